Source: an optimization exercise on an open RTL-to-GDS flow (aim: small area, a short achievable clock period and few clock cycles per item). Production flows keep margins and buffers that such runs may drop.
Only simulation tests tie the RTL to the original design; equivalence was not proved.
Runs are listed by start time; runs that overlapped did not see each other's results, and the first one shown may already differ from the original design.
Not every run is shown, and edits may drop behaviour that the tests do not exercise.

$ cat config.mk
export PLATFORM = sky130hd
export DESIGN_NAME = das_combine
export DESIGN_NICKNAME = das_combine
export VERILOG_FILES = /design/flow/design.v
export SDC_FILE = /design/flow/constraint.sdc
export NUM_CORES = 4
export LEC_CHECK = 0
export CAP_MARGIN = 20
export CORE_MARGIN = 2
export CORE_UTILIZATION = 40
export PLACE_DENSITY = 0.6
export SLEW_MARGIN = 20
$ cat constraint.sdc
create_clock -name core_clock -period 15.0 [get_ports {clk}]
set_input_delay 3.0000 -clock core_clock [delete_from_list [all_inputs] [get_ports {clk}]]
set_output_delay 3.0000 -clock core_clock [all_outputs]
set_load 0.01 [all_outputs]
$ cat design.v
module das_combine (
    input  wire        clk,
    input  wire        rst,           
    input  wire        in_valid,
    output wire        in_ready,
    input  wire [23:0] in_phx,        
    input  wire [23:0] in_phy,
    input  wire [23:0] in_px,
    input  wire [23:0] in_py,
    input  wire [15:0] in_ax,         
    input  wire [15:0] in_ay,
    input  wire [15:0] in_qx,
    input  wire [15:0] in_qy,
    input  wire [31:0] in_fade_thr,   
    output reg         out_valid,
    output reg  [23:0] out_d,         
    output reg         out_fade
);
    localparam [1:0] S_IDLE = 2'd0,
                     S_MUL  = 2'd1,
                     S_DIV  = 2'd2,
                     S_FIN  = 2'd3;
    reg [1:0]  state;
    reg [4:0]  cnt;
    reg [23:0] dx;           
    reg [23:0] e;            
    reg [31:0] wy;
    reg [32:0] w;
    reg        w_zero;
    reg        fade;
    reg        neg;          
    reg [32:0] rem;          
    reg [23:0] nlow;         
    reg [23:0] quo;          
    assign in_ready = (state == S_IDLE);
    wire [23:0] dx_in = in_phx - in_px;
    wire [23:0] dy_in = in_phy - in_py;
    wire [31:0] wx_in = in_ax * in_qx;
    wire [31:0] wy_in = in_ay * in_qy;
    wire [32:0] w_in  = {1'b0, wx_in} + {1'b0, wy_in};
    wire signed [32:0] wy_s    = {1'b0, wy};
    wire signed [23:0] e_s     = e;
    wire signed [56:0] num     = wy_s * e_s;
    wire        [56:0] num_neg = -num;
    wire        [54:0] num_abs = num[56] ? num_neg[54:0] : num[54:0];
    wire [33:0] rem_sh = {rem, nlow[23]};
    wire        q_bit  = (rem_sh >= {1'b0, w});
    wire [33:0] rem_nx = q_bit ? (rem_sh - {1'b0, w}) : rem_sh;
    wire [33:0] rem2    = {rem, 1'b0};
    wire        round   = (rem2 > {1'b0, w}) || ((rem2 == {1'b0, w}) && quo[0]);
    wire [24:0] mag     = {1'b0, quo} + {24'd0, round};
    wire [24:0] q_s     = neg ? -mag : mag;
    wire [24:0] d_full  = {dx[23], dx} + q_s;
    always @(posedge clk) begin
        if (rst) begin
            state     <= S_IDLE;
            out_valid <= 1'b0;
        end else begin
            out_valid <= 1'b0;
            case (state)
                S_IDLE: begin
                    if (in_valid) begin
                        dx     <= dx_in;
                        e      <= dy_in - dx_in;
                        wy     <= wy_in;
                        w      <= w_in;
                        w_zero <= (w_in == 33'd0);
                        fade   <= (w_in < {1'b0, in_fade_thr});
                        state  <= S_MUL;
                    end
                end
                S_MUL: begin
                    neg   <= num[56];
                    rem   <= {2'b00, num_abs[54:24]};
                    nlow  <= num_abs[23:0];
                    quo   <= 24'd0;
                    cnt   <= 5'd0;
                    state <= S_DIV;
                end
                S_DIV: begin
                    rem   <= rem_nx[32:0];
                    nlow  <= {nlow[22:0], 1'b0};
                    quo   <= {quo[22:0], q_bit};
                    cnt   <= cnt + 5'd1;
                    if (cnt == 5'd23)
                        state <= S_FIN;
                end
                S_FIN: begin
                    out_valid <= 1'b1;
                    out_d     <= w_zero ? 24'd0 : d_full[23:0];
                    out_fade  <= fade;
                    state     <= S_IDLE;
                end
                default: state <= S_IDLE;
            endcase
        end
    end
endmodule
$ cat run.sh
#!/bin/bash
# synth_recipe.tcl (not shown) runs the flow's synth.tcl, then flattens the netlist and writes it again
# the make line also repeats each setting of config.mk as NAME=value (left out here)
make -C /OpenROAD-flow-scripts/flow DESIGN_CONFIG=/design/flow/config.mk WORK_HOME=/design/flow/orfs CLKGATE_MAP_FILE= SYNTH_SCRIPT=/design/flow/synth_recipe.tcl finish
==> summary.txt, run 1 <==
CTS Buffer Depth 3; Die Width around 390 um; Worst path slowest cell clkdlybuf4s50_1; final wirelength roughly 170000 um; Max Freq roughly 72 MHz; Critical Path Most Common Cell fa_1; Reg2Reg Setup Slack approximately 5.4 ns; Hold Worst Slack about 0.52 ns; Nets between 8000 and 9000; Die H approximately 400 um; most common library cell in the layout ignoring fill and taps inv_1; final hold vios 0; Vias between 40000 and 50000; status complete, no violations; die area 0.1556 mm2; total grt overflow 0; vias in the first global route roughly 50000; Rows between 100 and 150; ys flop type edfxtp_1; Area growth syn-to-layout 9.061%; DRT iter0 DRCs approximately 2900; TritonCTS buffer count 29; Post-synth EDFFs roughly 230; cell count after synthesis 6824; dpl hpwl between 100000 and 150000 um; Synth cell types 92; First-pass DRT Iterations 7; Yosys warning count 1; Arr. time, crit path 14.32 ns; Starting Density approximately 40%; Post-CTS Setup Bufs 0; critical-path maximum fanout 11; Via density 5.201; largest net degree at the start of global routing slightly above 70; final antenna-violating net count 0; CTS tree built; synthesized cell area between 0.06 and 0.07 mm2; pre-CTS setup slack 0.5232 ns; core region area 0.1517 mm2; RSZ-0062 raised after global routing false; Clock Root Buffer clkbuf_16; Fill cells about 15000; worst relative slew slack between 20% and 30%; Crit Path Category in -> reg; post-synth top area cell fa_1; crit end category register; Fin Setup TNS 0 ns; Clock Skew 0.02596 ns; Num Clock Sinks 230; Area contributors post-synth fa_1 36%, ha_1 12%, edfxtp_1 11%; Yosys top cell area share ~36%; post-DR wirelength/cell approximately 19 um; Hold Path Class reg -> reg; average size of a mapped cell roughly 9 um2; syn_nets between 8000 and 9000; type of origin of the critical path primary input; ratio of final minimum period to clock period between 90% and 100%; GRT Overall Usage around 22%; worst slew pin tran between 1 and 1.5 ns; Async S/R FF share, synth 0%; final worst slack about 1.1 ns; clock-pin slew on the worst setup and hold paths approximately 0.070 ns; fin crit period about 14 ns; sequential share of the synthesized area a little under an eighth; # port buffers between 200 and 250; Resized Gates After CTS 0; Slew Limit Fails 0; Area after DPL 0.06553 mm2; global-route wire length before repair about 280000 um; WP data required around 15 ns; Yosys reg bits between 200 and 250; DRC Markers 0; routability cong. approximately 0.93; setup violators final 0; layout cell share with drive strength beyond 1 3.496%; Finished Cell Area approximately 0.067 mm2; initial antenna violation count 10; hold_buf cts 0; Ports roughly 220; H-tree depth 1; Max stage delay on crit path between 0.6 and 0.7 ns; clk latency of the worst-skew pair 0.58 ns; max_cap viols 0; most frequent cells in the layout 1381 x inv_1, 1104 x fa_1, 957 x nand2_1
## Yosys cell counts (15+ instances only)
library cell  number
a211oi_1          42
a21boi_0          18
a21o_1           104
a21oi_1          202
a31oi_1           31
and2_1           511
and3_1            45
clkbuf_1         270
edfxtp_1         227
fa_1            1104
ha_1             570
inv_1           1381
mux2_2            26
nand2_1          957
nand2b_1          65
nand3_1           79
nand4_1           39
nor2_1           199
nor2b_1           45
nor3_1            83
nor4_1            15
o211ai_1          26
o21a_1            29
o21ai_0          140
o21bai_1          20
or2_2             18
or3_1             32
xnor2_1          162
xor2_1            96
## flip-flops by register name, indices dropped and copies added, names as in the netlist, 5 cells and up
| signal | cells |
|---|---|
| out_d | 24 |
| rem | 33 |
| e | 24 |
| dx | 24 |
| nlow | 24 |
| cnt | 5 |
| quo | 24 |
| wy | 32 |
| w | 33 |
## per-layer routing
metal	vias to the layer above	share of wire [%]	track usage, %
li1	21530	-	-
met1	23680	43	29.69
met2	1123	49	39.35
met3	216	5.2	2.155
met4	12	2.6	5.466
met5	-	0.045	0
## worst paths after layout
path | startpoint | to | cells past startpoint
worst min-delay path | nlow[5] | nlow[6] | 2
worst max register to register | e[0] | rem[30] | 25
worst min register to register | nlow[5] | nlow[6] | 2
worst max-delay path | in_qy[1] | fade | 45
## worst max-delay path: cells and delay by family
kind | cells | cell delay, ns
AOI/OAI and AO/OA | 18 | 3.64
xor gates and xnor gates | 2 | 0.55
adders and majority gates | 13 | 5.53
buffers and inverters | 8 | 1.20
and+or+nand+nor | 4 | 0.35
## stage by stage
stage / instances / utilization, %
after CTS: 8950 / 43.82
after floorplan: 6824 / -
after global routing: 8952 / 43.84
final: 8953 / 43.84
after global placement: 8897 / 43.18
after detailed placement: 8898 / 43.19
## logic make-up (layout without fill, tap and decap cells)
family	after synthesis	in the layout	synth area share (%)
compound gates	793	793	8.725
xor+xnor	258	258	3.705
fa+ha+maj	1674	1674	47.93
buf+inv	1670	1768	10.31
flops	230	230	11.28
mux	37	37	0.6606
other cells	0	1	0
simple gates	2162	2162	17.40
## final cells by class
type                       count  area, um2  share of cell area (%)
inverter                    1382       5187                   7.799
clock inverter                23      231.5                  0.3480
tap                         2030       2540                   3.819
sequential                   230       6877                   10.34
clock buffer                  29      725.7                   1.091
timing repair buffer         334       3083                   4.635
multi-input combinational   4924      47870                   71.97
antenna                        1      2.502                0.003762
Testbench counts, summed over its fixed seeds: cycles 324,008, items 12,000.
Power of run 1 is not shown: default switching activity piles up to over one toggle a cycle in this logic, so the estimate is an artifact.
==> inputs of run 2 (changes only) <==
==> design.v (replaced) <==
module das_combine (
    input  wire        clk,
    input  wire        rst,           
    input  wire        in_valid,
    output wire        in_ready,
    input  wire [23:0] in_phx,        
    input  wire [23:0] in_phy,
    input  wire [23:0] in_px,
    input  wire [23:0] in_py,
    input  wire [15:0] in_ax,         
    input  wire [15:0] in_ay,
    input  wire [15:0] in_qx,
    input  wire [15:0] in_qy,
    input  wire [31:0] in_fade_thr,   
    output reg         out_valid,
    output reg  [23:0] out_d,         
    output reg         out_fade
);
    localparam NSTEP = 12;            
    localparam SPS   = 2;             
    localparam NDS   = 5;             
    localparam FST   = NSTEP - SPS * NDS;    
    localparam [1:0] ST_IDLE = 2'd0, ST_WAIT = 2'd1, ST_P2 = 2'd2;
    reg  [1:0] st;
    reg        rdy_q;
    assign in_ready = rdy_q;
    reg        v0;
    reg [23:0] phx0, phy0, px0, py0;
    reg [15:0] ax0, ay0, qx0, qy0;
    reg [31:0] thr0;
    wire [23:0] dxA = phx0 - px0;
    wire [23:0] dyA = phy0 - py0;
    wire [23:0] eA  = dyA - dxA;
    wire        sA  = eA[23];
    wire [23:0] eaA = sA ? (24'd0 - eA) : eA;       
    wire [31:0] wxA = ax0 * qx0;
    wire [31:0] wyA = ay0 * qy0;
    wire [32:0] wA  = {1'b0, wxA} + {1'b0, wyA};
    wire        fadeA = (wA < {1'b0, thr0});
    wire        slowA = |eaA[23:12];
    reg        vF, slowF, sF, fadeF;
    reg [31:0] wyF;
    reg [32:0] wF;
    reg [23:0] eaF, dxF;
    wire hold = vF & slowF & (st != ST_P2);
    reg  [32:0] r1;                   
    reg  [11:0] q1;                   
    wire        p2M = (st == ST_P2);
    wire        p1M = vF & slowF & (st == ST_IDLE);
    wire [11:0] cM  = p2M ? {eaF[23], eaF[10:0]} :
                      slowF ? (eaF[22:11] | {12{eaF[23]}}) : eaF[11:0];
    wire [44:0] xM  = wyF * cM + (p2M ? {r1, 11'd0} : 45'd0);
    wire        vM  = (vF & ~slowF) | p1M | p2M;
    function [44:0] dstep;            
        input [44:0] rl;
        input [32:0] w;
        reg   [33:0] sh;
        reg   [34:0] df;
        begin
            sh = rl[44:11];
            df = {1'b0, sh} - {2'b0, w};
            dstep[44:12] = df[34] ? sh[32:0] : df[32:0];
            dstep[11:0]  = {rl[10:0], ~df[34]};
        end
    endfunction
    wire [44:0] rlD [0:NDS];
    wire [32:0] wD  [0:NDS];
    wire [23:0] dxD [0:NDS];
    wire        vD  [0:NDS];
    wire        sD  [0:NDS];
    wire        fD  [0:NDS];
    wire        p1D [0:NDS];
    wire [44:0] rlN [0:NDS];
    genvar g, h;
    generate
        for (g = 0; g <= NDS; g = g + 1) begin : ds
            reg [44:0] rl;
            reg [32:0] w;
            reg [23:0] dx;
            reg        v, s, f, p1;
            assign rlD[g] = rl; assign wD[g] = w; assign dxD[g] = dx;
            assign vD[g] = v; assign sD[g] = s; assign fD[g] = f; assign p1D[g] = p1;
            localparam NS = (g < NDS) ? SPS : FST;
            wire [44:0] t [0:NS];
            assign t[0] = rl;
            for (h = 0; h < NS; h = h + 1) begin : stp
                assign t[h+1] = dstep(t[h], w);
            end
            assign rlN[g] = t[NS];
            if (g == 0) begin : first
                always @(posedge clk) begin
                    v  <= vM & ~rst;
                    p1 <= p1M;
                    rl <= xM;
                    w  <= wF;
                    dx <= dxF;
                    s  <= sF;
                    f  <= fadeF;
                end
            end else begin : rest
                always @(posedge clk) begin
                    v  <= vD[g-1] & ~rst;
                    p1 <= p1D[g-1];
                    rl <= rlN[g-1];
                    w  <= wD[g-1];
                    dx <= dxD[g-1];
                    s  <= sD[g-1];
                    f  <= fD[g-1];
                end
            end
        end
    endgenerate
    wire [32:0] rE  = rlN[NDS][44:12];
    wire [11:0] qE  = rlN[NDS][11:0];
    wire [32:0] wE  = wD[NDS];
    wire [33:0] r2E = {rE, 1'b0};
    wire        rndE = (r2E > {1'b0, wE}) || ((r2E == {1'b0, wE}) && qE[0]);
    wire        sE  = sD[NDS];
    wire [23:0] SE  = {24{sE}};
    wire [23:0] dE  = dxD[NDS] + ({1'b0, q1, 11'd0} ^ SE) + ({12'd0, qE} ^ SE)
                      + {22'd0, sE & ~rndE, rndE};
    wire        wzE = ~|wE;
    wire        vE  = vD[NDS];
    wire        p1E = p1D[NDS];
    always @(posedge clk) begin
        if (!hold) begin
            v0   <= in_valid & rdy_q & ~rst;
            phx0 <= in_phx; phy0 <= in_phy; px0 <= in_px; py0 <= in_py;
            ax0  <= in_ax;  ay0  <= in_ay;  qx0 <= in_qx; qy0 <= in_qy;
            thr0 <= in_fade_thr;
        end
        if (!hold) begin
            vF    <= v0;
            slowF <= slowA;
            sF    <= sA;
            fadeF <= fadeA;
            wyF   <= wyA;
            wF    <= wA;
            eaF   <= eaA;
            dxF   <= dxA;
        end
        out_valid <= vE & ~p1E;
        out_d     <= wzE ? 24'd0 : dE;
        out_fade  <= fD[NDS];
        r1        <= rE;
        if (vE) q1 <= p1E ? qE : 12'd0;
        case (st)
            ST_IDLE: if (p1M) st <= ST_WAIT;
            ST_WAIT: if (vE & p1E) st <= ST_P2;
            default: st <= ST_IDLE;
        endcase
        if (hold)
            rdy_q <= (st == ST_WAIT) & vE & p1E;
        else
            rdy_q <= ~(v0 & slowA);
        if (rst) begin
            v0 <= 1'b0; vF <= 1'b0; st <= ST_IDLE; rdy_q <= 1'b1; q1 <= 12'd0;
            out_valid <= 1'b0;
        end
    end
endmodule
--- a/config.mk
+++ b/config.mk
@@ -5,6 +5,7 @@
 export SDC_FILE = /design/flow/constraint.sdc
 export NUM_CORES = 4
 export LEC_CHECK = 0
+export ABC_AREA = 1
 export CAP_MARGIN = 20
 export CORE_MARGIN = 2
 export CORE_UTILIZATION = 40
==> run 2 against run 1 <==
Against the previous run: area after synthesis grew 44%; worst setup slack gained 2.7 ns; largest cell class unchanged; critical path depth grew 17; synthesized cell count grew 59%; fmax grew 24%; sequential cell count grew 790; die area grew 43%; still clean; core utilization grew 0.55 points; final area grew 45%; non-clock buffer count shrank 82.
==> summary.txt, run 2 <==
Rows 171 (was 143); DRT iter0 DRCs 4892 (was 2930); buffer and inverter count on the worst path 9 (was 8); cell count after synthesis 10820 (was 6824); Die Width 472.5 um (was 394.5 um); Nets 12730 (was 8770); worst relative slew slack 33.34% (was 22.93%); ys flop type dfxtp_1 (was edfxtp_1); post-synth top area cell fa_1 (unchanged); Hold Path Class reg -> reg (unchanged); Async S/R FF share, synth 0% (unchanged); DRC Markers 0 (unchanged); leading post-synthesis cells by instance count 2403 x nand2_1, 2010 x inv_1, 846 x ha_1 (was 1381 x inv_1, 1104 x fa_1, 957 x nand2_1); Fin Setup TNS 0 ns (unchanged); hold_buf cts 0 (unchanged); TritonCTS buffer count 113 (was 29); WP data required 15.68 ns (was 15.38 ns); initial antenna violation count 14 (was 10); core region area 0.2176 mm2 (was 0.1517 mm2); clock-pin slew on the worst setup and hold paths 0.07 ns (about the same); Starting Density 40.34% (was 40.20%); max_cap viols 0 (unchanged); Yosys top cell area share 18.11% (was 36.24%); Yosys warning count 1 (unchanged); Ports 222 (unchanged); H-tree depth 3 (was 1); syn_nets 12660 (was 8693); CTS tree built (unchanged); Area contributors post-synth fa_1 18%, dfxtp_1 16%, ha_1 12% (was fa_1 36%, ha_1 12%, edfxtp_1 11%); R2R Path Start ds[5].w[3] (was e[0]); status complete, no violations (unchanged); area of the multi-input gates 0.05533 mm2 (was 0.04787 mm2); # port buffers 221 (unchanged); Clock Root Buffer clkbuf_16 (unchanged); dpl hpwl 227900 um (was 141500 um); Post-CTS Setup Bufs 0 (unchanged); Die H 472.5 um (was 394.5 um); sequential share of the synthesized area 26.77% (was 11.28%); ratio of final minimum period to clock period 74.70% (was 92.90%); Critical Path Most Common Cell nand2_1 (was fa_1); CTS Buffer Depth 3 (unchanged); total grt overflow 0 (unchanged); Max Freq 89.25 MHz (was 71.76 MHz); largest net degree at the start of global routing 124 (was 72); worst min-delay path startpoint ds[3].w[11] (was nlow[5]); global-route wire length before repair 418400 um (was 277300 um); max reg flops 270; RSZ-0062 raised after global routing false (unchanged); count leader, synth nand2_1 (was inv_1); most common library cell in the layout ignoring fill and taps nand2_1 (was inv_1); final antenna-violating net count 0 (unchanged); synthesized cell area 0.08778 mm2 (was 0.06099 mm2); final wirelength 271700 um (was 172200 um); final hold vios 0 (unchanged); launch point of the worst path ds[5].w[3] (was in_qy[1]); vias in the first global route 71270 (was 49870); setup violators final 0 (unchanged); Crit Path Category reg -> reg (was in -> reg); Slew Limit Fails 0 (unchanged); average size of a mapped cell 8.111 um2 (was 8.938 um2); Resized Gates After CTS 0 (unchanged); Worst path slowest cell inv_6 (was clkdlybuf4s50_1); post-DR wirelength/cell 19.61 um (was 19.23 um); Yosys reg bits 1020 (was 230); First-pass DRT Iterations 6 (was 7); layout cell share with drive strength beyond 1 3.973% (was 3.496%); Via density 5.118 (was 5.201); Post-synth EDFFs 308 (was 227); critical-path maximum fanout 41 (was 11); CP delay by family, top simple AND/OR/NAND/NOR gates (was adder cells); most frequent cells in the layout 2402 x nand2_1, 2010 x inv_1, 846 x ha_1 (was 1381 x inv_1, 1104 x fa_1, 957 x nand2_1); biggest regs ds.rl: 270 flops, ds.w: 198 flops, ds.dx: 144 flops (was rem: 33 flops, w: 33 flops, wy: 32 flops); Clock Skew 0.06929 ns (was 0.02596 ns); Max stage delay on crit path 0.47 ns (was 0.69 ns); GRT Overall Usage 24.24% (was 22.42%); fin crit period 11.20 ns (was 13.94 ns); Seq. cell area 0.02350 mm2 (was 0.006877 mm2); clk latency of the worst-skew pair 0.81 ns (was 0.58 ns); Reg2Reg Setup Slack 3.80 ns (was 5.41 ns); Area growth syn-to-layout 10.02% (was 9.061%); type of origin of the critical path register (was primary input); crit end category register (unchanged); die area 0.2232 mm2 (was 0.1556 mm2); Biggest register ds.rl; Vias 70900 (was 46560); Arr. time, crit path 11.88 ns (was 14.32 ns); Synth cell types 76 (was 92); routability cong. 0.9726 (was 0.9264); Num Clock Sinks 1020 (was 230); worst slew pin tran 0.9966 ns (was 1.144 ns); Fill cells 21610 (was 15000)
==> run 2: cell count changes after synthesis, sizes merged, moves of 241 or more <==
cell,before,now
nand2,957,2436
dfxtp,3,712
inv,1381,2036
a21oi,203,736
and2,511,3
o21ai,146,586
nor2,199,637
fa,1104,794
ha,570,846
nand3,80,321
==> run 2: layout make-up <==
type | count | share of cell area, %
timing repair buffer | 252 | 2.539
inverter | 2040 | 7.939
multi-input combinational | 7470 | 57.29
clock buffer | 135 | 3.205
sequential | 1020 | 24.33
tap | 2854 | 3.697
clock inverter | 81 | 0.9949
antenna | 2 | 0.005182
==> run 2: routing by layer <==
layer,global-route usage (%),wire length (um)
met1,33.02,122700
met2,39.74,124900
met3,2.692,13180
met4,8.754,10980
met5,0,16
==> run 2: path summary, 6_finish.rpt <==
kind	depth (start not counted)	to
setup / recovery	62	out_d[21]
setup reg to reg	62	out_d[21]
hold / removal	0	ds[4].w[11]
hold reg to reg	0	ds[4].w[11]
==> run 2: cell families (layout without fill, tap and decap cells) <==
family	after synthesis	count (layout)	synth area share, %
AO/OA/AOI/OAI	1633	1633	10.38
XOR/XNOR	487	487	4.876
adder cells (fa/ha/maj)	1640	1640	30.17
buffers and inverters	2333	2508	10.24
flip-flops	1020	1020	26.77
multiplexers	20	20	0.2566
other	0	2	0
AND/OR/NAND/NOR	3690	3690	17.31
==> run 2: through the flow <==
step / hold slack, ns / cells / utilization, % / worst slack [ns] / area, um2
detailed placement: 0.3121 / 13640 / 42.52 / 3.838 / 92530
global route: 0.3224 / 13850 / 44.38 / 2.796 / 96580
CTS: 0.3143 / 13850 / 44.39 / 3.776 / 96580
finish: 0.3141 / 13850 / 44.39 / 3.796 / 96580
floorplan: 0.3096 / 10820 / - / 5.224 / 87780
global placement: 0.3096 / 13640 / 42.52 / 3.862 / 92520
Testbench counts for the RTL of run 2, summed over its fixed seeds: cycles 12,072, items 12,000.
Power of run 2 is left out for the same reason.
--- run 3: outline of the changes from run 2 ---
design.v: 161 -> 1279 lines; modules unchanged: 0
  das_combine: edited, 161 -> 189 lines
  das_mul16: new, 432 lines, not shown
  das_mul32x12: new, 658 lines, shown in part
==> module das_combine as of run 3 <==
module das_combine (
    input  wire        clk,
    input  wire        rst,           
    input  wire        in_valid,
    output wire        in_ready,
    input  wire [23:0] in_phx,        
    input  wire [23:0] in_phy,
    input  wire [23:0] in_px,
    input  wire [23:0] in_py,
    input  wire [15:0] in_ax,         
    input  wire [15:0] in_ay,
    input  wire [15:0] in_qx,
    input  wire [15:0] in_qy,
    input  wire [31:0] in_fade_thr,   
    output reg         out_valid,
    output reg  [23:0] out_d,         
    output reg         out_fade
);
    localparam NDS = 6;               
    function [24:0] benc16;           
        input [15:0] b;
        integer i;
        reg [17:0] x;
        begin
            x = {1'b0, b, 1'b0};
            for (i = 0; i < 8; i = i + 1) begin
                benc16[i]      = x[2*i+1] ^ x[2*i];
                benc16[9+i]    = (x[2*i+2] & ~x[2*i+1] & ~x[2*i]) |
                                 (~x[2*i+2] & x[2*i+1] & x[2*i]);
                benc16[17+i]   = x[2*i+2];
            end
            benc16[8] = b[15];
        end
    endfunction
    function [18:0] benc12;           
        input [11:0] b;
        integer i;
        reg [13:0] x;
        begin
            x = {1'b0, b, 1'b0};
            for (i = 0; i < 6; i = i + 1) begin
                benc12[i]      = x[2*i+1] ^ x[2*i];
                benc12[7+i]    = (x[2*i+2] & ~x[2*i+1] & ~x[2*i]) |
                                 (~x[2*i+2] & x[2*i+1] & x[2*i]);
                benc12[13+i]   = x[2*i+2];
            end
            benc12[6] = b[11];
        end
    endfunction
    reg        wait_q;                
    reg        rdy_q;
    assign in_ready = rdy_q;
    reg        v0;
    reg [23:0] dx0, dy0;
    reg [15:0] ax0, ay0;
    reg [24:0] qxe0, qye0;
    reg [31:0] thr0;
    wire [23:0] eA  = dy0 - dx0;
    wire        sA  = eA[23];
    wire [23:0] eaA = sA ? (24'd0 - eA) : eA;       
    wire        slowA = |eaA[23:12];
    wire [11:0] chiA = eaA[22:11] | {12{eaA[23]}};
    wire [11:0] cloA = {eaA[23], eaA[10:0]};
    wire [11:0] c1A  = slowA ? chiA : eaA[11:0];
    wire [31:0] wxs, wxc, wys, wyc;
    das_mul16 mx (.a(ax0), .one(qxe0[8:0]), .two(qxe0[16:9]), .neg(qxe0[24:17]), .s(wxs), .c(wxc));
    das_mul16 my (.a(ay0), .one(qye0[8:0]), .two(qye0[16:9]), .neg(qye0[24:17]), .s(wys), .c(wyc));
    wire [31:0] wxA = wxs + wxc;
    wire [31:0] wyA = wys + wyc;
    reg        vF, slowF, sF;
    reg [31:0] wxF, wyF, thrF;
    reg [18:0] ceF;                   
    reg [11:0] cloF;
    reg [23:0] dxF;
    wire        vE, p1E;
    wire [32:0] rE;
    wire [23:0] dE;
    wire        p2M  = wait_q & vE & p1E;           
    wire        p1M  = vF & slowF & ~wait_q;
    wire        hold = vF & slowF & ~p2M;
    wire        vM   = (vF & ~slowF) | p1M | p2M;
    wire [44:0] xs, xc;
    das_mul32x12 mm (.a(wyF), .one(ceF[6:0]), .two(ceF[12:7]), .neg(ceF[18:13]),
                     .r(rE & {33{p2M}}), .s(xs), .c(xc));
    wire [44:0] xM    = xs + xc;
    wire [32:0] wM    = {1'b0, wxF} + {1'b0, wyF};
    wire        fadeM = (wM < {1'b0, thrF});
    function [44:0] dstep;            
        input [44:0] rl;
        input [32:0] w;
        reg   [33:0] sh;
        reg   [34:0] df;
        begin
            sh = rl[44:11];
            df = {1'b0, sh} - {2'b0, w};
            dstep[44:12] = df[34] ? sh[32:0] : df[32:0];
            dstep[11:0]  = {rl[10:0], ~df[34]};
        end
    endfunction
    wire [44:0] rlD [0:NDS];
    wire [32:0] wD  [0:NDS];
    wire [23:0] dxD [0:NDS];
    wire        vD  [0:NDS];
    wire        sD  [0:NDS];
    wire        fD  [0:NDS];
    wire        p1D [0:NDS];
    genvar g;
    generate
        for (g = 0; g <= NDS; g = g + 1) begin : ds
            reg [44:0] rl;
            reg [32:0] w;
            reg [23:0] dx;
            reg        v, s, f, p1;
            assign rlD[g] = rl; assign wD[g] = w; assign dxD[g] = dx;
            assign vD[g] = v; assign sD[g] = s; assign fD[g] = f; assign p1D[g] = p1;
            if (g == 0) begin : first
                always @(posedge clk) begin
                    v  <= vM & ~rst;
                    p1 <= p1M;
                    rl <= xM;
                    w  <= wM;
                    dx <= p2M ? dE : dxF;
                    s  <= sF;
                    f  <= fadeM;
                end
            end else begin : rest
                always @(posedge clk) begin
                    v  <= vD[g-1] & ~rst;
                    p1 <= p1D[g-1];
                    rl <= dstep(dstep(rlD[g-1], wD[g-1]), wD[g-1]);
                    w  <= wD[g-1];
                    dx <= dxD[g-1];
                    s  <= sD[g-1];
                    f  <= fD[g-1];
                end
            end
        end
    endgenerate
    assign rE  = rlD[NDS][44:12];
    assign vE  = vD[NDS];
    assign p1E = p1D[NDS];
    wire [11:0] qE  = rlD[NDS][11:0];
    wire [32:0] wE  = wD[NDS];
    wire [33:0] r2E = {rE, 1'b0};
    wire        rndE = (r2E > {1'b0, wE}) || ((r2E == {1'b0, wE}) && qE[0]);
    wire        sE  = sD[NDS];
    wire [23:0] qxE = p1E ? {qE, 11'd0} : {12'd0, qE};
    wire        rcE = p1E ? 1'b0 : rndE;
    assign      dE  = dxD[NDS] + (qxE ^ {24{sE}}) + {23'd0, sE ^ rcE};
    wire        wzE = ~|wE;
    always @(posedge clk) begin
        if (!hold) begin
            v0   <= in_valid & rdy_q & ~rst;
            dx0  <= in_phx - in_px;
            dy0  <= in_phy - in_py;
            ax0  <= in_ax;
            ay0  <= in_ay;
            qxe0 <= benc16(in_qx);
            qye0 <= benc16(in_qy);
            thr0 <= in_fade_thr;
        end
        if (!hold) begin
            vF    <= v0;
            slowF <= slowA;
            sF    <= sA;
            wxF   <= wxA;
            wyF   <= wyA;
            thrF  <= thr0;
            ceF   <= benc12(c1A);
            cloF  <= cloA;
            dxF   <= dx0;
        end else if (p1M) begin
            ceF   <= benc12(cloF);    
        end
        out_valid <= vE & ~p1E;
        out_d     <= wzE ? 24'd0 : dE;
        out_fade  <= fD[NDS];
        if (p1M) wait_q <= 1'b1;
        else if (p2M) wait_q <= 1'b0;
        if (hold)
            rdy_q <= 1'b0;
        else
            rdy_q <= ~(v0 & slowA);
        if (rst) begin
            v0 <= 1'b0; vF <= 1'b0; wait_q <= 1'b0; rdy_q <= 1'b1;
            out_valid <= 1'b0;
        end
    end
endmodule
==> module das_mul32x12 as of run 3, first 22 of 658 lines <==
module das_mul32x12 (input wire [31:0] a, input wire [6:0] one, input wire [5:0] two, input wire [5:0] neg, input wire [32:0] r, output wire [44:0] s, output wire [44:0] c);
    wire das_mul32x12_n0 = ((one[0] & a[0]) | (two[0] & 1'b0)) ^ neg[0];
    wire das_mul32x12_n1 = ((one[0] & a[1]) | (two[0] & a[0])) ^ neg[0];
    wire das_mul32x12_n2 = ((one[0] & a[2]) | (two[0] & a[1])) ^ neg[0];
    wire das_mul32x12_n3 = ((one[0] & a[3]) | (two[0] & a[2])) ^ neg[0];
    wire das_mul32x12_n4 = ((one[0] & a[4]) | (two[0] & a[3])) ^ neg[0];
    wire das_mul32x12_n5 = ((one[0] & a[5]) | (two[0] & a[4])) ^ neg[0];
    wire das_mul32x12_n6 = ((one[0] & a[6]) | (two[0] & a[5])) ^ neg[0];
    wire das_mul32x12_n7 = ((one[0] & a[7]) | (two[0] & a[6])) ^ neg[0];
    wire das_mul32x12_n8 = ((one[0] & a[8]) | (two[0] & a[7])) ^ neg[0];
    wire das_mul32x12_n9 = ((one[0] & a[9]) | (two[0] & a[8])) ^ neg[0];
    wire das_mul32x12_n10 = ((one[0] & a[10]) | (two[0] & a[9])) ^ neg[0];
    wire das_mul32x12_n11 = ((one[0] & a[11]) | (two[0] & a[10])) ^ neg[0];
    wire das_mul32x12_n12 = ((one[0] & a[12]) | (two[0] & a[11])) ^ neg[0];
    wire das_mul32x12_n13 = ((one[0] & a[13]) | (two[0] & a[12])) ^ neg[0];
    wire das_mul32x12_n14 = ((one[0] & a[14]) | (two[0] & a[13])) ^ neg[0];
    wire das_mul32x12_n15 = ((one[0] & a[15]) | (two[0] & a[14])) ^ neg[0];
    wire das_mul32x12_n16 = ((one[0] & a[16]) | (two[0] & a[15])) ^ neg[0];
    wire das_mul32x12_n17 = ((one[0] & a[17]) | (two[0] & a[16])) ^ neg[0];
    wire das_mul32x12_n18 = ((one[0] & a[18]) | (two[0] & a[17])) ^ neg[0];
    wire das_mul32x12_n19 = ((one[0] & a[19]) | (two[0] & a[18])) ^ neg[0];
    wire das_mul32x12_n20 = ((one[0] & a[20]) | (two[0] & a[19])) ^ neg[0];
==> run 3 against run 2 <==
Against the previous run: die area down 4.2%; sequential share of layout area up 2.1 points; first-iteration DRC count up 21%; synthesized cell count down 3.3%; area after synthesis down 4.2%; cell count down 2.6%; global-route usage up 0.24 points; count of clock-buffer cells in the layout up 31; worst setup slack better by 4.4 ns; hold slack worse by 0.021 ns; via count up 0.79%; register-to-register slack better by 4.4 ns; critical path type unchanged; highest routed layer is now met4.
==> summary.txt, run 3 <==
Post-CTS Setup Bufs 0 (unchanged); Via density 5.295 (was 5.118); final non-filler cell total 13500 (was 13850); Vias 71460 (was 70900); Ports 222 (unchanged); routability cong. 0.9571 (was 0.9726); Area contributors post-synth dfxtp_1 18%, ha_1 11%, edfxtp_1 11% (was fa_1 18%, dfxtp_1 16%, ha_1 12%); leading post-synthesis cells by instance count 1712 x nand2_1, 1704 x inv_1, 844 x a21oi_1 (was 2403 x nand2_1, 2010 x inv_1, 846 x ha_1); Num Clock Sinks 1084 (was 1020); max_cap viols 0 (unchanged); GRT Overall Usage 24.48% (was 24.24%); global-route wire length before repair 411400 um (was 418400 um); Rows 168 (was 171); DR WL met3 16910 um (was 13180 um); Die Width 462.5 um (was 472.5 um); Clock Root Buffer clkbuf_16 (unchanged); die area 0.2139 mm2 (was 0.2232 mm2); RSZ-0062 raised after global routing false (unchanged); vias in the first global route 70930 (was 71270); core region area 0.2094 mm2 (was 0.2176 mm2); Max Freq 146.8 MHz (was 89.25 MHz); # port buffers 221 (unchanged); final antenna-violating net count 0 (unchanged); cell count after synthesis 10470 (was 10820); Yosys top cell area share 18.38% (was 18.11%); post-synth top area cell dfxtp_1 (was fa_1); max reg flops 315 (was 270); Post-synth EDFFs 312 (was 308); Async S/R FF share, synth 0% (unchanged); synthesized cell area 0.08410 mm2 (was 0.08778 mm2); H-tree depth 4 (was 3); Yosys reg bits 1084 (was 1020); Area growth syn-to-layout 11.56% (was 10.02%); max layer used met4 (was met5); crit end category register (unchanged); ratio of final minimum period to clock period 45.43% (was 74.70%); CTS Buffer Depth 3 (unchanged); clk latency of the worst-skew pair 0.81 ns (about the same); Clock Skew 0.05805 ns (was 0.06929 ns); post-synthesis compound-gate area fraction 15.26% (was 10.38%); setup violators final 0 (unchanged); syn_nets 11830 (was 12660); Arr. time, crit path 7.47 ns (was 11.88 ns); ys flop type dfxtp_1 (unchanged); type of origin of the critical path register (unchanged); met2 routed WL 123900 um (was 124900 um); TritonCTS buffer count 130 (was 113); largest net degree at the start of global routing 143 (was 124); most common library cell in the layout ignoring fill and taps nand2_1 (unchanged); fin crit period 6.814 ns (was 11.20 ns); Die H 462.5 um (was 472.5 um); Slew Limit Fails 0 (unchanged); Biggest register ds.rl (unchanged); worst slew pin tran 1.043 ns (was 0.9966 ns); most frequent cells in the layout 1710 x nand2_1, 1704 x inv_1, 843 x a21oi_1 (was 2402 x nand2_1, 2010 x inv_1, 846 x ha_1); count leader, synth nand2_1 (unchanged); largest family of logic cells by synthesized area adder cells (unchanged); post-synthesis mux area share 0.2544% (was 0.2566%); CTS tree built (unchanged); sequential share of the synthesized area 29.52% (was 26.77%); average size of a mapped cell 8.032 um2 (was 8.111 um2); Starting Density 40.17% (was 40.34%); dpl hpwl 216700 um (was 227900 um); First-pass DRT Iterations 6 (unchanged); final hold vios 0 (unchanged); status complete, no violations (unchanged); biggest regs ds.rl: 315 flops, ds.w: 231 flops, ds.dx: 168 flops (was ds.rl: 270 flops, ds.w: 198 flops, ds.dx: 144 flops); post-synthesis xor/xnor area fraction 11.13% (was 4.876%); Resized Gates After CTS 0 (unchanged); final wirelength 268500 um (was 271700 um); M1 WL 114000 um (was 122700 um); total grt overflow 0 (unchanged); hold_buf cts 0 (unchanged); adder-cell share of the synthesized area 20.91% (was 30.17%); Yosys warning count 1 (unchanged); layout cell share with drive strength beyond 1 3.594% (was 3.973%); Crit Path Category reg -> reg (unchanged); WP data required 15.66 ns (was 15.68 ns); clock-pin slew on the worst setup and hold paths 0.06 ns (was 0.07 ns); final core area utilization 44.82% (was 44.39%); placed cell count 13250 (was 13640); simple-gate area share of the yosys netlist 13.83% (was 17.31%); Hold Path Class reg -> reg (unchanged); Fin Setup TNS 0 ns (unchanged); post-DR wirelength/cell 19.89 um (was 19.61 um); DRT iter0 DRCs 5935 (was 4892); critical-path maximum fanout 55 (was 41); DRC Markers 0 (unchanged); worst relative slew slack 30.48% (was 33.34%); initial antenna violation count 12 (was 14); Nets 11930 (was 12730); Synth cell types 59 (was 76)
[run 3: layout make-up]
class / instances / area [um2]
diodes: 8 / 20.02
inverters: 1736 / 6516
multi-input cells: 7362 / 51660
clock inverters: 74 / 1112
repair buffers: 262 / 2532
fillers: 20970 / 115500
clock buffers: 166 / 3652
flip-flops and latches: 1084 / 24820
well taps: 2805 / 3510
[run 3: final timing paths]
kind / start / endpoint / slack [ns] / cells past startpoint
min: ds[2].rl[3] / ds[3].rl[5] / 0.29 / 0
max: ds[5].w[31] / ds[6].rl[27] / 8.19 / 24
max reg2reg: ds[5].w[31] / ds[6].rl[27] / 8.19 / 24
min reg2reg: ds[2].rl[3] / ds[3].rl[5] / 0.29 / 0
[run 3: stage by stage]
step | setup slack (ns) | hold slack [ns] | cell area [um2]
6_report | 8.186 | 0.2932 | 93830
5_1_grt | 7.756 | 0.2993 | 93810
4_1_cts | 8.338 | 0.2889 | 93810
3_5_place_dp | 8.319 | 0.3121 | 89040
3_3_place_gp | 8.087 | 0.3099 | 89040
2_1_floorplan | 9.310 | 0.3096 | 84100
[run 3: cell families (layout without fill, tap and decap cells)]
kind of cell	Yosys count	in the layout
DFF	1084	1084
AOI/OAI and AO/OA	2265	2265
adders and majority gates	1163	1163
buffers and inverters	2025	2238
xor gates and xnor gates	1067	1067
other	0	8
muxes	19	19
and+or+nand+nor	2848	2848
[run 3: per-layer routing]
layer  track usage [%]  vias to the layer above
li1                  -                    34660
met1             31.26                    33760
met2             40.58                     2464
met3             3.669                      581
met4             11.54                        0
met5                 0                        -
[run 3: critical path, stage by stage, from the launching register on]
cell      delay (ns)
dfxtp_1         0.42
inv_1           0.10
ha_1            0.34
nand2_1         0.11
nor3_1          0.29
nand2_1         0.12
nor4_1          0.62
o21ai_0         0.25
nand3_2         0.30
buf_4           0.55
nor2_1          0.08
a21oi_1         0.20
ha_1            0.32
a21oi_1         0.17
a21boi_0        0.38
o21ai_1         0.26
a21oi_1         0.39
o21ai_1         0.21
nand4_1         0.12
nand2_1         0.09
a21oi_1         0.12
nand2_1         0.22
inv_2           0.31
buf_4           0.44
o21ai_0         0.21
Testbench counts for the RTL of run 3, summed over its fixed seeds: cycles 12,080, items 12,000.
Power of run 3 is left out for the same reason.
==> inputs of run 4 (changes only) <==
--- a/design.v
+++ b/design.v
@@ -75,7 +75,7 @@
     wire        vE, p1E;
     wire [32:0] rE;
     wire [23:0] dE;
-    wire        p2M  = wait_q & vE & p1E;           
+    reg         p2M;                                
     wire        p1M  = vF & slowF & ~wait_q;
     wire        hold = vF & slowF & ~p2M;
     wire        vM   = (vF & ~slowF) | p1M | p2M;
@@ -177,12 +177,13 @@
         out_fade  <= fD[NDS];
         if (p1M) wait_q <= 1'b1;
         else if (p2M) wait_q <= 1'b0;
+        p2M <= vD[NDS-1] & p1D[NDS-1] & ~rst;
         if (hold)
-            rdy_q <= 1'b0;
+            rdy_q <= p2M;
         else
             rdy_q <= ~(v0 & slowA);
         if (rst) begin
-            v0 <= 1'b0; vF <= 1'b0; wait_q <= 1'b0; rdy_q <= 1'b1;
+            v0 <= 1'b0; vF <= 1'b0; wait_q <= 1'b0; rdy_q <= 1'b1; p2M <= 1'b0;
             out_valid <= 1'b0;
         end
     end
==> flow/run.sh (new file) <==
#!/bin/bash
# Layout flow: the standard ORFS layout (standard.sh, unchanged synthesis,
# floorplan, placement, CTS, routing), with the resizer's setup repair asked to
# leave 9.5 ns of slack on the 15 ns clock instead of 0, so that it sizes and
# buffers the critical paths for a shorter achieved period.  The clock period,
# the SDC and all constraints are the design's; only the repair target moves.
set -euo pipefail
bash standard.sh SETUP_SLACK_MARGIN=9.5 finish > standard_flow.log 2>&1
==> standard.sh (new file) <==
#!/bin/bash
# synth_recipe.tcl (not shown) runs the flow's synth.tcl, then flattens the netlist and writes it again
# the make line also repeats each setting of config.mk as NAME=value (left out here)
make -C /OpenROAD-flow-scripts/flow DESIGN_CONFIG=/design/flow/config.mk WORK_HOME=/design/flow/orfs CLKGATE_MAP_FILE= SYNTH_SCRIPT=/design/flow/synth_recipe.tcl "${@:-finish}"
removed: run.sh
==> run 4 against run 3 <==
Against the previous run: still clean on timing, DRC and antenna; global-route usage up 0.55 points; area after synthesis down 0.16%; core utilization is 2.3 points higher; critical path depth shrank 2; first-iteration DRC count up 1.0%; clock skew is 0.0099 ns higher.
==> summary.txt, run 4 <==
Arr. time, crit path 6.11 ns (was 7.47 ns); pre-CTS setup slack 7.735 ns (was 8.319 ns); type of origin of the critical path register (unchanged); critical-path maximum fanout 31 (was 55); CTS tree built (unchanged); ratio of final minimum period to clock period 36.43% (was 45.43%); worst relative slew slack 34.79% (was 30.48%); Rows 168 (unchanged); Worst path slowest cell fa_1 (was nor4_1); Async S/R FF share, synth 0% (unchanged); Max Freq 183.0 MHz (was 146.8 MHz); leading post-synthesis cells by instance count 1717 x inv_1, 1686 x nand2_1, 896 x a21oi_1 (was 1712 x nand2_1, 1704 x inv_1, 844 x a21oi_1); final non-filler cell total 13800 (was 13500); max_cap viols 0 (unchanged); clock-pin slew on the worst setup and hold paths 0.06 ns (about the same); Area contributors post-synth dfxtp_1 18%, ha_1 11%, edfxtp_1 11% (unchanged); setup violators final 0 (unchanged); Num Clock Sinks 1085 (was 1084); Post-synth EDFFs 312 (unchanged); Nets 12250 (was 11930); Yosys top cell area share 18.43% (was 18.38%); placed cell count 13230 (was 13250); dpl hpwl 214900 um (was 216700 um); Fill cells 20460 (was 20970); Ports 222 (unchanged); synthesized cell area 0.08397 mm2 (was 0.08410 mm2); Yosys warning count 1 (unchanged); max reg flops 315 (unchanged); Vias 73080 (was 71460); Biggest register ds.rl (unchanged); most common library cell in the layout ignoring fill and taps nand2_1 (unchanged); critical-path cell list buf_4 -> inv_1 -> buf_6 -> o22ai_1 -> xor2_1 -> fa_1 -> inv_1 -> fa_1 -> fa_1 -> inv_1 -> fa_1 -> inv_1 -> ha_1 -> a21oi_1 -> inv_1 -> a31oi_2 -> o21ai_0 -> a21boi_1 -> o21ai_4 -> nand3_1 -> nand3_1 -> xor2_1 (was inv_1 -> ha_1 -> nand2_1 -> nor3_1 -> nand2_1 -> nor4_1 -> o21ai_0 -> nand3_2 -> buf_4 -> nor2_1 -> a21oi_1 -> ha_1 -> a21oi_1 -> a21boi_0 -> o21ai_1 -> a21oi_1 -> o21ai_1 -> nand4_1 -> nand2_1 -> a21oi_1 -> nand2_1 -> inv_2 -> buf_4 -> o21ai_0); post-DR wirelength/cell 20.01 um (was 19.89 um); Finished Cell Area 0.09851 mm2 (was 0.09383 mm2); largest net degree at the start of global routing 119 (was 143); Yosys reg bits 1085 (was 1084); Area growth syn-to-layout 17.32% (was 11.56%); Critical Path Most Common Cell inv_1; most frequent cells in the layout 1670 x nand2_1, 1639 x inv_1, 824 x a21oi_1 (was 1710 x nand2_1, 1704 x inv_1, 843 x a21oi_1); # port buffers 221 (unchanged); crit end category register (unchanged); Die Width 462.2 um (was 462.5 um); DRC Markers 0 (unchanged); GRT Overall Usage 25.03% (was 24.48%); count leader, synth inv_1 (was nand2_1); Fin Setup TNS 0 ns (unchanged); TritonCTS buffer count 130 (unchanged); Synth cell types 61 (was 59); final worst slack 9.536 ns (was 8.186 ns); routability cong. 1.009 (was 0.9571); global-route wire length before repair 414900 um (was 411400 um); cell count after synthesis 10450 (was 10470); Area after DPL 0.08891 mm2 (was 0.08904 mm2); post-synth top area cell dfxtp_1 (unchanged); Crit Path Category reg -> reg (unchanged); average size of a mapped cell 8.039 um2 (was 8.032 um2); layout cell share with drive strength beyond 1 9.586% (was 3.594%); fin crit period 5.464 ns (was 6.814 ns); CP delay by family, top adder cells (was compound AO/OA/AOI/OAI gates); First-pass DRT Iterations 6 (unchanged); Via density 5.294 (was 5.295); final antenna-violating net count 0 (unchanged); initial antenna violation count 14 (was 12); H-tree depth 4 (unchanged); Clock Skew 0.06799 ns (was 0.05805 ns); die area 0.2136 mm2 (was 0.2139 mm2); clk latency of the worst-skew pair 0.81 ns (about the same); vias in the first global route 71020 (was 70930); Die H 462.2 um (was 462.5 um); final hold vios 0 (unchanged); buffer and inverter count on the worst path 7 (was 4); final wirelength 276200 um (was 268500 um); DRT iter0 DRCs 5996 (was 5935); CTS Buffer Depth 3 (unchanged); biggest regs ds.rl: 315 flops, ds.w: 231 flops, ds.dx: 168 flops (unchanged); Max stage delay on crit path 0.60 ns (was 0.62 ns); Slew Limit Fails 0 (unchanged); RSZ-0062 raised after global routing true (was false); status complete, no violations (unchanged); sequential share of the synthesized area 29.59% (was 29.52%); ys flop type dfxtp_1 (unchanged); syn_nets 11800 (was 11830); Hold Path Class reg -> reg (unchanged); Clock Root Buffer clkbuf_16 (unchanged); total grt overflow 0 (unchanged); core region area 0.2092 mm2 (was 0.2094 mm2); WP data required 15.65 ns (was 15.66 ns); Starting Density 40.15% (was 40.17%); worst slew pin tran 0.9757 ns (was 1.043 ns)
==> run 4: timing repair <==
item	CTS	global route
setup buffers	79	236
endpoints found under the setup margin	265	258
pin swaps	15	47
hold buffers	0	0
gates resized for setup	216	371
gates cloned	9	11
==> run 4: cells by family after synthesis <==
logic type	Yosys count	share of synthesized area, %
AO/OA/AOI/OAI	2212	14.91
XOR/XNOR	1068	11.16
adder cells (fa/ha/maj)	1163	20.94
buffers and inverters	2039	9.216
flip-flops	1085	29.59
multiplexers	19	0.2548
AND/OR/NAND/NOR	2859	13.93
==> run 4: final cells by class <==
| type | count | area [um2] | share of cell area (%) |
|---|---|---|---|
| multi-input cells | 7324 | 52750 | 53.54 |
| flip-flops and latches | 1085 | 24860 | 25.23 |
| inverters | 1747 | 6928 | 7.033 |
| repair buffers | 597 | 5897 | 5.986 |
| well taps | 2805 | 3510 | 3.563 |
| clock buffers | 153 | 3481 | 3.533 |
| clock inverters | 87 | 1069 | 1.085 |
| repair inverters | 2 | 13.76 | 0.01397 |
| diodes | 4 | 10.01 | 0.01016 |
==> run 4: worst paths after layout <==
check	depth (start not counted)	startpoint	slack, ns	to
worst max-delay path	22	ceF[0]	9.54	ds[0].rl[44]
worst min-delay path	0	ds[3].f	0.31	ds[4].f
worst max register to register	22	ceF[0]	9.54	ds[0].rl[44]
worst min register to register	0	ds[3].f	0.31	ds[4].f
==> run 4: metal layers <==
metal	up-vias	part of all wire, %	GRT usage, %
met1	34510	43	32.85
met4	4	5.3	11.37
met2	2706	45	39.89
li1	35230	-	-
met5	-	0.0098	0
met3	631	7.0	4.690
==> run 4: stage by stage <==
step | util, % | hold slack [ns]
2_1_floorplan | - | 0.3096
3_3_place_gp | 42.51 | 0.3100
3_5_place_dp | 42.51 | 0.3121
4_1_cts | 45.44 | 0.3151
5_1_grt | 47.10 | 0.3209
6_report | 47.10 | 0.3086
Testbench counts for the RTL of run 4, summed over its fixed seeds: cycles 12,080, items 12,000.
Power of run 4 is left out for the same reason.
==> inputs of run 5 (changes only) <==
--- a/design.v
+++ b/design.v
@@ -53,7 +53,7 @@
     reg        v0;
     reg [23:0] dx0, dy0;
     reg [15:0] ax0, ay0;
-    reg [24:0] qxe0, qye0;
+    reg [15:0] qx0, qy0;
     reg [31:0] thr0;
     wire [23:0] eA  = dy0 - dx0;
     wire        sA  = eA[23];
@@ -63,8 +63,9 @@
     wire [11:0] cloA = {eaA[23], eaA[10:0]};
     wire [11:0] c1A  = slowA ? chiA : eaA[11:0];
     wire [31:0] wxs, wxc, wys, wyc;
-    das_mul16 mx (.a(ax0), .one(qxe0[8:0]), .two(qxe0[16:9]), .neg(qxe0[24:17]), .s(wxs), .c(wxc));
-    das_mul16 my (.a(ay0), .one(qye0[8:0]), .two(qye0[16:9]), .neg(qye0[24:17]), .s(wys), .c(wyc));
+    wire [24:0] qxe = benc16(qx0), qye = benc16(qy0);
+    das_mul16 mx (.a(ax0), .one(qxe[8:0]), .two(qxe[16:9]), .neg(qxe[24:17]), .s(wxs), .c(wxc));
+    das_mul16 my (.a(ay0), .one(qye[8:0]), .two(qye[16:9]), .neg(qye[24:17]), .s(wys), .c(wyc));
     wire [31:0] wxA = wxs + wxc;
     wire [31:0] wyA = wys + wyc;
     reg        vF, slowF, sF;
@@ -118,10 +119,10 @@
                     v  <= vM & ~rst;
                     p1 <= p1M;
                     rl <= xM;
-                    w  <= wM;
+                    w  <= p2M ? wD[NDS] : wM;
                     dx <= p2M ? dE : dxF;
-                    s  <= sF;
-                    f  <= fadeM;
+                    s  <= p2M ? sD[NDS] : sF;
+                    f  <= p2M ? fD[NDS] : fadeM;
                 end
             end else begin : rest
                 always @(posedge clk) begin
@@ -155,20 +156,20 @@
             dy0  <= in_phy - in_py;
             ax0  <= in_ax;
             ay0  <= in_ay;
-            qxe0 <= benc16(in_qx);
-            qye0 <= benc16(in_qy);
+            qx0  <= in_qx;
+            qy0  <= in_qy;
             thr0 <= in_fade_thr;
         end
+        sF    <= sA;
+        wxF   <= wxA;
+        thrF  <= thr0;
+        dxF   <= dx0;
         if (!hold) begin
             vF    <= v0;
             slowF <= slowA;
-            sF    <= sA;
-            wxF   <= wxA;
             wyF   <= wyA;
-            thrF  <= thr0;
             ceF   <= benc12(c1A);
             cloF  <= cloA;
-            dxF   <= dx0;
         end else if (p1M) begin
             ceF   <= benc12(cloF);    
         end
--- a/config.mk
+++ b/config.mk
@@ -8,6 +8,7 @@
 export ABC_AREA = 1
 export CAP_MARGIN = 20
 export CORE_MARGIN = 2
-export CORE_UTILIZATION = 40
-export PLACE_DENSITY = 0.6
+export CORE_UTILIZATION = 50
+export CTS_BUF_LIST = sky130_fd_sc_hd__clkbuf_4 sky130_fd_sc_hd__clkbuf_8
+export PLACE_DENSITY = 0.7
 export SLEW_MARGIN = 20
==> run 5 against run 4 <==
Against the previous run: register-to-register slack gained 0.06 ns; still clean on timing, DRC and antenna; clock skew grew 0.0011 ns; core utilization grew 10 points; cell count shrank 2.5%; largest cell class unchanged; final area shrank 2.8%; count of clock-buffer cells in the layout grew 111; critical path depth grew 2; worst setup slack gained 0.060 ns; global-route usage grew 6.0 points.
==> summary.txt, run 5 <==
final hold vios 0 (unchanged); Ports 222 (unchanged); core region area 0.1667 mm2 (was 0.2092 mm2); count leader, synth inv_1 (unchanged); routability cong. 0.9875 (was 1.009); biggest regs ds.rl: 315 flops, ds.w: 231 flops, ds.dx: 168 flops (unchanged); R2R Path Start qy0[3] (was ceF[0]); DRC Markers 0 (unchanged); Post-synth EDFFs 207 (was 312); ys flop type dfxtp_1 (unchanged); final wirelength 275000 um (was 276200 um); syn_nets 12060 (was 11800); ratio of final minimum period to clock period 36.03% (was 36.43%); vias in the first global route 71640 (was 71020); H-tree depth 4 (unchanged); Die H 412.8 um (was 462.2 um); Setup crit end wyF[31] (was ds[0].rl[44]); simple-gate area share of the yosys netlist 14.38% (was 13.93%); max reg flops 315 (unchanged); Clock Skew 0.06912 ns (was 0.06799 ns); final antenna-violating net count 0 (unchanged); Fill cells 15340 (was 20460); Yosys top cell area share 20.65% (was 18.43%); Reg2Reg Setup Slack 9.60 ns (was 9.54 ns); Die Width 412.8 um (was 462.2 um); Nets 12450 (was 12250); leading post-synthesis cells by instance count 1842 x inv_1, 1781 x nand2_1, 862 x dfxtp_1 (was 1717 x inv_1, 1686 x nand2_1, 896 x a21oi_1); Starting Density 50.14% (was 40.15%); worst slew pin tran 1.054 ns (was 0.9757 ns); fin crit period 5.404 ns (was 5.464 ns); post-DR wirelength/cell 20.43 um (was 20.01 um); WP data required 15.71 ns (was 15.65 ns); total grt overflow 0 (unchanged); First-pass DRT Iterations 6 (unchanged); GRT Overall Usage 30.99% (was 25.03%); Yosys reg bits 1069 (was 1085); post-synthesis compound-gate area fraction 15.44% (was 14.91%); largest net degree at the start of global routing 133 (was 119); Via density 5.506 (was 5.294); average size of a mapped cell 7.808 um2 (was 8.039 um2); post-synthesis xor/xnor area fraction 11.06% (was 11.16%); dpl hpwl 215300 um (was 214900 um); Yosys warning count 1 (unchanged); Hold Path Class reg -> reg (unchanged); DRT iter0 DRCs 6410 (was 5996); type of origin of the critical path register (unchanged); most common library cell in the layout ignoring fill and taps inv_1 (was nand2_1); initial antenna violation count 23 (was 14); Async S/R FF share, synth 0% (unchanged); Num Clock Sinks 1069 (was 1085); layout cell share with drive strength beyond 1 9.030% (was 9.586%); most frequent cells in the layout 1795 x inv_1, 1755 x nand2_1, 840 x dfxtp_1 (was 1670 x nand2_1, 1639 x inv_1, 824 x a21oi_1); crit end category register (unchanged); Area contributors post-synth dfxtp_1 21%, ha_1 11%, fa_1 9.7% (was dfxtp_1 18%, ha_1 11%, edfxtp_1 11%); # port buffers 221 (unchanged); sequential share of the synthesized area 28.09% (was 29.59%); Biggest register ds.rl (unchanged); TritonCTS buffer count 183 (was 130); launch point of the worst path qy0[3] (was ceF[0]); FF-to-FF End wyF[31] (was ds[0].rl[44]); area of the multi-input gates 0.05311 mm2 (was 0.05275 mm2); max_cap viols 0 (unchanged); Slew Limit Fails 0 (unchanged); post-synthesis mux area share 0.1018% (was 0.2548%); CTS Buffer Depth 3 (unchanged); critical-path maximum fanout 5 (was 31); global-route wire length before repair 409900 um (was 414900 um); clock-pin slew on the worst setup and hold paths 0.07 ns (was 0.06 ns); Area growth syn-to-layout 14.54% (was 17.32%); post-synth top area cell dfxtp_1 (unchanged); R2R depth 24 (was 22); largest family of logic cells by synthesized area adder cells (unchanged); Hold Worst Slack 0.2719 ns (was 0.3086 ns); Max Freq 185.0 MHz (was 183.0 MHz); Seq. cell area 0.02350 mm2 (was 0.02486 mm2); Fin Setup TNS 0 ns (unchanged); Vias 74120 (was 73080); worst relative slew slack 29.29% (was 34.79%); adder-cell share of the synthesized area 21.04% (was 20.94%); die area 0.1704 mm2 (was 0.2136 mm2); Rows 150 (was 168); clk latency of the worst-skew pair 0.99 ns (was 0.81 ns); setup violators final 0 (unchanged); Crit Path Category reg -> reg (unchanged); status complete, no violations (unchanged); synthesized cell area 0.08356 mm2 (was 0.08397 mm2); RSZ-0062 raised after global routing true (unchanged); final core area utilization 57.43% (was 47.10%); Clock Root Buffer clkbuf_8 (was clkbuf_16); Arr. time, crit path 6.11 ns (about the same); cell count after synthesis 10700 (was 10450); Synth cell types 61 (unchanged); CTS tree built (unchanged)
run 5: changes by cell type after synthesis, moves of 41 or more:
cell / delta
o21ai_0: +78
inv_1: +125
nor2_1: +41
nand2_1: +95
dfxtp_1: +89
edfxtp_1: -105
run 5: what timing repair did:
action | in CTS | in global routing
setup buffers | 81 | 120
endpoints found under the setup margin | 284 | 254
resized for setup | 212 | 368
cloned | 7 | 26
hold buffers | 0 | 0
pin swaps | 16 | 51
run 5: routing by layer:
metal | share of wire, % | global-route usage (%) | vias to the layer above
li1 | - | - | 35700
met1 | 42 | 40.01 | 34850
met2 | 45 | 50.17 | 2861
met3 | 6.9 | 5.005 | 697
met4 | 5.7 | 15.66 | 8
met5 | 0.018 | 0 | -
run 5: worst max-delay path, cell delays in order, from the launching register on:
cell and delay, ns:
edfxtp_1 0.50, nor2_2 0.22, a21oi_4 0.08, buf_4 0.16, o22ai_1 0.16, xor2_1 0.22, ha_2 0.24, inv_1 0.07
fa_1 0.45, fa_1 0.55, inv_1 0.06, fa_1 0.53, inv_1 0.06, fa_1 0.53, inv_1 0.04, ha_2 0.37
nand2_1 0.10, nor2_2 0.13, inv_1 0.10, nor2_1 0.14, nor2_2 0.07, o31ai_4 0.08, nand2_1 0.08, o211ai_1 0.10
xor2_1 0.11
run 5: kinds of logic (layout without fill, tap and decap cells):
group,Yosys count,in the layout
DFF,1069,1069
muxes,8,8
and+or+nand+nor,2950,2954
buffers and inverters,2173,2707
AOI/OAI and AO/OA,2284,2284
adders and majority gates,1163,1163
xor gates and xnor gates,1055,1055
other,0,16
run 5: cell type report:
type / instances / share of cell area (%)
clock inverters: 69 / 0.9360
well taps: 2204 / 2.881
inverters: 1879 / 7.666
repair buffers: 477 / 4.776
repair inverters: 18 / 0.2432
clock buffers: 264 / 3.411
flip-flops and latches: 1069 / 24.56
diodes: 16 / 0.04183
multi-input cells: 7464 / 55.49
run 5: through the flow:
step	area, um2	instances	setup WS [ns]
after CTS	93190	13300	9.474
after floorplan	83570	10700	9.501
after global routing	95700	13460	9.361
final	95710	13460	9.596
after global placement	87700	12880	8.047
after detailed placement	87710	12880	8.034
run 5: how the worst min path moves through the flow:
stage	from	end	slack [ns]	cells past startpoint
after floorplan	ds[0].dx[0]	ds[1].dx[0]	0.31	0
after global placement	ds[2].s	ds[3].s	0.31	0
after detailed placement	ds[0].f	ds[1].f	0.31	0
after CTS	ds[5].f	ds[6].f	0.27	0
after global routing	ds[2].rl[7]	ds[3].rl[9]	0.28	0
final	ds[2].rl[7]	ds[3].rl[9]	0.27	0
Testbench counts for the RTL of run 5, summed over its fixed seeds: cycles 12,080, items 12,000.
Power of run 5 is left out for the same reason.
==> inputs of run 6 (changes only) <==
--- a/config.mk
+++ b/config.mk
@@ -9,6 +9,8 @@
 export CAP_MARGIN = 20
 export CORE_MARGIN = 2
 export CORE_UTILIZATION = 50
-export CTS_BUF_LIST = sky130_fd_sc_hd__clkbuf_4 sky130_fd_sc_hd__clkbuf_8
+export CTS_BUF_LIST = sky130_fd_sc_hd__clkbuf_8 sky130_fd_sc_hd__clkbuf_16
+export CTS_CLUSTER_DIAMETER = 100
+export CTS_CLUSTER_SIZE = 20
 export PLACE_DENSITY = 0.7
 export SLEW_MARGIN = 20
==> run 6 against run 5 <==
Against the previous run: sequential cell count did not move; hold slack improved by 0.039 ns; still clean on timing, DRC and antenna; via count fell by 0.65%; synthesized cell count did not move; fmax fell by 0.80%; worst setup slack got worse by 0.044 ns; wire length fell by 0.40%; core utilization fell by 1.1 points.
==> summary.txt, run 6 <==
Ports 222 (unchanged); clk latency of the worst-skew pair 0.74 ns (was 0.99 ns); CTS tree built (unchanged); Finished Cell Area 0.09394 mm2 (was 0.09571 mm2); Area growth syn-to-layout 12.42% (was 14.54%); ratio of final minimum period to clock period 36.32% (was 36.03%); Area after DPL 0.08771 mm2 (unchanged); RSZ-0062 raised after global routing true (unchanged); count leader, synth inv_1 (unchanged); max reg flops 315 (unchanged); core region area 0.1667 mm2 (unchanged); status complete, no violations (unchanged); global-route wire length before repair 406700 um (was 409900 um); final antenna-violating net count 0 (unchanged); dpl hpwl 215300 um (unchanged); Vias 73630 (was 74120); crit end category register (unchanged); synthesized cell area 0.08356 mm2 (unchanged); die area 0.1704 mm2 (unchanged); Hold Path Class reg -> reg (unchanged); ys flop type dfxtp_1 (unchanged); Yosys reg bits 1069 (unchanged); initial antenna violation count 27 (was 23); First-pass DRT Iterations 6 (unchanged); syn_nets 12060 (unchanged); WP data required 15.55 ns (was 15.71 ns); most frequent cells in the layout 1810 x inv_1, 1754 x nand2_1, 832 x dfxtp_1 (was 1795 x inv_1, 1755 x nand2_1, 840 x dfxtp_1); critical-path maximum fanout 3 (was 5); worst slew pin tran 0.9769 ns (was 1.054 ns); Crit Path Category reg -> reg (unchanged); clock-pin slew on the worst setup and hold paths 0.09 ns (was 0.07 ns); average size of a mapped cell 7.808 um2 (unchanged); buffer and inverter count on the worst path 2 (was 6); Die H 412.8 um (unchanged); # port buffers 221 (unchanged); Max stage delay on crit path 0.43 ns (was 0.55 ns); worst relative slew slack 34.87% (was 29.29%); total grt overflow 0 (unchanged); final hold vios 0 (unchanged); Arr. time, crit path 6.00 ns (was 6.11 ns); Die Width 412.8 um (unchanged); Async S/R FF share, synth 0% (unchanged); post-DR wirelength/cell 20.69 um (was 20.43 um); DRT iter0 DRCs 6507 (was 6410); CTS Buffer Depth 3 (unchanged); Fin Setup TNS 0 ns (unchanged); fin crit period 5.448 ns (was 5.404 ns); GRT Overall Usage 30.68% (was 30.99%); max_cap viols 0 (unchanged); H-tree depth 3 (was 4); vias in the first global route 70510 (was 71640); Max Freq 183.5 MHz (was 185.0 MHz); Critical Path Most Common Cell nand2_1 (was inv_1); Synth cell types 61 (unchanged); Worst path slowest cell xor2_1 (was fa_1); DRC Markers 0 (unchanged); Clock Skew 0.04662 ns (was 0.06912 ns); TritonCTS buffer count 71 (was 183); Via density 5.562 (was 5.506); Yosys top cell area share 20.65% (unchanged); post-synth top area cell dfxtp_1 (unchanged); Post-synth EDFFs 207 (unchanged); setup violators final 0 (unchanged); routability cong. 0.9875 (unchanged); final wirelength 273900 um (was 275000 um); Num Clock Sinks 1069 (unchanged); CP delay by family, top compound AO/OA/AOI/OAI gates (was adder cells); type of origin of the critical path register (unchanged); Yosys warning count 1 (unchanged); Rows 150 (unchanged); biggest regs ds.rl: 315 flops, ds.w: 231 flops, ds.dx: 168 flops (unchanged); layout cell share with drive strength beyond 1 7.389% (was 9.030%); Nets 12340 (was 12450); placed cell count 12880 (unchanged); most common library cell in the layout ignoring fill and taps inv_1 (unchanged); Starting Density 50.14% (unchanged); cell count after synthesis 10700 (unchanged); leading post-synthesis cells by instance count 1842 x inv_1, 1781 x nand2_1, 862 x dfxtp_1 (unchanged); Clock Root Buffer clkbuf_16 (was clkbuf_8); Biggest register ds.rl (unchanged); Slew Limit Fails 0 (unchanged); final non-filler cell total 13240 (was 13460); sequential share of the synthesized area 28.09% (unchanged); Fill cells 15370 (was 15340); largest net degree at the start of global routing 133 (unchanged); Area contributors post-synth dfxtp_1 21%, ha_1 11%, fa_1 9.7% (unchanged)
## run 6: cell counts after synthesis
Identical to the previous run, type by type.
## run 6: worst paths after layout
check	start	end	slack, ns	cells past startpoint
setup / recovery	ds[6].w[7]	ds[0].dx[18]	9.55	28
hold / removal	ds[0].dx[15]	ds[1].dx[15]	0.31	0
setup reg to reg	ds[6].w[7]	ds[0].dx[18]	9.55	28
hold reg to reg	ds[0].dx[15]	ds[1].dx[15]	0.31	0
## run 6: logic make-up (layout without fill, tap and decap cells)
kind of cell | Yosys count | in the layout | synth area share (%)
AO/OA/AOI/OAI | 2284 | 2284 | 15.44
XOR/XNOR | 1055 | 1055 | 11.06
adder cells (fa/ha/maj) | 1163 | 1163 | 21.04
buffers and inverters | 2173 | 2484 | 9.876
flip-flops | 1069 | 1069 | 28.09
multiplexers | 8 | 8 | 0.1018
other | 0 | 18 | 0
AND/OR/NAND/NOR | 2950 | 2953 | 14.38
## run 6: cell type report
class,count,area [um2],area share (%)
antenna,18,45.04,0.04795
clock inverter,30,324.1,0.3450
multi-input combinational,7463,53240,56.68
timing repair inverter,19,210.2,0.2238
inverter,1879,7292,7.763
clock buffer,73,1815,1.933
sequential,1069,23510,25.03
timing repair buffer,483,4742,5.048
tap,2204,2758,2.936
## run 6: layer usage
layer  part of all wire, %  GRT usage, %  up-vias
li1                      -             -    35410
met1                    42         40.20    34770
met2                    45         49.94     2766
met3                   6.4         4.141      684
met4                   5.9         14.71       10
met5                 0.022             0        -
## run 6: repair_timing
action	CTS	global route
gates resized for setup	213	408
gates cloned	10	26
hold endpoints to repair	0	0
setup endpoints to repair	285	264
setup buffers	74	130
pin swaps	15	66
hold buffers	0	0
## run 6: through the flow
step | worst slack, ns | hold slack, ns | utilization [%]
after global placement | 8.047 | 0.3096 | 52.62
after global routing | 9.341 | 0.3130 | 56.35
after floorplan | 9.501 | 0.3096 | -
final | 9.552 | 0.3104 | 56.36
after detailed placement | 8.034 | 0.3121 | 52.63
after CTS | 9.430 | 0.3038 | 54.72
Power of run 6 is left out for the same reason.
==> inputs of run 7 (changes only) <==
--- a/config.mk
+++ b/config.mk
@@ -9,8 +9,8 @@
 export CAP_MARGIN = 20
 export CORE_MARGIN = 2
 export CORE_UTILIZATION = 50
-export CTS_BUF_LIST = sky130_fd_sc_hd__clkbuf_8 sky130_fd_sc_hd__clkbuf_16
-export CTS_CLUSTER_DIAMETER = 100
-export CTS_CLUSTER_SIZE = 20
+export CTS_BUF_LIST = sky130_fd_sc_hd__clkbuf_4 sky130_fd_sc_hd__clkbuf_8
+export CTS_CLUSTER_DIAMETER = 70
+export CTS_CLUSTER_SIZE = 14
 export PLACE_DENSITY = 0.7
 export SLEW_MARGIN = 20
==> run 7 against run 6 <==
Against the previous run: first-iteration DRC count is 5.5% lower; area after synthesis stayed put; worst setup slack better by 0.048 ns; count of clock-buffer cells in the layout is 49 higher; wire length is 0.54% lower; clock skew is 0.010 ns higher; hold slack better by 0.00060 ns; cell count is 0.45% higher; die area stayed put; sequential cell count stayed put; non-clock buffer count is 3 lower; highest routed layer unchanged.
==> summary.txt, run 7 <==
final hold vios 0 (unchanged); Die H 412.8 um (unchanged); RSZ-0062 raised after global routing true (unchanged); final antenna-violating net count 0 (unchanged); Area contributors post-synth dfxtp_1 21%, ha_1 11%, fa_1 9.7% (unchanged); initial antenna violation count 26 (was 27); H-tree depth 3 (unchanged); Post-synth EDFFs 207 (unchanged); Starting Density 50.14% (unchanged); DRT iter0 DRCs 6151 (was 6507); total grt overflow 0 (unchanged); clk latency of the worst-skew pair 0.89 ns (was 0.74 ns); post-DR wirelength/cell 20.48 um (was 20.69 um); Yosys reg bits 1069 (unchanged); Via density 5.519 (was 5.562); Synth cell types 61 (unchanged); Async S/R FF share, synth 0% (unchanged); final worst slack 9.600 ns (was 9.552 ns); crit end category register (unchanged); Fin Setup TNS 0 ns (unchanged); largest net degree at the start of global routing 133 (unchanged); Hold Path Class reg -> reg (unchanged); DRC Markers 0 (unchanged); WP data required 15.62 ns (was 15.55 ns); First-pass DRT Iterations 6 (unchanged); global-route wire length before repair 407000 um (was 406700 um); Worst path slowest cell edfxtp_1 (was xor2_1); die area 0.1704 mm2 (unchanged); Max stage delay on crit path 0.54 ns (was 0.43 ns); Ports 222 (unchanged); worst relative slew slack 32.77% (was 34.87%); vias in the first global route 70740 (was 70510); Arr. time, crit path 6.02 ns (was 6.00 ns); sequential share of the synthesized area 28.09% (unchanged); Nets 12370 (was 12340); pre-CTS setup slack 8.034 ns (unchanged); count leader, synth inv_1 (unchanged); hold_buf cts 0 (unchanged); status complete, no violations (unchanged); max_cap viols 0 (unchanged); post-synth top area cell dfxtp_1 (unchanged); dpl hpwl 215300 um (unchanged); GRT Overall Usage 30.71% (was 30.68%); layout cell share with drive strength beyond 1 7.765% (was 7.389%); Max Freq 185.2 MHz (was 183.5 MHz); Slew Limit Fails 0 (unchanged); max reg flops 315 (unchanged); Num Clock Sinks 1069 (unchanged); biggest regs ds.rl: 315 flops, ds.w: 231 flops, ds.dx: 168 flops (unchanged); clock-pin slew on the worst setup and hold paths 0.09 ns (about the same); CP delay by family, top adder cells (was compound AO/OA/AOI/OAI gates); most frequent cells in the layout 1796 x inv_1, 1755 x nand2_1, 837 x dfxtp_1 (was 1810 x inv_1, 1754 x nand2_1, 832 x dfxtp_1); buffer and inverter count on the worst path 7 (was 2); Clock Skew 0.05691 ns (was 0.04662 ns); # port buffers 221 (unchanged); cell count after synthesis 10700 (unchanged); Clock Root Buffer clkbuf_8 (was clkbuf_16); leading post-synthesis cells by instance count 1842 x inv_1, 1781 x nand2_1, 862 x dfxtp_1 (unchanged); Critical Path Most Common Cell inv_1 (was nand2_1); Hold Worst Slack 0.3110 ns (was 0.3104 ns); setup violators final 0 (unchanged); worst slew pin tran 1.002 ns (was 0.9769 ns); critical-path maximum fanout 6 (was 3); most common library cell in the layout ignoring fill and taps inv_1 (unchanged); routability cong. 0.9875 (unchanged); ys flop type dfxtp_1 (unchanged); synthesized cell area 0.08356 mm2 (unchanged); Biggest register ds.rl (unchanged); Yosys warning count 1 (unchanged); type of origin of the critical path register (unchanged); fin crit period 5.400 ns (was 5.448 ns); Rows 150 (unchanged); Die Width 412.8 um (unchanged); average size of a mapped cell 7.808 um2 (unchanged); syn_nets 12060 (unchanged); TritonCTS buffer count 107 (was 71); Finished Cell Area 0.09379 mm2 (was 0.09394 mm2); CTS Buffer Depth 3 (unchanged); Area after DPL 0.08771 mm2 (unchanged); core region area 0.1667 mm2 (unchanged); final wirelength 272400 um (was 273900 um); Vias 73400 (was 73630); ratio of final minimum period to clock period 36.00% (was 36.32%); Fill cells 15490 (was 15370); Crit Path Category reg -> reg (unchanged); Area growth syn-to-layout 12.24% (was 12.42%); Yosys top cell area share 20.65% (unchanged); CTS tree built (unchanged)
==> run 7: cell types whose count changed in the layout (fill, tap and decap cells not counted), sizes merged <==
| cell | previous run | this run |
|---|---|---|
| bufinv | 0 | 5 |
| buf | 251 | 249 |
| clkbuf | 82 | 130 |
| clkinv | 22 | 34 |
| inv | 1874 | 1863 |
| clkinvlp | 32 | 40 |
==> run 7: layout make-up <==
cell class	instances	area, um2	share of cell area [%]
inverters	1879	7318	7.803
repair inverters	14	191.4	0.2041
well taps	2204	2758	2.940
flip-flops and latches	1069	23500	25.06
repair buffers	480	4647	4.955
multi-input cells	7463	53160	56.68
clock inverters	49	574.3	0.6123
diodes	18	45.04	0.04803
clock buffers	122	1592	1.697
==> run 7: worst paths after layout <==
path / from / end / slack [ns] / depth (start not counted)
setup / recovery: qy0[3] / wyF[31] / 9.60 / 25
hold / removal: ds[4].dx[2] / ds[5].dx[2] / 0.31 / 0
setup reg to reg: qy0[3] / wyF[31] / 9.60 / 25
hold reg to reg: ds[4].dx[2] / ds[5].dx[2] / 0.31 / 0
==> run 7: per-layer routing <==
metal	track usage (%)	wire length (um)	vias to the layer above
met5	0	50	-
met4	14.84	16010	8
met3	4.362	17960	662
met2	49.96	123400	2671
met1	40.07	115000	34580
li1	-	-	35470
==> run 7: logic make-up (layout without fill, tap and decap cells) <==
group	count (synthesis)	after routing	synth area share, %
buffers and inverters	2173	2544	9.876
muxes	8	8	0.1018
and+or+nand+nor	2950	2953	14.38
other	0	18	0
DFF	1069	1069	28.09
xor gates and xnor gates	1055	1055	11.06
adders and majority gates	1163	1163	21.04
AOI/OAI and AO/OA	2284	2284	15.44
==> run 7: what timing repair did <==
action,CTS,global route
resized for setup,216,375
gates cloned,10,19
setup buffers,83,120
endpoints found under the setup margin,284,259
pin swaps,18,59
==> run 7: metrics by stage <==
step,util [%],std cells
2_1_floorplan,-,10700
3_3_place_gp,52.62,12880
3_5_place_dp,52.63,12880
4_1_cts,54.79,13140
5_1_grt,56.27,13290
6_report,56.27,13300
==> run 7: worst register-to-register path, stage by stage (launching register included) <==
cell and delay [ns]:
edfxtp_1 0.54, nand2_2 0.16, inv_1 0.08, nor2_4 0.14, inv_2 0.11, o22ai_2 0.17
xor2_1 0.21, ha_2 0.26, inv_1 0.08, fa_1 0.44, fa_1 0.54, inv_1 0.06
fa_1 0.53, inv_1 0.06, fa_1 0.41, inv_1 0.07, ha_1 0.28, nand2_1 0.16
nor2_2 0.06, inv_1 0.13, nor2_2 0.06, nor2_2 0.17, o31ai_4 0.11, nand2_1 0.07
o211ai_1 0.09, xor2_1 0.16
Power of run 7 is left out for the same reason.
==> inputs of run 8 (changes only) <==
==> flow/run.sh (replaced) <==
#!/bin/bash
# Layout flow: the standard ORFS layout (standard.sh, unchanged synthesis,
# floorplan, placement, CTS, routing), with the resizer's setup repair asked to
# leave 9.65 ns of slack on the 15 ns clock instead of 0, so that it sizes and
# buffers the critical paths for a shorter achieved period.  The clock period,
# the SDC and all constraints are the design's; only the repair target moves.
set -euo pipefail
bash standard.sh SETUP_SLACK_MARGIN=9.65 finish > standard_flow.log 2>&1
==> run 8 against run 7 <==
Against the previous run: fmax increased by 2.4%; final area grew 2.8%; cell count rose by 1.1%; hold slack got worse by 0.0065 ns; critical path depth shrank 4; area after synthesis is the same; synthesized cell count unchanged; register-to-register slack better by 0.13 ns; still clean on timing, DRC and antenna.
==> summary.txt, run 8 <==
status complete, no violations (unchanged); DR WL met3 19510 um (was 17960 um); GRT Overall Usage 31.42% (was 30.71%); post-DR wirelength/cell 20.78 um (was 20.48 um); # port buffers 221 (unchanged); most common library cell in the layout ignoring fill and taps inv_1 (unchanged); met2 routed WL 126700 um (was 123400 um); Synth cell types 61 (unchanged); Num Clock Sinks 1069 (unchanged); post-synth top area cell dfxtp_1 (unchanged); Rows 150 (unchanged); Clock Skew 0.07864 ns (was 0.05691 ns); die area 0.1704 mm2 (unchanged); Clock Root Buffer clkbuf_8 (unchanged); RSZ-0062 raised after global routing true (unchanged); max_cap viols 0 (unchanged); Critical Path Most Common Cell nand2_1 (was inv_1); Biggest register ds.rl (unchanged); type of origin of the critical path register (unchanged); syn_nets 12060 (unchanged); max reg flops 315 (unchanged); ratio of final minimum period to clock period 35.16% (was 36.00%); final wirelength 279300 um (was 272400 um); Hold Path Class reg -> reg (unchanged); Die Width 412.8 um (unchanged); total grt overflow 0 (unchanged); hold_buf cts 0 (unchanged); Fin Setup TNS 0 ns (unchanged); dpl hpwl 216900 um (was 215300 um); setup violators final 0 (unchanged); H-tree depth 3 (unchanged); CP delay by family, top adder cells (unchanged); First-pass DRT Iterations 9 (was 6); Worst path slowest cell fa_1 (was edfxtp_1); core region area 0.1667 mm2 (unchanged); Nets 12510 (was 12370); Arr. time, crit path 6.07 ns (was 6.02 ns); final antenna-violating net count 0 (unchanged); final hold vios 0 (unchanged); final worst slack 9.725 ns (was 9.600 ns); global-route wire length before repair 414900 um (was 407000 um); CTS Buffer Depth 3 (unchanged); Starting Density 50.14% (unchanged); Via density 5.549 (was 5.519); DRC Markers 0 (unchanged); largest net degree at the start of global routing 134 (was 133); Yosys top cell area share 20.65% (unchanged); Max Freq 189.6 MHz (was 185.2 MHz); Crit Path Category reg -> reg (unchanged); critical-path cell list inv_4 -> buf_12 -> o22ai_1 -> xor2_1 -> fa_1 -> fa_1 -> inv_1 -> fa_1 -> inv_1 -> fa_1 -> inv_1 -> ha_1 -> nand2_1 -> o21ai_2 -> a21oi_2 -> o31ai_1 -> nand2_1 -> nand2_1 -> nand2_1 -> nand2_1 -> xor2_1; leading post-synthesis cells by instance count 1842 x inv_1, 1781 x nand2_1, 862 x dfxtp_1 (unchanged); routability cong. 0.9918 (was 0.9875); Yosys warning count 1 (unchanged); most frequent cells in the layout 1759 x inv_1, 1739 x nand2_1, 826 x dfxtp_1 (was 1796 x inv_1, 1755 x nand2_1, 837 x dfxtp_1); Vias 74600 (was 73400); average size of a mapped cell 7.808 um2 (unchanged); WP data required 15.79 ns (was 15.62 ns); Post-synth EDFFs 207 (unchanged); DRT iter0 DRCs 6505 (was 6151); worst slew pin tran 1.097 ns (was 1.002 ns); crit end category register (unchanged); layout cell share with drive strength beyond 1 11.12% (was 7.765%); worst relative slew slack 26.07% (was 32.77%); M1 WL 115800 um (was 115000 um); sequential share of the synthesized area 28.09% (unchanged); Max stage delay on crit path 0.65 ns (was 0.54 ns); critical-path maximum fanout 16 (was 6); pre-CTS setup slack 7.706 ns (was 8.034 ns); biggest regs ds.rl: 315 flops, ds.w: 231 flops, ds.dx: 168 flops (unchanged); Ports 222 (unchanged); final non-filler cell total 13440 (was 13300); CTS tree built (unchanged); Die H 412.8 um (unchanged); fin crit period 5.275 ns (was 5.400 ns); ys flop type dfxtp_1 (unchanged); Yosys reg bits 1069 (unchanged); clock-pin slew on the worst setup and hold paths 0.10 ns (was 0.09 ns); count leader, synth inv_1 (unchanged); vias in the first global route 71900 (was 70740); max layer used met5 (unchanged); Async S/R FF share, synth 0% (unchanged); placed cell count 12880 (about the same); buffer and inverter count on the worst path 5 (was 7); Fill cells 15290 (was 15490); clk latency of the worst-skew pair 0.96 ns (was 0.89 ns); Area contributors post-synth dfxtp_1 21%, ha_1 11%, fa_1 9.7% (unchanged); initial antenna violation count 22 (was 26); Slew Limit Fails 0 (unchanged); synthesized cell area 0.08356 mm2 (unchanged); Area growth syn-to-layout 15.39% (was 12.24%); cell count after synthesis 10700 (unchanged); TritonCTS buffer count 105 (was 107)
run 8: cell count changes in the layout (fill, tap and decap cells not counted), moves of 33 or more:
cell and delta:
ha_1 -43, buf_4 +118, ha_4 +33, a21oi_1 -37
inv_1 -37
run 8: worst register-to-register path: stages (launching register included):
cell,delay [ns]
edfxtp_1,0.50
inv_4,0.16
buf_12,0.18
o22ai_1,0.14
xor2_1,0.18
fa_1,0.65
fa_1,0.22
inv_1,0.06
fa_1,0.50
inv_1,0.06
fa_1,0.53
inv_1,0.04
ha_1,0.35
nand2_1,0.12
o21ai_2,0.24
a21oi_2,0.09
o31ai_1,0.42
nand2_1,0.12
nand2_1,0.17
nand2_1,0.07
nand2_1,0.09
xor2_1,0.29
run 8: what timing repair did:
| item | in CTS | in global routing |
|---|---|---|
| resized for setup | 370 | 564 |
| setup endpoints to repair | 294 | 269 |
| pin swaps | 43 | 146 |
| cloned | 19 | 14 |
| setup buffers | 187 | 152 |
run 8: final timing paths:
path | start | end | slack (ns) | cells past startpoint
worst max-delay path | ceF[8] | ds[0].rl[29] | 9.73 | 21
worst min register to register | ds[3].w[1] | ds[4].w[1] | 0.30 | 0
worst min-delay path | ds[3].w[1] | ds[4].w[1] | 0.30 | 0
worst max register to register | ceF[8] | ds[0].rl[29] | 9.73 | 21
run 8: kinds of logic (layout without fill, tap and decap cells):
family	after synthesis	in the layout	synth area share, %
xor+xnor	1055	1055	11.06
flops	1069	1069	28.09
simple gates	2950	2954	14.38
compound gates	2284	2285	15.44
fa+ha+maj	1163	1163	21.04
buf+inv	2173	2681	9.876
mux	8	8	0.1018
other cells	0	25	0
run 8: through the flow:
| stage | hold WS (ns) | area, um2 | util (%) |
|---|---|---|---|
| final | 0.3046 | 96420 | 57.85 |
| after global placement | 0.3100 | 87700 | 52.62 |
| after global routing | 0.3101 | 96400 | 57.84 |
| after detailed placement | 0.3121 | 87730 | 52.64 |
| after CTS | 0.2918 | 92710 | 55.63 |
| after floorplan | 0.3096 | 83570 | - |
run 8: metal layers:
layer / global-route usage (%) / up-vias
met1: 39.94 / 35190
met5: 0 / -
met4: 16.24 / 6
met2: 51.16 / 2886
li1: - / 35750
met3: 5.450 / 765
run 8: final cells by class:
class / count / area [um2] / area share [%]
Antenna cell: 25 / 62.56 / 0.06488
Clock buffer: 122 / 1585 / 1.644
Clock inverter: 47 / 495.5 / 0.5139
Inverter: 1879 / 7395 / 7.669
Multi-Input combinational cell: 7465 / 54550 / 56.58
Sequential cell: 1069 / 23540 / 24.41
Tap cell: 2204 / 2758 / 2.860
Timing Repair Buffer: 614 / 5807 / 6.023
Timing Repair inverter: 19 / 227.7 / 0.2362
Power of run 8 is left out for the same reason.

## afterwards: timing with drivers on the ports
The flow's constraints put no driver on any port. The routed layouts listed below were extracted and timed again, unchanged, in two steps.
Step 1 sets driving cells, clkbuf_16 on the clock port and buf_2 on the other inputs (assumed; they add their load-dependent delay and slew).
Step 2, shift: input delay + t, output delay - t, t = (earliest + latest rising clock arrival at the registers) / 2. This alone moves slack from input paths to output paths.
Three values: ideal, step 1, step 2; two values: the first two.
run | shift t [ns] | setup slack, ns | slew at the worst register clock pin (ns)
run 1 | 0.614 | 1.065 / 1.085 / 0.471 | 0.07 / 0.07
run 2 | 0.869 | 3.796 / 3.796 / 3.796 | 0.08 / 0.08
run 3 | 0.885 | 8.186 / 8.186 / 8.186 | 0.07 / 0.07
run 4 | 0.855 | 9.536 / 9.536 / 8.887 | 0.07 / 0.07
run 5 | 1.035 | 9.596 / 9.596 / 8.701 | 0.08 / 0.08
run 6 | 0.801 | 9.552 / 9.552 / 8.904 | 0.10 / 0.10
run 7 | 0.942 | 9.600 / 9.600 / 8.717 | 0.10 / 0.10
run 8 | 1.004 | 9.725 / 9.725 / 8.870 | 0.11 / 0.11
After both steps every run listed still meets setup and hold. For run 5, which loses most, drivers alone change the setup slack by 0.000 ns; drivers and shift together by -0.895 ns.
